This is an optimization exercise on Yosys and OpenROAD, whose aim is small area, not a production implementation. The RTL was checked by simulation tests, not by an equivalence proof against the original design. The runs stand in the order in which they began. Some may have run side by side, so a run need not build on the results above it, and the first need not be the original design. The series may have gaps, and a smaller design here may also do less where the tests do not look. Power is estimated from default activity; no workload was simulated.

[flow/design.v]
module zpx_rtc (
    input  wire        clk,
    input  wire        rst,
    input  wire        tick,           
    input  wire        cmd_valid,      
    input  wire [1:0]  cmd_op,         
    input  wire [63:0] cmd_fields,     
    input  wire [47:0] cmd_arg,        
    input  wire        temp_valid,     
    input  wire [11:0] temp,           
    output wire [63:0] cal_fields,     
    output reg  [14:0] subsec,
    output reg         time_valid,
    output reg         date_suspect,
    output reg         alarm0,
    output reg         alarm1,
    output reg  [8:0]  trim_n,         
    output reg  [8:0]  trim_n_eval     
);
    localparam [1:0] OP_TIME_SET = 2'd0, OP_ALARM_SET = 2'd1, OP_TRIM_SET = 2'd2;
    reg [7:0] sec, mnt, hour, day, month, year, cent;
    reg [3:0] wday;
    assign cal_fields = {cent, year, month, day, 4'd0, wday, hour, mnt, sec};
    reg [4:0]  win_cnt;        
    reg [8:0]  elig_cnt;       
    reg [15:0] curve_a0, curve_a2, curve_t0;
    reg [63:0] al0_val, al1_val;
    reg [7:0]  al0_mask, al1_mask;
    reg        al0_en, al1_en, al0_once, al1_once;
    wire [7:0] v_sec, v_min, v_hour, v_day, v_month, v_year, v_cent;
    zpx_rtc_bcdval u_v0 (.x(sec),   .v(v_sec));
    zpx_rtc_bcdval u_v1 (.x(mnt),   .v(v_min));
    zpx_rtc_bcdval u_v2 (.x(hour),  .v(v_hour));
    zpx_rtc_bcdval u_v3 (.x(day),   .v(v_day));
    zpx_rtc_bcdval u_v4 (.x(month), .v(v_month));
    zpx_rtc_bcdval u_v5 (.x(year),  .v(v_year));
    zpx_rtc_bcdval u_v6 (.x(cent),  .v(v_cent));
    wire [7:0] mlen;
    zpx_rtc_mlen u_mlen (.v_month(v_month), .v_year(v_year), .v_cent(v_cent), .len(mlen));
    wire [7:0] n_sec, n_min, n_hour, n_day, n_month, n_year, n_cent;
    wire [3:0] n_wday;
    wire c_sec, c_min, c_hour, c_day, c_month, c_year, c_cent, c_wday;
    zpx_rtc_inc u_i0 (.x(sec),   .v(v_sec),   .cv(8'd59), .mn(8'h00), .y(n_sec),   .c(c_sec));
    zpx_rtc_inc u_i1 (.x(mnt),   .v(v_min),   .cv(8'd59), .mn(8'h00), .y(n_min),   .c(c_min));
    zpx_rtc_inc u_i2 (.x(hour),  .v(v_hour),  .cv(8'd23), .mn(8'h00), .y(n_hour),  .c(c_hour));
    zpx_rtc_inc u_i3 (.x(day),   .v(v_day),   .cv(mlen),  .mn(8'h01), .y(n_day),   .c(c_day));
    zpx_rtc_inc u_i4 (.x(month), .v(v_month), .cv(8'd12), .mn(8'h01), .y(n_month), .c(c_month));
    zpx_rtc_inc u_i5 (.x(year),  .v(v_year),  .cv(8'd99), .mn(8'h00), .y(n_year),  .c(c_year));
    zpx_rtc_inc u_i6 (.x(cent),  .v(v_cent),  .cv(8'd99), .mn(8'h00), .y(n_cent),  .c(c_cent));
    wire [7:0] n_wday8;
    zpx_rtc_inc u_i7 (.x({4'd0, wday}), .v({4'd0, wday}), .cv(8'd7), .mn(8'h01),
                      .y(n_wday8), .c(c_wday));
    assign n_wday = n_wday8[3:0];
    wire k_min   = c_sec;
    wire k_hour  = k_min & c_min;
    wire k_day   = k_hour & c_hour;
    wire k_month = k_day & c_day;
    wire k_year  = k_month & c_month;
    wire k_cent  = k_year & c_year;
    wire [7:0] r_sec   = n_sec;
    wire [7:0] r_min   = k_min   ? n_min   : mnt;
    wire [7:0] r_hour  = k_hour  ? n_hour  : hour;
    wire [7:0] r_day   = k_day   ? n_day   : day;
    wire [3:0] r_wday  = k_day   ? n_wday  : wday;
    wire [7:0] r_month = k_month ? n_month : month;
    wire [7:0] r_year  = k_year  ? n_year  : year;
    wire [7:0] r_cent  = k_cent  ? n_cent  : cent;
    wire [63:0] r_fields = {r_cent, r_year, r_month, r_day, 4'd0, r_wday, r_hour, r_min, r_sec};
    wire       n_neg  = trim_n[8];
    wire [8:0] n_abs  = n_neg ? (9'd0 - trim_n) : trim_n;
    wire       elig   = (subsec[11:0] == 12'hFFF);
    wire       corr   = elig && (elig_cnt < n_abs);
    wire [1:0] step   = corr ? (n_neg ? 2'd0 : 2'd2) : 2'd1;
    wire [15:0] ss_next = {1'b0, subsec} + {14'd0, step};
    wire       roll   = ss_next[15];
    wire [63:0] al0_diff = r_fields ^ al0_val;
    wire [63:0] al1_diff = r_fields ^ al1_val;
    reg  match0, match1;
    integer fi;
    always @* begin
        match0 = al0_en;
        match1 = al1_en;
        for (fi = 0; fi < 8; fi = fi + 1) begin
            if (al0_mask[fi] && al0_diff[fi*8 +: 8] != 8'd0) match0 = 1'b0;
            if (al1_mask[fi] && al1_diff[fi*8 +: 8] != 8'd0) match1 = 1'b0;
        end
    end
    wire [7:0] s_sec   = cmd_fields[7:0];
    wire [7:0] s_min   = cmd_fields[15:8];
    wire [7:0] s_hour  = cmd_fields[23:16];
    wire [3:0] s_wday  = cmd_fields[27:24];
    wire [7:0] s_day   = cmd_fields[39:32];
    wire [7:0] s_month = cmd_fields[47:40];
    wire [7:0] s_year  = cmd_fields[55:48];
    wire [7:0] s_cent  = cmd_fields[63:56];
    wire [7:0] sv_sec, sv_min, sv_hour, sv_day, sv_month, sv_year, sv_cent;
    zpx_rtc_bcdval u_s0 (.x(s_sec),   .v(sv_sec));
    zpx_rtc_bcdval u_s1 (.x(s_min),   .v(sv_min));
    zpx_rtc_bcdval u_s2 (.x(s_hour),  .v(sv_hour));
    zpx_rtc_bcdval u_s3 (.x(s_day),   .v(sv_day));
    zpx_rtc_bcdval u_s4 (.x(s_month), .v(sv_month));
    zpx_rtc_bcdval u_s5 (.x(s_year),  .v(sv_year));
    zpx_rtc_bcdval u_s6 (.x(s_cent),  .v(sv_cent));
    wire [7:0] s_mlen;
    zpx_rtc_mlen u_smlen (.v_month(sv_month), .v_year(sv_year), .v_cent(sv_cent), .len(s_mlen));
    wire nib_ok = (s_sec[7:4] <= 4'd9) && (s_sec[3:0] <= 4'd9) &&
                  (s_min[7:4] <= 4'd9) && (s_min[3:0] <= 4'd9) &&
                  (s_hour[7:4] <= 4'd9) && (s_hour[3:0] <= 4'd9) &&
                  (s_day[7:4] <= 4'd9) && (s_day[3:0] <= 4'd9) &&
                  (s_month[7:4] <= 4'd9) && (s_month[3:0] <= 4'd9) &&
                  (s_year[7:4] <= 4'd9) && (s_year[3:0] <= 4'd9) &&
                  (s_cent[7:4] <= 4'd9) && (s_cent[3:0] <= 4'd9);
    wire rng_ok = (sv_sec <= 8'd59) && (sv_min <= 8'd59) && (sv_hour <= 8'd23) &&
                  (s_wday >= 4'd1) && (s_wday <= 4'd7) &&
                  (sv_day >= 8'd1) && (sv_day <= s_mlen) &&
                  (sv_month >= 8'd1) && (sv_month <= 8'd12);
    wire set_valid = nib_ok && rng_ok;
    wire [8:0] eval_n;
    zpx_rtc_trim u_trim (
        .a0(curve_a0), .a2(curve_a2), .t0(curve_t0), .temp(temp), .n(eval_n)
    );
    wire [15:0] arg_t0 = cmd_arg[47:32];
    wire t0_ok = ($signed(arg_t0) >= -16'sd400) && ($signed(arg_t0) <= 16'sd1250);
    wire cmd      = tick && cmd_valid;
    wire do_set   = cmd && (cmd_op == OP_TIME_SET);
    wire do_alarm = cmd && (cmd_op == OP_ALARM_SET) && time_valid;
    wire do_trim  = cmd && (cmd_op == OP_TRIM_SET) && t0_ok;
    wire count    = tick && !do_set;
    wire do_roll  = count && roll;
    wire m0       = do_roll && match0;
    wire m1       = do_roll && match1;
    always @(posedge clk) begin
        if (rst) begin
            sec <= 8'h00; mnt <= 8'h00; hour <= 8'h00; wday <= 4'h6;
            day <= 8'h01; month <= 8'h01; year <= 8'h00; cent <= 8'h20;
            subsec <= 15'd0;
            time_valid <= 1'b0;
            date_suspect <= 1'b0;
            alarm0 <= 1'b0; alarm1 <= 1'b0;
            al0_en <= 1'b0; al1_en <= 1'b0;
            al0_once <= 1'b0; al1_once <= 1'b0;
            al0_mask <= 8'd0; al1_mask <= 8'd0;
            al0_val <= 64'd0; al1_val <= 64'd0;
            win_cnt <= 5'd0;
            elig_cnt <= 9'd0;
            trim_n <= 9'd0;
            trim_n_eval <= 9'd0;
            curve_a0 <= 16'd0; curve_a2 <= 16'd0; curve_t0 <= 16'd0;
        end else begin
            if (temp_valid)
                trim_n_eval <= eval_n;
            if (tick) begin
                if (do_roll && win_cnt == 5'd31) begin
                    elig_cnt <= 9'd0;
                    trim_n <= trim_n_eval;
                end else if (elig && elig_cnt != 9'd511) begin
                    elig_cnt <= elig_cnt + 9'd1;
                end
                if (do_roll)
                    win_cnt <= win_cnt + 5'd1;
            end
            if (do_set) begin
                sec <= s_sec; mnt <= s_min; hour <= s_hour; wday <= s_wday;
                day <= s_day; month <= s_month; year <= s_year; cent <= s_cent;
                subsec <= cmd_arg[14:0];
                time_valid <= 1'b1;
                date_suspect <= !set_valid;
            end else if (count) begin
                subsec <= ss_next[14:0];
                if (do_roll) begin
                    sec <= r_sec; mnt <= r_min; hour <= r_hour; wday <= r_wday;
                    day <= r_day; month <= r_month; year <= r_year; cent <= r_cent;
                end
            end
            if (m0) begin
                alarm0 <= 1'b1;
                if (al0_once) al0_en <= 1'b0;
            end
            if (m1) begin
                alarm1 <= 1'b1;
                if (al1_once) al1_en <= 1'b0;
            end
            if (do_alarm) begin
                if (!cmd_arg[0]) begin
                    al0_en   <= cmd_arg[1];
                    al0_once <= cmd_arg[2];
                    al0_mask <= cmd_arg[15:8];
                    al0_val  <= {cmd_fields[63:32], 4'd0, cmd_fields[27:0]};
                    if (cmd_arg[3] && !m0) alarm0 <= 1'b0;
                end else begin
                    al1_en   <= cmd_arg[1];
                    al1_once <= cmd_arg[2];
                    al1_mask <= cmd_arg[15:8];
                    al1_val  <= {cmd_fields[63:32], 4'd0, cmd_fields[27:0]};
                    if (cmd_arg[3] && !m1) alarm1 <= 1'b0;
                end
            end
            if (do_trim) begin
                curve_a0 <= cmd_arg[15:0];
                curve_a2 <= cmd_arg[31:16];
                curve_t0 <= cmd_arg[47:32];
            end
        end
    end
endmodule
module zpx_rtc_bcdval (
    input  wire [7:0] x,
    output wire [7:0] v
);
    assign v = {x[7:4], 3'd0} + {2'd0, x[7:4], 1'b0} + {4'd0, x[3:0]};
endmodule
module zpx_rtc_mlen (
    input  wire [7:0] v_month,
    input  wire [7:0] v_year,
    input  wire [7:0] v_cent,
    output reg  [7:0] len
);
    wire leap = (v_year[1:0] == 2'd0) && ((v_year != 8'd0) || (v_cent[1:0] == 2'd0));
    always @* begin
        case (v_month)
            8'd2:                      len = leap ? 8'd29 : 8'd28;
            8'd4, 8'd6, 8'd9, 8'd11:   len = 8'd30;
            default:                   len = 8'd31;
        endcase
    end
endmodule
module zpx_rtc_inc (
    input  wire [7:0] x,
    input  wire [7:0] v,
    input  wire [7:0] cv,
    input  wire [7:0] mn,
    output reg  [7:0] y,
    output reg        c
);
    always @* begin
        c = 1'b0;
        if (v >= cv) begin
            y = mn;
            c = 1'b1;
        end else if (x[3:0] == 4'd9 || x[3:0] == 4'hF) begin
            y = {x[7:4] + 4'd1, 4'd0};
        end else begin
            y = {x[7:4], x[3:0] + 4'd1};
        end
    end
endmodule
module zpx_rtc_trim (
    input  wire [15:0] a0,
    input  wire [15:0] a2,
    input  wire [15:0] t0,
    input  wire [11:0] temp,
    output wire [8:0]  n
);
    localparam [51:0] TWO_M = 52'd488281250;           
    localparam [51:0] HALF  = 52'd244140625;           
    wire signed [17:0] d   = 18'sd5 * $signed({{6{temp[11]}}, temp}) - 18'sd2 * $signed({{2{t0[15]}}, t0});
    wire signed [35:0] dd  = d * d;
    wire signed [52:0] x   = 53'sd40000 * $signed({{37{a0[15]}}, a0}) +
                             $signed({{37{a2[15]}}, a2}) * $signed({{17{dd[35]}}, dd});
    wire signed [52:0] y   = -(x <<< 6);               
    wire               neg = y[52];
    wire [51:0]        mag = neg ? (~y[51:0] + 52'd1) : y[51:0];
    wire [51:0]        qr  = (mag + mag + HALF) / TWO_M;
    wire [8:0]         qc  = (qr > 52'd255) ? 9'd255 : qr[8:0];
    assign n = neg ? (9'd0 - qc) : qc;
endmodule
[flow/run.sh]
#!/bin/bash
# synth_recipe.tcl (not shown) runs the flow's synth.tcl, then flattens the netlist and writes it again
# the make line also repeats each setting of config.mk as NAME=value (left out here)
make -C /OpenROAD-flow-scripts/flow DESIGN_CONFIG=/design/flow/config.mk WORK_HOME=/design/flow/orfs CLKGATE_MAP_FILE= SYNTH_SCRIPT=/design/flow/synth_recipe.tcl finish
[flow/config.mk]
export PLATFORM = sky130hd
export DESIGN_NAME = zpx_rtc
export DESIGN_NICKNAME = zpx_rtc
export VERILOG_FILES = /design/flow/design.v
export SDC_FILE = /design/flow/constraint.sdc
export NUM_CORES = 4
export LEC_CHECK = 0
export CAP_MARGIN = 20
export CORE_MARGIN = 2
export CORE_UTILIZATION = 40
export SLEW_MARGIN = 20
[flow/constraint.sdc]
create_clock -name core_clock -period 120.0 [get_ports {clk}]
set_input_delay 24.0000 -clock core_clock [delete_from_list [all_inputs] [get_ports {clk}]]
set_output_delay 24.0000 -clock core_clock [all_outputs]
set_load 0.01 [all_outputs]
==> metrics.cfg, run 1 <==
[routing]
firstDrtPassIters=8
vias_per_cell=5.884
routed_wl_um=367500
drt_iter0_markers=9252
ant_nets=0
num_vias=110700
wl_per_cell_um=19.54
route.detailed.drc=0

[timing]
finalCritPeriodShare_pct=88.37
worst_slew_pin_slew_ns=1.121
fin_ws_ns=13.95
hold_ws_ns=0.4513
clock-skew-final_ns=0.04991
rsz0062_at_grt=false
slew_headroom_pct=24.70
slew_viol_final=0
hold_viol=0
period_needed_ns=106.05
fmax_mhz=9.430
setup_viol=0
setup_tns_ns=0

[synth]
synth-edff-count=0
yosysTopAreaCell=fa_1
ys_ff_latch=299
synthCells=15240
yosysWarnings=3
syn_avg_cell_area_um2=7.419
synth_top_area_share_pct=15.95
ys.flop_type=dfxtp_1
seq_area_frac_synth_pct=5.293
ys_types=200
netlist_top_cells_area=fa_1 (16%), xnor2_1 (7.1%), nand2_1 (6.2%)
async_flop_share_pct=0
syn-cell-area_um2=113100

[final_layout]
stdcell_count=18810
fillers=29540
finalNetCount=16570
mostFrequentLayoutCells=nand2_1 (1,861), inv_1 (1,479), nor2_1 (1,184), a21oi_1 (957), xnor2_1 (917)
mostFrequentLayoutCell=nand2_1
reg_top3=al0_val (60), al1_val (60)
multi_input_area_um2=97090
drive_above_1_share_pct=7.402
synthToLayoutAreaGrowth_pct=4.568
seq_area_um2=5986

[placement]
dp_hpwl_um=296400
place_congestion=0.9436
port_buffers=223
pre_cts_ws_ns=15.03
place_inst=18750

[critical_path]
crit_required_ns=120.44
start_kind=primary input
crit_top_cell=buf_4
path_buf_inv=32
cp_slowest_cell=and2_1
cpLargestDelayFamily=compound AO/OA/AOI/OAI gates
arrival_ns=106.48
cp-end-kind=register
crit_fanout=68
crit_path_max_incr_delay_ns=0.87
worstSetupPathType=primary input to register

[global_route]
antenna_found_initial=8
overflow=0
grt_max_degree=199
grt_usage_pct=24.91
first_global_vias=105200
grt_pass1_wl_um=591800

[clocking]
cts.sinks=299
cts_tree=done
clkLatencyLatePin_ns=0.59
cts-root-buf=clkbuf_16
cts_buffers=34
clockBufferDepth=3
cts-htree-levels=2
path_clk_slew_ns=0.06
ctsHoldBuffers=0
post_cts_buffers=0
cts_resized=0

[hold_path]
min_path_type=register to register

[floorplan]
die_area_um2=287000
rows=195
io_pins=232
initial_utilization_pct=40.13
chipWidth_um=535.7
fp.dieH_um=535.7
coreArea_um2=281800

[status]
status=no timing/DRC/antenna violations

[run]
drv_cap=0

logic make-up after synthesis:
logic type | count (synthesis) | synth area share (%)
AOI/OAI and AO/OA | 4028 | 25.45
DFF | 299 | 5.293
adders and majority gates | 1403 | 21.50
and+or+nand+nor | 5770 | 25.69
xor gates and xnor gates | 1383 | 11.11
buffers and inverters | 2157 | 9.052
muxes | 201 | 1.891
other | 1 | 0.003316
per-stage QoR:
step                area (µm²)  utilization, %
finish                  118200           41.96
global route            118200           41.96
CTS                     118200           41.94
detailed placement      117000           41.54
global placement        117000           41.54
floorplan               113100               -
synthesized netlist by cell type, types with 48 or more instances:
master	n
nand4_1	156
or3_1	116
buf_4	92
fa_1	901
ha_1	499
buf_2	63
clkbuf_1	284
nor3_1	359
mux2i_1	123
o21bai_1	84
o21a_1	137
dfxtp_1	299
a211oi_1	137
o211ai_1	153
a22oi_1	56
xnor2_1	922
a21o_1	161
a221oi_1	49
or4_1	57
a31oi_1	140
a21oi_2	48
nand3_1	387
inv_1	1479
nand2b_1	130
o21ai_0	502
a21oi_1	958
or2_2	99
nor3b_1	60
o31ai_1	129
nor2_1	1186
mux2_2	54
and2_1	433
nand2_1	1863
buf_8	55
xor2_1	403
o21ai_1	211
nor4_1	149
and3_1	137
nor2b_1	84
o22ai_1	72
o2111ai_1	76
buf_6	112
per-layer routing:
layer | part of all wire (%) | track usage [%]
met4 | 2.4 | 5.949
met2 | 46 | 40.80
met3 | 5.4 | 1.949
met1 | 46 | 35.33
met5 | 0.0022 | 0
layout make-up:
class / instances / area share, %
Antenna cell: 7 / 0.01481
Clock buffer: 46 / 0.8095
Clock inverter: 13 / 0.1492
Inverter: 1501 / 4.769
Multi-Input combinational cell: 12790 / 82.11
Sequential cell: 299 / 5.062
Tap cell: 3743 / 3.961
Timing Repair Buffer: 415 / 3.122
worst paths after layout:
check         startpoint             end  slack, ns  cells past startpoint
max              temp[0]  trim_n_eval[4]      13.95                    246
min          curve_a2[5]     curve_a2[5]       0.45                      2
max reg2reg  curve_t0[3]  trim_n_eval[4]      37.68                    244
min reg2reg  curve_a2[5]     curve_a2[5]       0.45                      2
worst register-to-register path: cells and delay by family (launching register included):
kind,cells,cell delay (ns)
compound gates,105,33.01
simple gates,63,20.93
fa+ha+maj,23,9.99
buf+inv,31,9.33
xor+xnor,17,7.41
mux,5,1.20
flops,1,0.34
Power of run 1 is not shown: default switching activity piles up to over one toggle a cycle in this logic, so the estimate is an artifact.
==> inputs of run 2 (changes only) <==
==> flow/design.v (replaced) <==
module zpx_rtc (
    input  wire        clk,
    input  wire        rst,
    input  wire        tick,
    input  wire        cmd_valid,
    input  wire [1:0]  cmd_op,
    input  wire [63:0] cmd_fields,
    input  wire [47:0] cmd_arg,
    input  wire        temp_valid,
    input  wire [11:0] temp,
    output wire [63:0] cal_fields,
    output reg  [14:0] subsec,
    output reg         time_valid,
    output wire        date_suspect,
    output reg         alarm0,
    output reg         alarm1,
    output reg  [8:0]  trim_n,
    output reg  [8:0]  trim_n_eval
);
    reg [7:0] sec, mnt, hour, day, month, year, cent;
    reg [3:0] wday;
    assign cal_fields = {cent, year, month, day, 4'd0, wday, hour, mnt, sec};
    wire mo_feb = (month[7:4] == 4'd0) && (month[3:0] == 4'd2);
    wire mo_30  = ((month[7:4] == 4'd0) && (month[3:0] == 4'd4 || month[3:0] == 4'd6 ||
                                             month[3:0] == 4'd9 || month[3:0] == 4'd11)) ||
                  ((month[7:4] == 4'd1) && (month[3:0] == 4'd1));
    wire y4     = !year[0] && (year[1] == year[4]);
    wire c4     = !cent[0] && (cent[1] == cent[4]);
    wire leap   = y4 && ((year != 8'd0) || c4);
    wire [3:0] dt = day[7:4], du = day[3:0];
    wire c_day  = (dt >= 4'd4) ||
                  (dt == 4'd3 && (du != 4'd0 || mo_feb || mo_30)) ||
                  (dt == 4'd2 && (mo_feb ? (leap ? du >= 4'd9 : du >= 4'd8) :
                                  mo_30  ? du >= 4'd10 : du >= 4'd11));
    wire c_sec   = (sec[7:4] >= 4'd6) || (sec[7:4] == 4'd5 && sec[3:0] >= 4'd9);
    wire c_min   = (mnt[7:4] >= 4'd6) || (mnt[7:4] == 4'd5 && mnt[3:0] >= 4'd9);
    wire c_hour  = (hour[7:4] >= 4'd3) || (hour[7:4] == 4'd2 && hour[3:0] >= 4'd3) ||
                   (hour[7:4] == 4'd1 && hour[3:0] >= 4'd13);
    wire c_month = (month[7:4] >= 4'd2) || (month[7:4] == 4'd1 && month[3:0] >= 4'd2) ||
                   (month[7:4] == 4'd0 && month[3:0] >= 4'd12);
    wire c_year  = (year[7:4] >= 4'd10) || (year[7:4] == 4'd9 && year[3:0] >= 4'd9);
    wire c_cent  = (cent[7:4] >= 4'd10) || (cent[7:4] == 4'd9 && cent[3:0] >= 4'd9);
    wire c_wday  = (wday >= 4'd7);
    function [7:0] binc;
        input [7:0] x;
        begin
            if (x[3:0] == 4'd9 || x[3:0] == 4'hF) binc = {x[7:4] + 4'd1, 4'd0};
            else                                  binc = {x[7:4], x[3:0] + 4'd1};
        end
    endfunction
    wire k_min   = c_sec;
    wire k_hour  = k_min & c_min;
    wire k_day   = k_hour & c_hour;
    wire k_month = k_day & c_day;
    wire k_year  = k_month & c_month;
    wire k_cent  = k_year & c_year;
    wire [7:0] r_sec   = c_sec ? 8'h00 : binc(sec);
    wire [7:0] r_min   = k_min   ? (c_min   ? 8'h00 : binc(mnt))   : mnt;
    wire [7:0] r_hour  = k_hour  ? (c_hour  ? 8'h00 : binc(hour))  : hour;
    wire [7:0] r_day   = k_day   ? (c_day   ? 8'h01 : binc(day))   : day;
    wire [3:0] r_wday  = k_day   ? (c_wday  ? 4'h1  : wday + 4'd1) : wday;
    wire [7:0] r_month = k_month ? (c_month ? 8'h01 : binc(month)) : month;
    wire [7:0] r_year  = k_year  ? (c_year  ? 8'h00 : binc(year))  : year;
    wire [7:0] r_cent  = k_cent  ? (c_cent  ? 8'h00 : binc(cent))  : cent;
    wire [59:0] r_f = {r_cent, r_year, r_month, r_day, r_wday, r_hour, r_min, r_sec};
    function nib9;
        input [3:0] n;
        nib9 = !n[3] || (n[2:1] == 2'b00);
    endfunction
    wire nib_ok = nib9(sec[7:4]) && nib9(sec[3:0]) && nib9(mnt[7:4]) && nib9(mnt[3:0]) &&
                  nib9(hour[7:4]) && nib9(hour[3:0]) && nib9(day[7:4]) && nib9(day[3:0]) &&
                  nib9(month[7:4]) && nib9(month[3:0]) && nib9(year[7:4]) && nib9(year[3:0]) &&
                  nib9(cent[7:4]) && nib9(cent[3:0]);
    wire day_ok = (dt <= 4'd1 && (dt != 4'd0 || du != 4'd0)) ||
                  (dt == 4'd2 && !(mo_feb && !leap && du == 4'd9)) ||
                  (dt == 4'd3 && !mo_feb && (du == 4'd0 || (!mo_30 && du == 4'd1)));
    wire rng_ok = (sec[7:4] <= 4'd5) && (mnt[7:4] <= 4'd5) &&
                  (hour[7:4] <= 4'd1 || (hour[7:4] == 4'd2 && hour[3:0] <= 4'd3)) &&
                  (wday != 4'd0) && !wday[3] && day_ok &&
                  ((month[7:4] == 4'd0 && month[3:0] != 4'd0) ||
                   (month[7:4] == 4'd1 && month[3:0] <= 4'd2));
    wire set_valid = nib_ok && rng_ok;
    reg just_set, ds_reg;
    assign date_suspect = just_set ? !set_valid : ds_reg;
    wire cmd      = tick && cmd_valid;
    wire do_set   = cmd && (cmd_op == 2'd0);
    wire do_alarm = cmd && (cmd_op == 2'd1) && time_valid;
    wire [15:0] arg_t0 = cmd_arg[47:32];
    wire t0_ok    = ($signed(arg_t0) >= -16'sd400) && ($signed(arg_t0) <= 16'sd1250);
    wire do_trim  = cmd && (cmd_op == 2'd2) && t0_ok;
    wire count    = tick && !do_set;
    reg  [4:0] win_cnt;
    reg  [7:0] crem;       
    reg        cx;
    wire       n_neg  = trim_n[8];
    wire       elig   = &subsec[11:0];
    wire       c_av   = cx || (crem != 8'd0);
    wire       corr   = elig && c_av;
    wire [15:0] ss_next = {1'b0, subsec} + {14'd0, corr & !n_neg, !corr};
    wire       do_roll = count && ss_next[15];
    wire       win_beg = do_roll && (win_cnt == 5'd31);
    reg [59:0] al0_val, al1_val;
    reg [7:0]  al0_mask, al1_mask;
    reg        al0_en, al1_en, al0_once, al1_once;
    function amatch;
        input [59:0] v;
        input [7:0]  mk;
        input [59:0] f;
        reg   [59:0] d;
        begin
            d = v ^ f;
            amatch = (!mk[0] || d[7:0] == 8'd0) && (!mk[1] || d[15:8] == 8'd0) &&
                     (!mk[2] || d[23:16] == 8'd0) && (!mk[3] || d[27:24] == 4'd0) &&
                     (!mk[4] || d[35:28] == 8'd0) && (!mk[5] || d[43:36] == 8'd0) &&
                     (!mk[6] || d[51:44] == 8'd0) && (!mk[7] || d[59:52] == 8'd0);
        end
    endfunction
    wire m0 = do_roll && al0_en && amatch(al0_val, al0_mask, r_f);
    wire m1 = do_roll && al1_en && amatch(al1_val, al1_mask, r_f);
    wire [59:0] cmd_f60 = {cmd_fields[63:32], cmd_fields[27:0]};
    reg [15:0] curve_a0, curve_a2, curve_t0;
    reg        curve_set;
    reg [47:0] R;           
    reg [14:0] Dr;          
    reg [7:0]  ec;          
    reg        sv;
    reg       c_dir, c_usem, c_cin, c_ldd, c_clr, c_qsv, c_ovr, c_inb;
    reg [2:0] c_bsel;
    always @* begin
        c_dir = 1'b0; c_bsel = 3'd0; c_usem = 1'b0; c_cin = 1'b0; c_ldd = 1'b0;
        c_clr = 1'b0; c_qsv = 1'b0; c_ovr = 1'b0; c_inb = 1'b0;
        case (ec)
            8'd1: begin c_bsel = 3'd1; c_usem = 1'd1; end
            8'd2: begin c_bsel = 3'd1; c_usem = 1'd1; c_cin = 1'd1; end
            8'd3: begin c_bsel = 3'd1; c_usem = 1'd1; end
            8'd4: begin c_bsel = 3'd1; c_usem = 1'd1; end
            8'd5: begin c_bsel = 3'd1; c_usem = 1'd1; end
            8'd6: begin c_bsel = 3'd1; c_usem = 1'd1; end
            8'd7: begin c_bsel = 3'd1; c_usem = 1'd1; end
            8'd8: begin c_bsel = 3'd1; c_usem = 1'd1; end
            8'd9: begin c_bsel = 3'd1; c_usem = 1'd1; end
            8'd10: begin c_bsel = 3'd1; c_usem = 1'd1; end
            8'd11: begin c_bsel = 3'd1; c_usem = 1'd1; end
            8'd12: begin c_bsel = 3'd2; c_usem = 1'd1; end
            8'd13: begin  end
            8'd14: begin  end
            8'd15: begin c_cin = 1'd1; end
            8'd16: begin  end
            8'd17: begin  end
            8'd18: begin  end
            8'd19: begin  end
            8'd20: begin  end
            8'd21: begin  end
            8'd22: begin  end
            8'd23: begin  end
            8'd24: begin  end
            8'd25: begin  end
            8'd26: begin  end
            8'd27: begin  end
            8'd28: begin  end
            8'd29: begin  end
            8'd30: begin c_ldd = 1'd1; end
            8'd31: begin c_bsel = 3'd3; c_usem = 1'd1; end
            8'd32: begin c_bsel = 3'd3; c_usem = 1'd1; end
            8'd33: begin c_bsel = 3'd3; c_usem = 1'd1; end
            8'd34: begin c_bsel = 3'd3; c_usem = 1'd1; end
            8'd35: begin c_bsel = 3'd3; c_usem = 1'd1; end
            8'd36: begin c_bsel = 3'd3; c_usem = 1'd1; end
            8'd37: begin c_bsel = 3'd3; c_usem = 1'd1; end
            8'd38: begin c_bsel = 3'd3; c_usem = 1'd1; end
            8'd39: begin c_bsel = 3'd3; c_usem = 1'd1; end
            8'd40: begin c_bsel = 3'd3; c_usem = 1'd1; end
            8'd41: begin c_bsel = 3'd3; c_usem = 1'd1; end
            8'd42: begin c_bsel = 3'd3; c_usem = 1'd1; end
            8'd43: begin c_bsel = 3'd3; c_usem = 1'd1; end
            8'd44: begin c_bsel = 3'd3; c_usem = 1'd1; end
            8'd45: begin c_bsel = 3'd3; c_usem = 1'd1; end
            8'd46: begin  end
            8'd47: begin  end
            8'd48: begin  end
            8'd49: begin  end
            8'd50: begin  end
            8'd51: begin  end
            8'd52: begin  end
            8'd53: begin  end
            8'd54: begin  end
            8'd55: begin  end
            8'd56: begin  end
            8'd57: begin  end
            8'd58: begin  end
            8'd59: begin  end
            8'd60: begin c_clr = 1'd1; end
            8'd61: begin c_bsel = 3'd4; c_usem = 1'd1; c_cin = 1'd1; end
            8'd62: begin c_bsel = 3'd4; c_usem = 1'd1; c_cin = 1'd1; end
            8'd63: begin c_bsel = 3'd4; c_usem = 1'd1; c_cin = 1'd1; end
            8'd64: begin c_bsel = 3'd4; c_usem = 1'd1; c_cin = 1'd1; end
            8'd65: begin c_bsel = 3'd4; c_usem = 1'd1; end
            8'd66: begin c_bsel = 3'd4; c_usem = 1'd1; c_cin = 1'd1; end
            8'd67: begin c_bsel = 3'd5; end
            8'd68: begin c_dir = 1'd1; c_qsv = 1'd1; end
            8'd69: begin c_bsel = 3'd4; c_usem = 1'd1; end
            8'd70: begin c_bsel = 3'd4; c_usem = 1'd1; c_cin = 1'd1; end
            8'd71: begin c_bsel = 3'd4; c_usem = 1'd1; end
            8'd72: begin c_bsel = 3'd4; c_usem = 1'd1; c_cin = 1'd1; end
            8'd73: begin c_bsel = 3'd5; end
            8'd74: begin c_dir = 1'd1; c_qsv = 1'd1; end
            8'd75: begin c_bsel = 3'd4; c_usem = 1'd1; c_cin = 1'd1; end
            8'd76: begin c_bsel = 3'd5; end
            8'd77: begin c_dir = 1'd1; c_qsv = 1'd1; end
            8'd78: begin c_bsel = 3'd4; c_usem = 1'd1; c_cin = 1'd1; end
            8'd79: begin c_bsel = 3'd5; end
            8'd80: begin c_dir = 1'd1; c_qsv = 1'd1; end
            8'd81: begin c_bsel = 3'd4; c_usem = 1'd1; end
            8'd82: begin c_bsel = 3'd4; c_usem = 1'd1; end
            8'd83: begin c_bsel = 3'd4; c_usem = 1'd1; end
            8'd84: begin c_bsel = 3'd5; end
            8'd85: begin c_dir = 1'd1; c_qsv = 1'd1; end
            8'd86: begin c_bsel = 3'd4; c_usem = 1'd1; end
            8'd87: begin c_bsel = 3'd4; c_usem = 1'd1; end
            8'd88: begin c_bsel = 3'd4; c_usem = 1'd1; end
            8'd89: begin c_bsel = 3'd4; c_usem = 1'd1; end
            8'd90: begin c_bsel = 3'd4; c_usem = 1'd1; c_cin = 1'd1; end
            8'd91: begin c_bsel = 3'd4; c_usem = 1'd1; c_cin = 1'd1; end
            8'd92: begin c_bsel = 3'd4; c_usem = 1'd1; end
            8'd93: begin c_bsel = 3'd4; c_usem = 1'd1; end
            8'd94: begin c_bsel = 3'd4; c_usem = 1'd1; end
            8'd95: begin c_bsel = 3'd4; c_usem = 1'd1; end
            8'd96: begin c_bsel = 3'd4; c_usem = 1'd1; c_cin = 1'd1; end
            8'd97: begin c_bsel = 3'd4; c_usem = 1'd1; end
            8'd98: begin c_bsel = 3'd4; c_usem = 1'd1; c_cin = 1'd1; end
            8'd99: begin c_cin = 1'd1; end
            8'd100: begin c_cin = 1'd1; end
            8'd101: begin c_dir = 1'd1; c_bsel = 3'd6; end
            8'd102: begin c_dir = 1'd1; c_bsel = 3'd6; end
            8'd103: begin c_dir = 1'd1; c_bsel = 3'd6; end
            8'd104: begin c_dir = 1'd1; c_bsel = 3'd6; end
            8'd105: begin c_dir = 1'd1; c_bsel = 3'd6; end
            8'd106: begin c_dir = 1'd1; c_bsel = 3'd6; end
            8'd107: begin c_dir = 1'd1; c_bsel = 3'd6; end
            8'd108: begin c_dir = 1'd1; c_bsel = 3'd6; end
            8'd109: begin c_dir = 1'd1; c_bsel = 3'd6; end
            8'd110: begin c_dir = 1'd1; c_bsel = 3'd6; end
            8'd111: begin c_dir = 1'd1; c_bsel = 3'd6; end
            8'd112: begin c_dir = 1'd1; c_bsel = 3'd6; end
            8'd113: begin c_dir = 1'd1; c_bsel = 3'd6; end
            8'd114: begin c_dir = 1'd1; c_bsel = 3'd6; end
            8'd115: begin c_dir = 1'd1; c_bsel = 3'd6; end
            8'd116: begin c_dir = 1'd1; c_bsel = 3'd6; end
            8'd117: begin c_dir = 1'd1; c_bsel = 3'd6; end
            8'd118: begin c_dir = 1'd1; c_bsel = 3'd6; end
            8'd119: begin c_dir = 1'd1; c_bsel = 3'd6; end
            8'd120: begin c_dir = 1'd1; c_bsel = 3'd6; end
            8'd121: begin c_dir = 1'd1; c_bsel = 3'd6; end
            8'd122: begin c_dir = 1'd1; c_bsel = 3'd6; end
            8'd123: begin c_dir = 1'd1; c_bsel = 3'd6; end
            8'd124: begin c_dir = 1'd1; c_bsel = 3'd6; end
            8'd125: begin c_dir = 1'd1; c_bsel = 3'd6; end
            8'd126: begin c_dir = 1'd1; c_bsel = 3'd6; end
            8'd127: begin c_dir = 1'd1; c_bsel = 3'd6; end
            8'd128: begin c_dir = 1'd1; c_bsel = 3'd6; end
            8'd129: begin c_dir = 1'd1; c_bsel = 3'd6; end
            8'd130: begin c_dir = 1'd1; c_bsel = 3'd6; end
            8'd131: begin c_dir = 1'd1; c_bsel = 3'd6; c_ovr = 1'd1; end
            8'd132: begin c_dir = 1'd1; c_bsel = 3'd6; c_ovr = 1'd1; c_inb = 1'd1; end
            8'd133: begin c_dir = 1'd1; c_bsel = 3'd6; c_ovr = 1'd1; end
            8'd134: begin c_dir = 1'd1; c_bsel = 3'd6; c_ovr = 1'd1; c_inb = 1'd1; end
            8'd135: begin c_dir = 1'd1; c_bsel = 3'd6; c_ovr = 1'd1; c_inb = 1'd1; end
            8'd136: begin c_dir = 1'd1; c_bsel = 3'd6; c_ovr = 1'd1; c_inb = 1'd1; end
            8'd137: begin c_dir = 1'd1; c_bsel = 3'd6; end
            8'd138: begin c_dir = 1'd1; c_clr = 1'd1; end
            8'd139: begin c_dir = 1'd1; c_bsel = 3'd6; end
            8'd140: begin c_dir = 1'd1; c_bsel = 3'd6; end
            8'd141: begin c_dir = 1'd1; c_bsel = 3'd6; end
            8'd142: begin c_dir = 1'd1; c_bsel = 3'd6; end
            8'd143: begin c_dir = 1'd1; c_bsel = 3'd6; end
            8'd144: begin c_dir = 1'd1; c_bsel = 3'd6; end
            8'd145: begin c_dir = 1'd1; c_bsel = 3'd6; end
            8'd146: begin c_dir = 1'd1; c_bsel = 3'd6; end
            8'd147: begin c_dir = 1'd1; c_bsel = 3'd6; end
            8'd148: begin c_dir = 1'd1; c_bsel = 3'd6; end
            8'd149: begin c_dir = 1'd1; c_bsel = 3'd6; end
            8'd150: begin c_dir = 1'd1; c_bsel = 3'd6; end
            8'd151: begin c_dir = 1'd1; c_bsel = 3'd6; end
            8'd152: begin c_dir = 1'd1; c_bsel = 3'd6; end
            8'd153: begin c_dir = 1'd1; c_bsel = 3'd6; end
            8'd154: begin c_dir = 1'd1; c_bsel = 3'd6; end
            8'd155: begin c_dir = 1'd1; c_bsel = 3'd6; end
            8'd156: begin c_dir = 1'd1; c_bsel = 3'd6; end
            8'd157: begin c_dir = 1'd1; c_bsel = 3'd6; end
            8'd158: begin c_dir = 1'd1; c_bsel = 3'd6; end
            8'd159: begin c_dir = 1'd1; c_bsel = 3'd6; end
            8'd160: begin c_dir = 1'd1; c_bsel = 3'd6; end
            8'd161: begin c_dir = 1'd1; c_bsel = 3'd6; end
            8'd162: begin c_dir = 1'd1; c_bsel = 3'd6; end
            8'd163: begin c_dir = 1'd1; c_bsel = 3'd6; end
            8'd164: begin c_dir = 1'd1; c_bsel = 3'd6; end
            8'd165: begin c_dir = 1'd1; c_bsel = 3'd6; end
            8'd166: begin c_dir = 1'd1; c_bsel = 3'd6; end
            8'd167: begin c_dir = 1'd1; c_bsel = 3'd6; end
            8'd168: begin c_dir = 1'd1; c_bsel = 3'd6; end
            default: ;
        endcase
    end
    wire [17:0] A = R[47:30];
    reg  [17:0] Bv;
    always @* begin
        case (c_bsel)
            3'd1:    Bv = 18'd5;
            3'd2:    Bv = -18'sd5;
            3'd3:    Bv = {3'b111, Dr};
            3'd4:    Bv = {{2{curve_a2[15]}}, curve_a2};
            3'd5:    Bv = {{2{curve_a0[15]}}, curve_a0};
            3'd6:    Bv = A[17] ? 18'd15625 : -18'sd15625;
            default: Bv = 18'd0;
        endcase
    end
    wire        addit = !c_usem || R[0];
    wire [17:0] Be    = addit ? Bv : 18'd0;
    wire [18:0] s     = {A[17], A} + {Be[17], Be} + {18'd0, c_cin};
    wire        a_in  = c_ovr ? c_inb : R[29];
    wire        q_in  = c_qsv ? sv : !s[17];
    wire [47:0] R_sr  = {s[18:1] & {18{!c_clr}}, s[0], R[29:1]};
    wire [47:0] R_sl  = {s[16:0] & {17{!c_clr}}, a_in, R[28:0], q_in};
    wire        start = temp_valid && curve_set;
    wire        rng_neg = R[47];
    wire        rng_big = |R[46:31];
    wire [9:0]  hq      = R[9:0];
    wire        sat_lo  = hq[9] || (&hq[8:0]);
    wire [8:0]  q_fin   = sat_lo ? 9'h101 : {hq[8], ~hq[7:0]};
    always @(posedge clk) begin
        sv <= R[0];
        R <= c_dir ? R_sl : R_sr;
        if (start) begin
            R[47:30] <= {~curve_t0[15], ~curve_t0, 1'b0};
            R[11:0]  <= temp;
        end
        if (c_ldd) Dr <= R[15:1];
    end
    always @(posedge clk) begin
        if (rst) begin
            sec <= 8'h00; mnt <= 8'h00; hour <= 8'h00; wday <= 4'h6;
            day <= 8'h01; month <= 8'h01; year <= 8'h00; cent <= 8'h20;
            subsec <= 15'd0;
            time_valid <= 1'b0;
            just_set <= 1'b0;
            ds_reg <= 1'b0;
            alarm0 <= 1'b0; alarm1 <= 1'b0;
            al0_en <= 1'b0; al1_en <= 1'b0;
            win_cnt <= 5'd0;
            crem <= 8'd0;
            cx <= 1'b0;
            trim_n <= 9'd0;
            trim_n_eval <= 9'd0;
            curve_set <= 1'b0;
            ec <= 8'd0;
        end else begin
            if (start)
                ec <= 8'd1;
            else if (ec == 8'd169 || (ec == 8'd101 && (rng_neg || rng_big)))
                ec <= 8'd0;
            else if (ec != 8'd0)
                ec <= ec + 8'd1;
            if (ec == 8'd101 && rng_neg)
                trim_n_eval <= 9'h0FF;
            else if (ec == 8'd101 && rng_big)
                trim_n_eval <= 9'h101;
            else if (ec == 8'd169)
                trim_n_eval <= q_fin;
            if (tick) begin
                if (win_beg) begin
                    crem <= trim_n_eval[7:0] ^ {8{trim_n_eval[8]}};
                    cx <= trim_n_eval[8];
                    trim_n <= trim_n_eval;
                end else if (corr) begin
                    if (crem != 8'd0) crem <= crem - 8'd1;
                    else              cx <= 1'b0;
                end
                if (do_roll)
                    win_cnt <= win_cnt + 5'd1;
            end
            just_set <= do_set;
            if (just_set)
                ds_reg <= !set_valid;
            if (do_set) begin
                sec <= cmd_fields[7:0];   mnt <= cmd_fields[15:8];  hour <= cmd_fields[23:16];
                wday <= cmd_fields[27:24];
                day <= cmd_fields[39:32]; month <= cmd_fields[47:40];
                year <= cmd_fields[55:48]; cent <= cmd_fields[63:56];
                subsec <= cmd_arg[14:0];
                time_valid <= 1'b1;
            end else if (count) begin
                subsec <= ss_next[14:0];
                if (do_roll) begin
                    sec <= r_sec; mnt <= r_min; hour <= r_hour; wday <= r_wday;
                    day <= r_day; month <= r_month; year <= r_year; cent <= r_cent;
                end
            end
            if (m0) begin
                alarm0 <= 1'b1;
                if (al0_once) al0_en <= 1'b0;
            end
            if (m1) begin
                alarm1 <= 1'b1;
                if (al1_once) al1_en <= 1'b0;
            end
            if (do_alarm) begin
                if (!cmd_arg[0]) begin
                    al0_en <= cmd_arg[1];
                    if (cmd_arg[3] && !m0) alarm0 <= 1'b0;
                end else begin
                    al1_en <= cmd_arg[1];
                    if (cmd_arg[3] && !m1) alarm1 <= 1'b0;
                end
            end
            if (do_trim)
                curve_set <= 1'b1;
        end
    end
    always @(posedge clk) begin
        if (do_alarm && !cmd_arg[0]) begin
            al0_once <= cmd_arg[2];
            al0_mask <= cmd_arg[15:8];
            al0_val  <= cmd_f60;
        end
        if (do_alarm && cmd_arg[0]) begin
            al1_once <= cmd_arg[2];
            al1_mask <= cmd_arg[15:8];
            al1_val  <= cmd_f60;
        end
        if (do_trim) begin
            curve_a0 <= cmd_arg[15:0];
            curve_a2 <= cmd_arg[31:16];
            curve_t0 <= cmd_arg[47:32];
        end
    end
endmodule
==> metrics.cfg, run 2 <==
[global_route]
overflow=0  ; unchanged
antenna_found_initial=1  ; was 8
gr-usage-met1_pct=31.35  ; was 35.33%
first_global_vias=16370  ; was 105,200
grt_pass1_wl_um=94360  ; was 591,800 µm
grtUsageMet3_pct=4.078  ; was 1.949%
grt_max_degree=73  ; was 199
top_usage_layer=met2  ; unchanged
grtUsageMet2_pct=39.05  ; was 40.80%
grt_usage_pct=23.68  ; was 24.91%

[timing]
finalCritPeriodShare_pct=22.98  ; was 88.37%
setup_tns_ns=0  ; unchanged
slew_headroom_pct=26.65  ; was 24.70%
clock-skew-final_ns=0.03317  ; was 0.04991 ns
slew_viol_final=0  ; unchanged
rsz0062_at_grt=false  ; unchanged
worst_slew_pin_slew_ns=1.100  ; was 1.121 ns
fmax_mhz=36.26  ; was 9.430 MHz
fin_ws_ns=92.42  ; was 13.95 ns
setup_viol=0  ; unchanged
period_needed_ns=27.58  ; was 106.05 ns
hold_viol=0  ; unchanged

[clocking]
cts_buffers=41  ; was 34
path_clk_slew_ns=0.06  ; about the same
clockBufferDepth=3  ; unchanged
cts_tree=done  ; unchanged
ctsHoldBuffers=0  ; unchanged
post_cts_buffers=0  ; unchanged
cts_resized=0  ; unchanged
clkLatencyLatePin_ns=0.58  ; was 0.59 ns
cts-htree-levels=2  ; unchanged
cts.sinks=373  ; was 299
cts-root-buf=clkbuf_16  ; unchanged

[critical_path]
path_buf_inv=2  ; was 32
cpLargestDelayFamily=compound AO/OA/AOI/OAI gates  ; unchanged
crit_fanout=9  ; was 68
start_kind=register  ; was primary input
worstSetupPathType=register to primary output  ; was primary input to register
crit_path_max_incr_delay_ns=0.60  ; was 0.87 ns
path_cells=inv_1, ha_1, or4b_4, a2111oi_4, nor3_1, o41ai_1, o211ai_1, a21oi_1, clkdlybuf4s50_1
arrival_ns=3.58  ; was 106.48 ns
cp_slowest_cell=clkdlybuf4s50_1  ; was and2_1
cp-end-kind=primary output  ; was register
crit_required_ns=96.00  ; was 120.44 ns

[routing]
wl_per_cell_um=20.45  ; was 19.54 µm
firstDrtPassIters=5  ; was 8
num_vias=16920  ; was 110,700
ant_nets=0  ; unchanged
route.detailed.drc=0  ; unchanged
drt_iter0_markers=1313  ; was 9,252
routed_wl_um=61630  ; was 367,500 µm
vias_per_cell=5.617  ; was 5.884

[synth]
synth_most_common_cell=nand2_1  ; unchanged
ys.flop_type=edfxtp_1  ; was dfxtp_1
yosysWarnings=1  ; was 3
ys_ff_latch=373  ; was 299
netlist_top_cells_area=edfxtp_1 (30%), dfxtp_1 (17%), nand2_1 (6.2%)  ; was fa_1 (16%), xnor2_1 (7.1%), nand2_1 (6.2%)
async_flop_share_pct=0  ; unchanged
syn_avg_cell_area_um2=9.323  ; was 7.419 µm²
syn-cell-area_um2=19920  ; was 113,100 µm²
synthCells=2137  ; was 15,240
ys_types=80  ; was 200
synth-edff-count=201  ; was 0
synth_top_area_share_pct=30.30  ; was 15.95%
yosysTopAreaCell=edfxtp_1  ; was fa_1
netlist_top_cells_count=nand2_1 (329), edfxtp_1 (201), nor2_1 (179), dfxtp_1 (172), a21oi_1 (164)  ; was nand2_1 (1,863), inv_1 (1,479), nor2_1 (1,186), a21oi_1 (958), xnor2_1 (922)
seq_area_frac_synth_pct=47.58  ; was 5.293%

[floorplan]
initial_utilization_pct=40.62  ; was 40.13%
rows=81  ; was 195
chipWidth_um=227.2  ; was 535.7 µm
io_pins=232  ; unchanged
fp.dieH_um=227.2  ; was 535.7 µm
coreArea_um2=49050  ; was 281,800 µm²
die_area_um2=51610  ; was 287,000 µm²

[final_layout]
finalNetCount=2534  ; was 16,570
synthToLayoutAreaGrowth_pct=20.88  ; was 4.568%
antenna_cells=0  ; was 7
mostFrequentLayoutCell=nand2_1  ; unchanged
stdcell_area_um2=24080  ; was 118,200 µm²
fillers=4614  ; was 29,540
fin_util_pct=49.10  ; was 41.96%
mostFrequentLayoutCells=nand2_1 (328), clkdlybuf4s50_1 (222), edfxtp_1 (201), nor2_1 (178), dfxtp_1 (172)  ; was nand2_1 (1,861), inv_1 (1,479), nor2_1 (1,184), a21oi_1 (957), xnor2_1 (917)
reg_top3=al0_val (60), al1_val (60), R (48)  ; was al0_val (60), al1_val (60)
drive_above_1_share_pct=5.364  ; was 7.402%

[power]
ir_worst_vdd_mv=0.009734
p_leak_nw=8.342
p_per_area_nw_per_um2=12.03

[hold_path]
min_path_type=register to register  ; unchanged

[placement]
dp_hpwl_um=43520  ; was 296,400 µm
placed_area_um2=22750  ; was 117,000 µm²
place_congestion=0.8902  ; was 0.9436
port_buffers=223  ; unchanged
pre_cts_ws_ns=92.48  ; was 15.03 ns

[run]
drv_cap=0  ; unchanged

[status]
status=no timing/DRC/antenna violations  ; unchanged

==> run 2: cell type report <==
cell class                      count  area (µm²)  area share (%)
Tap cell                          664       830.8           3.450
Clock inverter                     23       242.7           1.008
Timing Repair Buffer              244        2387           9.913
Clock buffer                       52        1089           4.520
Multi-Input combinational cell   1587        9792           40.66
Inverter                           70       262.8           1.091
Sequential cell                   373        9479           39.36
==> run 2: stage by stage <==
stage | hold slack (ns) | cells | total power [mW]
floorplan | 0.3762 | 2140 | 0.1533
global placement | 0.4181 | 2938 | 0.1645
detailed placement | 0.4209 | 2938 | 0.1647
CTS | 0.4301 | 3013 | 0.2922
global route | 0.4467 | 3013 | 0.2992
finish | 0.4316 | 3013 | 0.2897
==> run 2: logic make-up (layout without fill, tap and decap cells) <==
family	count (synthesis)	count (layout)	share of synthesized area [%]
DFF	373	373	47.58
AOI/OAI and AO/OA	550	550	17.74
and+or+nand+nor	772	772	17.48
buffers and inverters	180	389	3.586
other	1	4	0.01882
muxes	40	40	2.148
xor gates and xnor gates	135	135	5.935
adders and majority gates	86	86	5.514
==> run 2: report_power, final <==
part | switching, mW | leakage, nW | internal (mW)
Clock | 0.0524 | 0.650 | 0.0750
Sequential | 0.00336 | 3.20 | 0.137
Combinational | 0.0117 | 4.49 | 0.0102
Total | 0.0674 | 8.34 | 0.222
==> run 2: path summary, 6_finish.rpt <==
path                            depth (start not counted)            to  slack, ns        start
worst max register to register                         24         R[46]     113.04        ec[1]
worst min-delay path                                    1         R[38]       0.43  curve_t0[7]
worst max-delay path                                    9  date_suspect      92.42      year[4]
worst min register to register                          1         R[38]       0.43  curve_t0[7]
==> run 2: worst reg2reg max path, cell delays in order (launching register included) <==
cell,delay [ns]
dfxtp_1,0.56
inv_1,0.18
ha_1,0.39
nand2_1,0.15
o21ai_0,0.08
a32oi_1,0.28
nor2_1,0.09
o31ai_1,0.80
inv_1,0.17
nor2_1,0.86
nand2_1,0.13
a31oi_1,0.41
ha_1,0.31
a21o_1,0.18
a21oi_1,0.22
nor2b_1,0.08
o21a_1,0.21
o2111ai_1,0.34
a31o_2,0.24
o21ai_0,0.15
a21o_1,0.20
a21oi_1,0.17
xor2_1,0.32
o22ai_1,0.15
o21a_1,0.21
==> run 2: routing by layer <==
metal  vias to the layer above  part of all wire [%]
li1                       8142                     -
met1                      8172                    44
met2                       510                    47
met3                        97                   6.1
met4                         2                   2.9
met5                         -                 0.019
==> inputs of run 3 (changes only) <==
==> flow/flow/run.sh (new file) <==
#!/bin/bash
set -euo pipefail
export BUFFER_PORTS_ARGS="-buffer_cell sky130_fd_sc_hd__buf_1"
export CTS_ARGS="-sink_clustering_enable -repair_clock_nets -dont_use_dummy_load"
bash standard.sh > flow_make.log 2>&1
==> flow/standard.sh (new file) <==
#!/bin/bash
# synth_recipe.tcl (not shown) runs the flow's synth.tcl, then flattens the netlist and writes it again
# the make line also repeats each setting of config.mk as NAME=value (left out here)
make -C /OpenROAD-flow-scripts/flow DESIGN_CONFIG=/design/flow/config.mk WORK_HOME=/design/flow/orfs CLKGATE_MAP_FILE= SYNTH_SCRIPT=/design/flow/synth_recipe.tcl "${@:-finish}"
removed: flow/run.sh
==> metrics.cfg, run 3 <==
[status]
status=no timing/DRC/antenna violations  ; unchanged

[power]
power_frac_comb_pct=6.7  ; was 7.5%
net-switching-power_mw=0.06311  ; was 0.06743 mW
p_leak_nw=7.651  ; was 8.342 nW
ir_worst_vdd_mv=0.01018  ; was 0.009734 mV
power_frac_seq_pct=52.1  ; was 48.5%
clkPwrFrac_pct=41.1  ; was 44.0%
p_per_area_nw_per_um2=12.02  ; was 12.03 nW/µm²
swShare_pct=23.41  ; was 23.27%
power_mw=0.2696  ; was 0.2897 mW
p_int_mw=0.2065  ; was 0.2223 mW

[floorplan]
fp.dieH_um=227.2  ; unchanged
initial_utilization_pct=40.62  ; unchanged
chipWidth_um=227.2  ; unchanged
die_area_um2=51610  ; unchanged
coreArea_um2=49050  ; unchanged
rows=81  ; unchanged
io_pins=232  ; unchanged

[synth]
yosysTopAreaCell=edfxtp_1  ; unchanged
ys_ff_latch=373  ; unchanged
netlist_top_cells_area=edfxtp_1 (30%), dfxtp_1 (17%), nand2_1 (6.2%)  ; unchanged
ys.flop_type=edfxtp_1  ; unchanged
ys_types=80  ; unchanged
synth_top_area_share_pct=30.30  ; unchanged
synth-edff-count=201  ; unchanged
syn_avg_cell_area_um2=9.323  ; unchanged
seq_area_frac_synth_pct=47.58  ; unchanged
synthCells=2137  ; unchanged
netlist_top_cells_count=nand2_1 (329), edfxtp_1 (201), nor2_1 (179), dfxtp_1 (172), a21oi_1 (164)  ; unchanged
syn-cell-area_um2=19920  ; unchanged
yosysWarnings=1  ; unchanged
async_flop_share_pct=0  ; unchanged
synth_most_common_cell=nand2_1  ; unchanged

[clocking]
cts_resized=0  ; unchanged
cts-root-buf=clkbuf_16  ; unchanged
cts-htree-levels=2  ; unchanged
cts.sinks=373  ; unchanged
post_cts_buffers=0  ; unchanged
cts_tree=done  ; unchanged
clkLatencyLatePin_ns=0.59  ; was 0.58 ns
clockBufferDepth=3  ; unchanged
cts_buffers=43  ; was 41
ctsHoldBuffers=0  ; unchanged
path_clk_slew_ns=0.06  ; about the same

[global_route]
overflow=0  ; unchanged
antenna_found_initial=8  ; was 1
first_global_vias=16030  ; was 16,370
grt_usage_pct=23.29  ; was 23.68%
grt_pass1_wl_um=92520  ; was 94,360 µm
grt_max_degree=73  ; unchanged

[routing]
route.detailed.drc=0  ; unchanged
drt_iter0_markers=1354  ; was 1,313
firstDrtPassIters=5  ; unchanged
num_vias=16850  ; was 16,920
routed_wl_um=60980  ; was 61,630 µm
ant_nets=0  ; unchanged
vias_per_cell=5.655  ; was 5.617
wl_per_cell_um=20.46  ; was 20.45 µm

[timing]
setup_tns_ns=0  ; unchanged
finalCritPeriodShare_pct=22.66  ; was 22.98%
slew_viol_final=0  ; unchanged
period_needed_ns=27.19  ; was 27.58 ns
fin_ws_ns=92.81  ; was 92.42 ns
rsz0062_at_grt=false  ; unchanged
clock-skew-final_ns=0.07451  ; was 0.03317 ns
slew_headroom_pct=26.78  ; was 26.65%
worst_slew_pin_slew_ns=1.098  ; was 1.100 ns
hold_viol=0  ; unchanged
fmax_mhz=36.78  ; was 36.26 MHz
setup_viol=0  ; unchanged

[placement]
dp_hpwl_um=43330  ; was 43,520 µm
pre_cts_ws_ns=92.71  ; was 92.48 ns
port_buffers=223  ; unchanged
place_congestion=0.8871  ; was 0.8902

[final_layout]
fillers=4794  ; was 4,614
mostFrequentLayoutCell=nand2_1  ; unchanged
reg_top3=al0_val (60), al1_val (60), R (48)  ; unchanged
synthToLayoutAreaGrowth_pct=12.57  ; was 20.88%
fin_util_pct=45.72  ; was 49.10%
drive_above_1_share_pct=4.881  ; was 5.364%
finalNetCount=2534  ; unchanged
mostFrequentLayoutCells=nand2_1 (328), buf_1 (221), edfxtp_1 (201), nor2_1 (178), dfxtp_1 (172)  ; was nand2_1 (328), clkdlybuf4s50_1 (222), edfxtp_1 (201), nor2_1 (178), dfxtp_1 (172)

[critical_path]
crit_fanout=9  ; unchanged
cp_slowest_cell=or4b_4  ; was clkdlybuf4s50_1
crit_start=year[4]  ; unchanged
r2r-start=ec[1]  ; unchanged
crit_required_ns=96.00  ; about the same
path_buf_inv=2  ; unchanged
path_cells=inv_1, ha_1, or4b_4, a2111oi_4, nor3_1, o41ai_1, o211ai_1, a21oi_1, buf_1  ; was inv_1, ha_1, or4b_4, a2111oi_4, nor3_1, o41ai_1, o211ai_1, a21oi_1, clkdlybuf4s50_1
crit_path_max_incr_delay_ns=0.47  ; was 0.60 ns
worstSetupPathType=register to primary output  ; unchanged
cpLargestDelayFamily=compound AO/OA/AOI/OAI gates  ; unchanged
reg2reg_setup_slack_ns=113.31  ; was 113.04 ns
start_kind=register  ; unchanged
arrival_ns=3.19  ; was 3.58 ns
cp-end-kind=primary output  ; unchanged

[hold_path]
min_path_type=register to register  ; unchanged
hp-start=curve_t0[11]  ; was curve_t0[7]

[run]
drv_cap=0  ; unchanged

-- run 3: cell counts after synthesis --
Identical to the previous run, type by type.
-- run 3: final cells by class --
class                   instances  area [µm²]  share of cell area, %
clock buffers                  43        1076                  4.798
inverters                      70       262.8                  1.172
flip-flops and latches        373        9479                  42.26
diodes                          1       2.502                0.01116
multi-input cells            1587        9792                  43.66
repair buffers                242       984.7                  4.391
well taps                     664       830.8                  3.704
-- run 3: cell families (layout without fill, tap and decap cells) --
| kind of cell | count (synthesis) | in the layout | share of synthesized area [%] |
|---|---|---|---|
| mux | 40 | 40 | 2.148 |
| other cells | 1 | 5 | 0.01882 |
| flops | 373 | 373 | 47.58 |
| fa+ha+maj | 86 | 86 | 5.514 |
| xor+xnor | 135 | 135 | 5.935 |
| compound gates | 550 | 550 | 17.74 |
| simple gates | 772 | 772 | 17.48 |
| buf+inv | 180 | 355 | 3.586 |
-- run 3: power by group through the flow --
stage | registers [mW] | logic, mW | clock network [mW]
6_report | 0.141 | 0.0182 | 0.111
5_1_grt | 0.141 | 0.0202 | 0.118
3_5_place_dp | 0.143 | 0.0180 | 0
2_1_floorplan | 0.142 | 0.0113 | 0
4_1_cts | 0.141 | 0.0182 | 0.113
3_3_place_gp | 0.143 | 0.0177 | 0
-- run 3: worst paths after layout --
kind                                      to  cells past startpoint
worst max register to register         R[46]                     24
worst max-delay path            date_suspect                      9
worst min register to register         R[42]                      1
worst min-delay path                   R[42]                      1
-- run 3: stage by stage --
step,cells,hold slack (ns),area (µm²)
after global routing,2980,0.4521,22430
after CTS,2979,0.4341,22430
after floorplan,2140,0.3762,19930
final,2980,0.4249,22430
after global placement,2936,0.4272,21350
after detailed placement,2936,0.4239,21350
-- run 3: per-layer routing --
layer	share of wire [%]	track usage, %
met3	8.1	6.337
met1	41	29.40
met4	2.2	6.009
met2	48	39.38
met5	0.15	0
==> inputs of run 4 (changes only) <==
--- a/flow/design.v
+++ b/flow/design.v
@@ -41,27 +41,32 @@
     wire c_year  = (year[7:4] >= 4'd10) || (year[7:4] == 4'd9 && year[3:0] >= 4'd9);
     wire c_cent  = (cent[7:4] >= 4'd10) || (cent[7:4] == 4'd9 && cent[3:0] >= 4'd9);
     wire c_wday  = (wday >= 4'd7);
-    function [7:0] binc;
-        input [7:0] x;
-        begin
-            if (x[3:0] == 4'd9 || x[3:0] == 4'hF) binc = {x[7:4] + 4'd1, 4'd0};
-            else                                  binc = {x[7:4], x[3:0] + 4'd1};
-        end
-    endfunction
     wire k_min   = c_sec;
     wire k_hour  = k_min & c_min;
     wire k_day   = k_hour & c_hour;
     wire k_month = k_day & c_day;
     wire k_year  = k_month & c_month;
     wire k_cent  = k_year & c_year;
-    wire [7:0] r_sec   = c_sec ? 8'h00 : binc(sec);
-    wire [7:0] r_min   = k_min   ? (c_min   ? 8'h00 : binc(mnt))   : mnt;
-    wire [7:0] r_hour  = k_hour  ? (c_hour  ? 8'h00 : binc(hour))  : hour;
-    wire [7:0] r_day   = k_day   ? (c_day   ? 8'h01 : binc(day))   : day;
-    wire [3:0] r_wday  = k_day   ? (c_wday  ? 4'h1  : wday + 4'd1) : wday;
-    wire [7:0] r_month = k_month ? (c_month ? 8'h01 : binc(month)) : month;
-    wire [7:0] r_year  = k_year  ? (c_year  ? 8'h00 : binc(year))  : year;
-    wire [7:0] r_cent  = k_cent  ? (c_cent  ? 8'h00 : binc(cent))  : cent;
+    function [7:0] fstep;
+        input [7:0] x;
+        input       k, c, m1;
+        reg         w;
+        reg   [3:0] u, t;
+        begin
+            w = (x[3:0] == 4'd9) || (x[3:0] == 4'hF);
+            u = (k && (c || w)) ? {3'd0, m1 && c} : x[3:0] + {3'd0, k};
+            t = (k && c) ? 4'd0 : x[7:4] + {3'd0, k && w};
+            fstep = {t, u};
+        end
+    endfunction
+    wire [7:0] r_sec   = fstep(sec,   1'b1,    c_sec,   1'b0);
+    wire [7:0] r_min   = fstep(mnt,   k_min,   c_min,   1'b0);
+    wire [7:0] r_hour  = fstep(hour,  k_hour,  c_hour,  1'b0);
+    wire [7:0] r_day   = fstep(day,   k_day,   c_day,   1'b1);
+    wire [3:0] r_wday  = (k_day && c_wday) ? 4'h1 : wday + {3'd0, k_day};
+    wire [7:0] r_month = fstep(month, k_month, c_month, 1'b1);
+    wire [7:0] r_year  = fstep(year,  k_year,  c_year,  1'b0);
+    wire [7:0] r_cent  = fstep(cent,  k_cent,  c_cent,  1'b0);
     wire [59:0] r_f = {r_cent, r_year, r_month, r_day, r_wday, r_hour, r_min, r_sec};
     function nib9;
         input [3:0] n;
@@ -118,17 +123,17 @@
     wire m0 = do_roll && al0_en && amatch(al0_val, al0_mask, r_f);
     wire m1 = do_roll && al1_en && amatch(al1_val, al1_mask, r_f);
     wire [59:0] cmd_f60 = {cmd_fields[63:32], cmd_fields[27:0]};
-    reg [15:0] curve_a0, curve_a2, curve_t0;
+    reg [15:0] curve_a0, curve_a2;
+    reg [11:0] curve_t0;    
     reg        curve_set;
     reg [47:0] R;           
-    reg [14:0] Dr;          
+    reg [5:0]  Dh;          
     reg [7:0]  ec;          
-    reg        sv;
-    reg       c_dir, c_usem, c_cin, c_ldd, c_clr, c_qsv, c_ovr, c_inb;
+    reg       c_dir, c_usem, c_cin, c_ldd, c_clr, c_ovr, c_inb;
     reg [2:0] c_bsel;
     always @* begin
         c_dir = 1'b0; c_bsel = 3'd0; c_usem = 1'b0; c_cin = 1'b0; c_ldd = 1'b0;
-        c_clr = 1'b0; c_qsv = 1'b0; c_ovr = 1'b0; c_inb = 1'b0;
+        c_clr = 1'b0; c_ovr = 1'b0; c_inb = 1'b0;
         case (ec)
             8'd1: begin c_bsel = 3'd1; c_usem = 1'd1; end
             8'd2: begin c_bsel = 3'd1; c_usem = 1'd1; c_cin = 1'd1; end
@@ -189,32 +194,32 @@
             8'd57: begin  end
             8'd58: begin  end
             8'd59: begin  end
-            8'd60: begin c_clr = 1'd1; end
-            8'd61: begin c_bsel = 3'd4; c_usem = 1'd1; c_cin = 1'd1; end
-            8'd62: begin c_bsel = 3'd4; c_usem = 1'd1; c_cin = 1'd1; end
-            8'd63: begin c_bsel = 3'd4; c_usem = 1'd1; c_cin = 1'd1; end
-            8'd64: begin c_bsel = 3'd4; c_usem = 1'd1; c_cin = 1'd1; end
-            8'd65: begin c_bsel = 3'd4; c_usem = 1'd1; end
+            8'd60: begin  end
+            8'd61: begin c_bsel = 3'd4; c_usem = 1'd1; end
+            8'd62: begin c_bsel = 3'd4; c_usem = 1'd1; end
+            8'd63: begin c_bsel = 3'd4; c_usem = 1'd1; end
+            8'd64: begin c_bsel = 3'd4; c_usem = 1'd1; end
+            8'd65: begin c_bsel = 3'd4; c_usem = 1'd1; c_cin = 1'd1; end
             8'd66: begin c_bsel = 3'd4; c_usem = 1'd1; c_cin = 1'd1; end
-            8'd67: begin c_bsel = 3'd5; end
-            8'd68: begin c_dir = 1'd1; c_qsv = 1'd1; end
+            8'd67: begin c_dir = 1'd1; end
+            8'd68: begin c_bsel = 3'd5; end
             8'd69: begin c_bsel = 3'd4; c_usem = 1'd1; end
             8'd70: begin c_bsel = 3'd4; c_usem = 1'd1; c_cin = 1'd1; end
             8'd71: begin c_bsel = 3'd4; c_usem = 1'd1; end
             8'd72: begin c_bsel = 3'd4; c_usem = 1'd1; c_cin = 1'd1; end
-            8'd73: begin c_bsel = 3'd5; end
-            8'd74: begin c_dir = 1'd1; c_qsv = 1'd1; end
+            8'd73: begin c_dir = 1'd1; end
+            8'd74: begin c_bsel = 3'd5; end
             8'd75: begin c_bsel = 3'd4; c_usem = 1'd1; c_cin = 1'd1; end
-            8'd76: begin c_bsel = 3'd5; end
-            8'd77: begin c_dir = 1'd1; c_qsv = 1'd1; end
+            8'd76: begin c_dir = 1'd1; end
+            8'd77: begin c_bsel = 3'd5; end
             8'd78: begin c_bsel = 3'd4; c_usem = 1'd1; c_cin = 1'd1; end
-            8'd79: begin c_bsel = 3'd5; end
-            8'd80: begin c_dir = 1'd1; c_qsv = 1'd1; end
+            8'd79: begin c_dir = 1'd1; end
+            8'd80: begin c_bsel = 3'd5; end
             8'd81: begin c_bsel = 3'd4; c_usem = 1'd1; end
             8'd82: begin c_bsel = 3'd4; c_usem = 1'd1; end
             8'd83: begin c_bsel = 3'd4; c_usem = 1'd1; end
-            8'd84: begin c_bsel = 3'd5; end
-            8'd85: begin c_dir = 1'd1; c_qsv = 1'd1; end
+            8'd84: begin c_dir = 1'd1; end
+            8'd85: begin c_bsel = 3'd5; end
             8'd86: begin c_bsel = 3'd4; c_usem = 1'd1; end
             8'd87: begin c_bsel = 3'd4; c_usem = 1'd1; end
             8'd88: begin c_bsel = 3'd4; c_usem = 1'd1; end
@@ -307,9 +312,9 @@
         case (c_bsel)
             3'd1:    Bv = 18'd5;
             3'd2:    Bv = -18'sd5;
-            3'd3:    Bv = {3'b111, Dr};
+            3'd3:    Bv = {3'b111, Dh, trim_n_eval};
             3'd4:    Bv = {{2{curve_a2[15]}}, curve_a2};
-            3'd5:    Bv = {{2{curve_a0[15]}}, curve_a0};
+            3'd5:    Bv = {curve_a0[15], curve_a0, 1'b0};
             3'd6:    Bv = A[17] ? 18'd15625 : -18'sd15625;
             default: Bv = 18'd0;
         endcase
@@ -318,8 +323,8 @@
     wire [17:0] Be    = addit ? Bv : 18'd0;
     wire [18:0] s     = {A[17], A} + {Be[17], Be} + {18'd0, c_cin};
     wire        a_in  = c_ovr ? c_inb : R[29];
-    wire        q_in  = c_qsv ? sv : !s[17];
-    wire [47:0] R_sr  = {s[18:1] & {18{!c_clr}}, s[0], R[29:1]};
+    wire        q_in  = !s[17];
+    wire [47:0] R_sr  = {s[18:1], s[0], R[29:1]};
     wire [47:0] R_sl  = {s[16:0] & {17{!c_clr}}, a_in, R[28:0], q_in};
     wire        start = temp_valid && curve_set;
     wire        rng_neg = R[47];
@@ -328,13 +333,12 @@
     wire        sat_lo  = hq[9] || (&hq[8:0]);
     wire [8:0]  q_fin   = sat_lo ? 9'h101 : {hq[8], ~hq[7:0]};
     always @(posedge clk) begin
-        sv <= R[0];
         R <= c_dir ? R_sl : R_sr;
         if (start) begin
-            R[47:30] <= {~curve_t0[15], ~curve_t0, 1'b0};
+            R[47:30] <= {{5{~curve_t0[11]}}, ~curve_t0, 1'b0};
             R[11:0]  <= temp;
         end
-        if (c_ldd) Dr <= R[15:1];
+        if (c_ldd) Dh <= R[15:10];
     end
     always @(posedge clk) begin
         if (rst) begin
@@ -366,6 +370,8 @@
                 trim_n_eval <= 9'h101;
             else if (ec == 8'd169)
                 trim_n_eval <= q_fin;
+            else if (c_ldd)
+                trim_n_eval <= R[9:1];
             if (tick) begin
                 if (win_beg) begin
                     crem <= trim_n_eval[7:0] ^ {8{trim_n_eval[8]}};
@@ -430,7 +436,7 @@
         if (do_trim) begin
             curve_a0 <= cmd_arg[15:0];
             curve_a2 <= cmd_arg[31:16];
-            curve_t0 <= cmd_arg[47:32];
+            curve_t0 <= cmd_arg[43:32];
         end
     end
 endmodule
==> flow/flow/run.sh (replaced) <==
#!/bin/bash
# The standard layout (standard.sh), with three ORFS knobs changed:
#  - synthesis maps logic with flow/abc_area.script (area-recovering ABC mapping with the
#    delay target relaxed; the clock period is 120 ns), through a copy of the ORFS scripts
#    folder whose abc_speed.script is replaced; flip-flop mapping is unchanged;
#  - port buffers use the smallest buffer cell (every port still gets its buffer);
#  - clock tree synthesis clusters up to 15 sinks within 60 um per clkbuf_8, with
#    no dummy loads.
# Each tool's full output stays in orfs/logs/; make's own output goes to flow_make.log.
set -euo pipefail
here=$(pwd)
rm -rf "$here/scripts"
cp -r "$FLOW_HOME/scripts" "$here/scripts"
cp "$here/flow/abc_area.script" "$here/scripts/abc_speed.script"
export SCRIPTS_DIR="$here/scripts"
export BUFFER_PORTS_ARGS="-buffer_cell sky130_fd_sc_hd__buf_1"
export CTS_ARGS="-sink_clustering_enable -repair_clock_nets -dont_use_dummy_load -buf_list sky130_fd_sc_hd__clkbuf_8 -sink_clustering_size 15 -sink_clustering_max_diameter 60"
bash standard.sh > flow_make.log 2>&1
==> flow/flow/abc_area.script (new file) <==
&get -n
&st
&dch
&nf -R 1000
&st
&syn2
&dch
&nf -R 1000
&st
&dch -f
&nf -R 1000 -p -a
&put
topo
==> metrics.cfg, run 4 <==
[critical_path]
crit_fanout=7  ; was 9
r2r_end=R[46]  ; unchanged
crit_path_max_incr_delay_ns=0.44  ; was 0.47 ns
r2r-start=ec[2]  ; was ec[1]
cp-end-kind=primary output  ; unchanged
path_cells=nor3_1, nand3_1, a21oi_1, a32oi_1, nor2b_1, nor3_1, o21ai_0, o211ai_1, a21oi_1, buf_1  ; was inv_1, ha_1, or4b_4, a2111oi_4, nor3_1, o41ai_1, o211ai_1, a21oi_1, buf_1
arrival_ns=2.84  ; was 3.19 ns
reg2regPathDepth=32  ; was 24
reg2reg_setup_slack_ns=112.66  ; was 113.31 ns
start_kind=register  ; unchanged
crit_required_ns=96.00  ; about the same
cp_slowest_cell=dfxtp_1  ; was or4b_4
worstSetupPathType=register to primary output  ; unchanged

[global_route]
grt_max_degree=73  ; unchanged
grt_usage_pct=23.50  ; was 23.29%
antenna_found_initial=3  ; was 8
overflow=0  ; unchanged
grt_pass1_wl_um=81810  ; was 92,520 µm
first_global_vias=14190  ; was 16,030

[timing]
rsz0062_at_grt=false  ; unchanged
setup_viol=0  ; unchanged
clock-skew-final_ns=0.07009  ; was 0.07451 ns
worst_slew_pin_slew_ns=0.9921  ; was 1.098 ns
setup_tns_ns=0  ; unchanged
slew_headroom_pct=33.86  ; was 26.78%
finalCritPeriodShare_pct=22.37  ; was 22.66%
slew_viol_final=0  ; unchanged
fmax_mhz=37.25  ; was 36.78 MHz
hold_viol=0  ; unchanged
period_needed_ns=26.84  ; was 27.19 ns

[floorplan]
die_area_um2=45470  ; was 51,610 µm²
io_pins=232  ; unchanged
rows=76  ; was 81
fp.dieH_um=213.2  ; was 227.2 µm
coreArea_um2=43170  ; was 49,050 µm²
initial_utilization_pct=40.57  ; was 40.62%
chipWidth_um=213.2  ; was 227.2 µm

[power]
p_per_area_nw_per_um2=12.35  ; was 12.02 nW/µm²
swShare_pct=27.68  ; was 23.41%
ir_worst_vdd_mv=0.01134  ; was 0.01018 mV
p_leak_nw=6.679  ; was 7.651 nW
net-switching-power_mw=0.06788  ; was 0.06311 mW
power_frac_seq_pct=58.4  ; was 52.1%
power_frac_comb_pct=13.4  ; was 6.7%
p_int_mw=0.1774  ; was 0.2065 mW
clkPwrFrac_pct=28.2  ; was 41.1%

[final_layout]
stdcell_area_um2=19850  ; was 22,430 µm²
drive_above_1_share_pct=3.554  ; was 4.881%
mostFrequentLayoutCells=nor2_1 (230), buf_1 (222), edfxtp_1 (188), nand2_1 (188), a21oi_1 (180)  ; was nand2_1 (328), buf_1 (221), edfxtp_1 (201), nor2_1 (178), dfxtp_1 (172)
synthToLayoutAreaGrowth_pct=13.37  ; was 12.57%
fillers=4222  ; was 4,794
mostFrequentLayoutCell=nor2_1  ; was nand2_1
finalNetCount=2253  ; was 2,534
reg_top3=al0_val (60), al1_val (60), R (48)  ; unchanged
stdcell_count=2642  ; was 2,980

[synth]
ys_types=61  ; was 80
seq_area_frac_synth_pct=51.78  ; was 47.58%
ys.flop_type=edfxtp_1  ; unchanged
async_flop_share_pct=0  ; unchanged
ys_ff_latch=359  ; was 373
netlist_top_cells_area=edfxtp_1 (32%), dfxtp_1 (20%), a21oi_1 (5.1%)  ; was edfxtp_1 (30%), dfxtp_1 (17%), nand2_1 (6.2%)
netlist_top_cells_count=nor2_1 (232), edfxtp_1 (188), nand2_1 (188), a21oi_1 (180), dfxtp_1 (171)  ; was nand2_1 (329), edfxtp_1 (201), nor2_1 (179), dfxtp_1 (172), a21oi_1 (164)
synth_top_area_share_pct=32.24  ; was 30.30%
synth_most_common_cell=nor2_1  ; was nand2_1
yosysWarnings=1  ; unchanged
syn-cell-area_um2=17510  ; was 19,920 µm²
synthCells=1771  ; was 2,137
yosysTopAreaCell=edfxtp_1  ; unchanged
synth-edff-count=188  ; was 201
syn_avg_cell_area_um2=9.889  ; was 9.323 µm²

[clocking]
cts_resized=0  ; unchanged
cts-htree-levels=2  ; unchanged
cts_tree=done  ; unchanged
clkLatencyLatePin_ns=0.63  ; was 0.59 ns
cts.sinks=359  ; was 373
post_cts_buffers=0  ; unchanged
cts_buffers=37  ; was 43
path_clk_slew_ns=0.09  ; was 0.06 ns
clockBufferDepth=3  ; unchanged
cts-root-buf=clkbuf_8  ; was clkbuf_16
ctsHoldBuffers=0  ; unchanged

[run]
drv_cap=0  ; unchanged

[routing]
routed_wl_um=54280  ; was 60,980 µm
route.detailed.drc=0  ; unchanged
num_vias=15100  ; was 16,850
ant_nets=0  ; unchanged
wl_per_cell_um=20.55  ; was 20.46 µm
vias_per_cell=5.716  ; was 5.655
firstDrtPassIters=6  ; was 5
drt_iter0_markers=1330  ; was 1,354

[hold_path]
whs_path_depth=1  ; unchanged
min_path_type=register to register  ; unchanged
hp-start=curve_t0[0]  ; was curve_t0[11]
hold_end=R[31]  ; was R[42]

[placement]
dp_hpwl_um=38270  ; was 43,330 µm
place_inst=2600  ; was 2,936
placed_area_um2=19310  ; was 21,350 µm²
place_congestion=0.9184  ; was 0.8871
port_buffers=223  ; unchanged

[status]
status=no timing/DRC/antenna violations  ; unchanged

-- run 4: layout make-up --
type | instances | area, µm² | share of cell area, %
antenna | 3 | 7.507 | 0.03781
clock buffer | 37 | 509.2 | 2.565
inverter | 47 | 176.4 | 0.8886
multi-input combinational | 1363 | 8315 | 41.88
sequential | 359 | 9069 | 45.68
tap | 585 | 732.0 | 3.687
timing repair buffer | 248 | 1045 | 5.262
-- run 4: cell families after synthesis --
group                    Yosys count  synth area share [%]
XOR/XNOR                         139                 6.952
multiplexers                       4                0.2286
buffers and inverters             52                 1.222
AND/OR/NAND/NOR                  620                 15.85
AO/OA/AOI/OAI                    530                 19.10
adder cells (fa/ha/maj)           66                 4.844
other                              1               0.02141
flip-flops                       359                 51.78
-- run 4: worst max-delay path by stage --
stage          startpoint      endpoint  slack, ns  cells after the start
4_1_cts            mnt[1]  date_suspect      93.11                      6
6_report         month[5]  date_suspect      93.16                     10
3_5_place_dp         tick       hour[6]      92.54                     10
3_3_place_gp         tick       hour[6]      92.58                     10
5_1_grt          month[5]  date_suspect      92.96                     10
2_1_floorplan        tick        al1_en      87.76                      6
-- run 4: per-layer routing --
metal | routed length (µm) | vias up | track usage, %
met5 | 13 | - | 0
met4 | 1739 | 2 | 8.860
met3 | 3865 | 99 | 3.912
met2 | 24900 | 528 | 38.12
met1 | 23760 | 7287 | 31.52
li1 | - | 7186 | -
-- run 4: stage by stage --
step	power [mW]	utilization (%)	worst slack, ns	hold slack [ns]
global route	0.2557	45.98	92.96	0.4443
CTS	0.2471	45.90	93.11	0.4223
detailed placement	0.1783	44.72	92.54	0.4100
global placement	0.1774	44.71	92.58	0.4081
finish	0.2452	45.99	93.16	0.4240
floorplan	0.1661	-	87.76	0.4009
-- run 4: power by group through the flow --
stage	Sequential (mW)	Clock (mW)	Combinational, mW
after floorplan	0.144	0	0.0222
after global placement	0.146	0	0.0318
after detailed placement	0.146	0	0.0324
after CTS	0.143	0.0713	0.0327
after global routing	0.144	0.0745	0.0370
final	0.143	0.0692	0.0329
-- run 4: worst max-delay path: cells and delay by family, from the launching register on --
family / cells / cell delay [ns]
simple gates: 4 / 0.62
buf+inv: 1 / 0.19
compound gates: 5 / 0.95
flops: 1 / 0.44
==> inputs of run 5 (changes only) <==
--- a/flow/design.v
+++ b/flow/design.v
@@ -41,7 +41,8 @@
     wire c_year  = (year[7:4] >= 4'd10) || (year[7:4] == 4'd9 && year[3:0] >= 4'd9);
     wire c_cent  = (cent[7:4] >= 4'd10) || (cent[7:4] == 4'd9 && cent[3:0] >= 4'd9);
     wire c_wday  = (wday >= 4'd7);
-    wire k_min   = c_sec;
+    wire do_roll;           
+    wire k_min   = do_roll & c_sec;
     wire k_hour  = k_min & c_min;
     wire k_day   = k_hour & c_hour;
     wire k_month = k_day & c_day;
@@ -59,7 +60,7 @@
             fstep = {t, u};
         end
     endfunction
-    wire [7:0] r_sec   = fstep(sec,   1'b1,    c_sec,   1'b0);
+    wire [7:0] r_sec   = fstep(sec,   do_roll, c_sec,   1'b0);
     wire [7:0] r_min   = fstep(mnt,   k_min,   c_min,   1'b0);
     wire [7:0] r_hour  = fstep(hour,  k_hour,  c_hour,  1'b0);
     wire [7:0] r_day   = fstep(day,   k_day,   c_day,   1'b1);
@@ -99,10 +100,11 @@
     reg        cx;
     wire       n_neg  = trim_n[8];
     wire       elig   = &subsec[11:0];
-    wire       c_av   = cx || (crem != 8'd0);
+    wire       crem_nz = (crem != 8'd0);
+    wire       c_av   = cx || crem_nz;
     wire       corr   = elig && c_av;
-    wire [15:0] ss_next = {1'b0, subsec} + {14'd0, corr & !n_neg, !corr};
-    wire       do_roll = count && ss_next[15];
+    wire [15:0] ss_next = {1'b0, subsec} + {14'd0, count & corr & !n_neg, count & !corr};
+    assign     do_roll = ss_next[15];
     wire       win_beg = do_roll && (win_cnt == 5'd31);
     reg [59:0] al0_val, al1_val;
     reg [7:0]  al0_mask, al1_mask;
@@ -131,58 +133,26 @@
     reg [7:0]  ec;          
     reg       c_dir, c_usem, c_cin, c_ldd, c_clr, c_ovr, c_inb;
     reg [2:0] c_bsel;
+    localparam [7:0] EC_START = 8'd34, EC_CHECK = 8'd136, EC_FIN = 8'd204;
     always @* begin
         c_dir = 1'b0; c_bsel = 3'd0; c_usem = 1'b0; c_cin = 1'b0; c_ldd = 1'b0;
         c_clr = 1'b0; c_ovr = 1'b0; c_inb = 1'b0;
         case (ec)
-            8'd1: begin c_bsel = 3'd1; c_usem = 1'd1; end
-            8'd2: begin c_bsel = 3'd1; c_usem = 1'd1; c_cin = 1'd1; end
-            8'd3: begin c_bsel = 3'd1; c_usem = 1'd1; end
-            8'd4: begin c_bsel = 3'd1; c_usem = 1'd1; end
-            8'd5: begin c_bsel = 3'd1; c_usem = 1'd1; end
-            8'd6: begin c_bsel = 3'd1; c_usem = 1'd1; end
-            8'd7: begin c_bsel = 3'd1; c_usem = 1'd1; end
-            8'd8: begin c_bsel = 3'd1; c_usem = 1'd1; end
-            8'd9: begin c_bsel = 3'd1; c_usem = 1'd1; end
-            8'd10: begin c_bsel = 3'd1; c_usem = 1'd1; end
-            8'd11: begin c_bsel = 3'd1; c_usem = 1'd1; end
-            8'd12: begin c_bsel = 3'd2; c_usem = 1'd1; end
-            8'd13: begin  end
-            8'd14: begin  end
-            8'd15: begin c_cin = 1'd1; end
-            8'd16: begin  end
-            8'd17: begin  end
-            8'd18: begin  end
-            8'd19: begin  end
-            8'd20: begin  end
-            8'd21: begin  end
-            8'd22: begin  end
-            8'd23: begin  end
-            8'd24: begin  end
-            8'd25: begin  end
-            8'd26: begin  end
-            8'd27: begin  end
-            8'd28: begin  end
-            8'd29: begin  end
-            8'd30: begin c_ldd = 1'd1; end
-            8'd31: begin c_bsel = 3'd3; c_usem = 1'd1; end
-            8'd32: begin c_bsel = 3'd3; c_usem = 1'd1; end
-            8'd33: begin c_bsel = 3'd3; c_usem = 1'd1; end
-            8'd34: begin c_bsel = 3'd3; c_usem = 1'd1; end
-            8'd35: begin c_bsel = 3'd3; c_usem = 1'd1; end
-            8'd36: begin c_bsel = 3'd3; c_usem = 1'd1; end
-            8'd37: begin c_bsel = 3'd3; c_usem = 1'd1; end
-            8'd38: begin c_bsel = 3'd3; c_usem = 1'd1; end
-            8'd39: begin c_bsel = 3'd3; c_usem = 1'd1; end
-            8'd40: begin c_bsel = 3'd3; c_usem = 1'd1; end
-            8'd41: begin c_bsel = 3'd3; c_usem = 1'd1; end
-            8'd42: begin c_bsel = 3'd3; c_usem = 1'd1; end
-            8'd43: begin c_bsel = 3'd3; c_usem = 1'd1; end
-            8'd44: begin c_bsel = 3'd3; c_usem = 1'd1; end
-            8'd45: begin c_bsel = 3'd3; c_usem = 1'd1; end
+            8'd34: begin c_bsel = 3'd1; c_usem = 1'd1; end
+            8'd35: begin c_bsel = 3'd1; c_usem = 1'd1; c_cin = 1'd1; end
+            8'd36: begin c_bsel = 3'd1; c_usem = 1'd1; end
+            8'd37: begin c_bsel = 3'd1; c_usem = 1'd1; end
+            8'd38: begin c_bsel = 3'd1; c_usem = 1'd1; end
+            8'd39: begin c_bsel = 3'd1; c_usem = 1'd1; end
+            8'd40: begin c_bsel = 3'd1; c_usem = 1'd1; end
+            8'd41: begin c_bsel = 3'd1; c_usem = 1'd1; end
+            8'd42: begin c_bsel = 3'd1; c_usem = 1'd1; end
+            8'd43: begin c_bsel = 3'd1; c_usem = 1'd1; end
+            8'd44: begin c_bsel = 3'd1; c_usem = 1'd1; end
+            8'd45: begin c_bsel = 3'd2; c_usem = 1'd1; end
             8'd46: begin  end
             8'd47: begin  end
-            8'd48: begin  end
+            8'd48: begin c_cin = 1'd1; end
             8'd49: begin  end
             8'd50: begin  end
             8'd51: begin  end
@@ -195,84 +165,84 @@
             8'd58: begin  end
             8'd59: begin  end
             8'd60: begin  end
-            8'd61: begin c_bsel = 3'd4; c_usem = 1'd1; end
-            8'd62: begin c_bsel = 3'd4; c_usem = 1'd1; end
-            8'd63: begin c_bsel = 3'd4; c_usem = 1'd1; end
-            8'd64: begin c_bsel = 3'd4; c_usem = 1'd1; end
-            8'd65: begin c_bsel = 3'd4; c_usem = 1'd1; c_cin = 1'd1; end
-            8'd66: begin c_bsel = 3'd4; c_usem = 1'd1; c_cin = 1'd1; end
-            8'd67: begin c_dir = 1'd1; end
-            8'd68: begin c_bsel = 3'd5; end
-            8'd69: begin c_bsel = 3'd4; c_usem = 1'd1; end
-            8'd70: begin c_bsel = 3'd4; c_usem = 1'd1; c_cin = 1'd1; end
-            8'd71: begin c_bsel = 3'd4; c_usem = 1'd1; end
-            8'd72: begin c_bsel = 3'd4; c_usem = 1'd1; c_cin = 1'd1; end
-            8'd73: begin c_dir = 1'd1; end
-            8'd74: begin c_bsel = 3'd5; end
-            8'd75: begin c_bsel = 3'd4; c_usem = 1'd1; c_cin = 1'd1; end
-            8'd76: begin c_dir = 1'd1; end
-            8'd77: begin c_bsel = 3'd5; end
-            8'd78: begin c_bsel = 3'd4; c_usem = 1'd1; c_cin = 1'd1; end
-            8'd79: begin c_dir = 1'd1; end
-            8'd80: begin c_bsel = 3'd5; end
-            8'd81: begin c_bsel = 3'd4; c_usem = 1'd1; end
-            8'd82: begin c_bsel = 3'd4; c_usem = 1'd1; end
-            8'd83: begin c_bsel = 3'd4; c_usem = 1'd1; end
-            8'd84: begin c_dir = 1'd1; end
-            8'd85: begin c_bsel = 3'd5; end
-            8'd86: begin c_bsel = 3'd4; c_usem = 1'd1; end
-            8'd87: begin c_bsel = 3'd4; c_usem = 1'd1; end
-            8'd88: begin c_bsel = 3'd4; c_usem = 1'd1; end
-            8'd89: begin c_bsel = 3'd4; c_usem = 1'd1; end
-            8'd90: begin c_bsel = 3'd4; c_usem = 1'd1; c_cin = 1'd1; end
-            8'd91: begin c_bsel = 3'd4; c_usem = 1'd1; c_cin = 1'd1; end
-            8'd92: begin c_bsel = 3'd4; c_usem = 1'd1; end
-            8'd93: begin c_bsel = 3'd4; c_usem = 1'd1; end
-            8'd94: begin c_bsel = 3'd4; c_usem = 1'd1; end
-            8'd95: begin c_bsel = 3'd4; c_usem = 1'd1; end
-            8'd96: begin c_bsel = 3'd4; c_usem = 1'd1; c_cin = 1'd1; end
+            8'd61: begin  end
+            8'd62: begin  end
+            8'd63: begin c_ldd = 1'd1; end
+            8'd64: begin c_bsel = 3'd3; c_usem = 1'd1; end
+            8'd65: begin c_bsel = 3'd3; c_usem = 1'd1; end
+            8'd66: begin c_bsel = 3'd3; c_usem = 1'd1; end
+            8'd67: begin c_bsel = 3'd3; c_usem = 1'd1; end
+            8'd68: begin c_bsel = 3'd3; c_usem = 1'd1; end
+            8'd69: begin c_bsel = 3'd3; c_usem = 1'd1; end
+            8'd70: begin c_bsel = 3'd3; c_usem = 1'd1; end
+            8'd71: begin c_bsel = 3'd3; c_usem = 1'd1; end
+            8'd72: begin c_bsel = 3'd3; c_usem = 1'd1; end
+            8'd73: begin c_bsel = 3'd3; c_usem = 1'd1; end
+            8'd74: begin c_bsel = 3'd3; c_usem = 1'd1; end
+            8'd75: begin c_bsel = 3'd3; c_usem = 1'd1; end
+            8'd76: begin c_bsel = 3'd3; c_usem = 1'd1; end
+            8'd77: begin c_bsel = 3'd3; c_usem = 1'd1; end
+            8'd78: begin c_bsel = 3'd3; c_usem = 1'd1; end
+            8'd79: begin  end
+            8'd80: begin  end
+            8'd81: begin  end
+            8'd82: begin  end
+            8'd83: begin  end
+            8'd84: begin  end
+            8'd85: begin  end
+            8'd86: begin  end
+            8'd87: begin  end
+            8'd88: begin  end
+            8'd89: begin  end
+            8'd90: begin  end
+            8'd91: begin  end
+            8'd92: begin  end
+            8'd93: begin  end
+            8'd94: begin c_dir = 1'd1; end
+            8'd95: begin  end
+            8'd96: begin c_bsel = 3'd4; c_usem = 1'd1; end
             8'd97: begin c_bsel = 3'd4; c_usem = 1'd1; end
-            8'd98: begin c_bsel = 3'd4; c_usem = 1'd1; c_cin = 1'd1; end
-            8'd99: begin c_cin = 1'd1; end
-            8'd100: begin c_cin = 1'd1; end
-            8'd101: begin c_dir = 1'd1; c_bsel = 3'd6; end
-            8'd102: begin c_dir = 1'd1; c_bsel = 3'd6; end
-            8'd103: begin c_dir = 1'd1; c_bsel = 3'd6; end
-            8'd104: begin c_dir = 1'd1; c_bsel = 3'd6; end
-            8'd105: begin c_dir = 1'd1; c_bsel = 3'd6; end
-            8'd106: begin c_dir = 1'd1; c_bsel = 3'd6; end
-            8'd107: begin c_dir = 1'd1; c_bsel = 3'd6; end
-            8'd108: begin c_dir = 1'd1; c_bsel = 3'd6; end
-            8'd109: begin c_dir = 1'd1; c_bsel = 3'd6; end
-            8'd110: begin c_dir = 1'd1; c_bsel = 3'd6; end
-            8'd111: begin c_dir = 1'd1; c_bsel = 3'd6; end
-            8'd112: begin c_dir = 1'd1; c_bsel = 3'd6; end
-            8'd113: begin c_dir = 1'd1; c_bsel = 3'd6; end
-            8'd114: begin c_dir = 1'd1; c_bsel = 3'd6; end
-            8'd115: begin c_dir = 1'd1; c_bsel = 3'd6; end
-            8'd116: begin c_dir = 1'd1; c_bsel = 3'd6; end
-            8'd117: begin c_dir = 1'd1; c_bsel = 3'd6; end
-            8'd118: begin c_dir = 1'd1; c_bsel = 3'd6; end
-            8'd119: begin c_dir = 1'd1; c_bsel = 3'd6; end
-            8'd120: begin c_dir = 1'd1; c_bsel = 3'd6; end
-            8'd121: begin c_dir = 1'd1; c_bsel = 3'd6; end
-            8'd122: begin c_dir = 1'd1; c_bsel = 3'd6; end
-            8'd123: begin c_dir = 1'd1; c_bsel = 3'd6; end
-            8'd124: begin c_dir = 1'd1; c_bsel = 3'd6; end
-            8'd125: begin c_dir = 1'd1; c_bsel = 3'd6; end
-            8'd126: begin c_dir = 1'd1; c_bsel = 3'd6; end
-            8'd127: begin c_dir = 1'd1; c_bsel = 3'd6; end
-            8'd128: begin c_dir = 1'd1; c_bsel = 3'd6; end
-            8'd129: begin c_dir = 1'd1; c_bsel = 3'd6; end
-            8'd130: begin c_dir = 1'd1; c_bsel = 3'd6; end
-            8'd131: begin c_dir = 1'd1; c_bsel = 3'd6; c_ovr = 1'd1; end
-            8'd132: begin c_dir = 1'd1; c_bsel = 3'd6; c_ovr = 1'd1; c_inb = 1'd1; end
-            8'd133: begin c_dir = 1'd1; c_bsel = 3'd6; c_ovr = 1'd1; end
-            8'd134: begin c_dir = 1'd1; c_bsel = 3'd6; c_ovr = 1'd1; c_inb = 1'd1; end
-            8'd135: begin c_dir = 1'd1; c_bsel = 3'd6; c_ovr = 1'd1; c_inb = 1'd1; end
-            8'd136: begin c_dir = 1'd1; c_bsel = 3'd6; c_ovr = 1'd1; c_inb = 1'd1; end
+            8'd98: begin c_bsel = 3'd4; c_usem = 1'd1; end
+            8'd99: begin c_bsel = 3'd4; c_usem = 1'd1; end
+            8'd100: begin c_bsel = 3'd4; c_usem = 1'd1; c_cin = 1'd1; end
+            8'd101: begin c_bsel = 3'd4; c_usem = 1'd1; c_cin = 1'd1; end
+            8'd102: begin c_dir = 1'd1; end
+            8'd103: begin c_bsel = 3'd5; end
+            8'd104: begin c_bsel = 3'd4; c_usem = 1'd1; end
+            8'd105: begin c_bsel = 3'd4; c_usem = 1'd1; c_cin = 1'd1; end
+            8'd106: begin c_bsel = 3'd4; c_usem = 1'd1; end
+            8'd107: begin c_bsel = 3'd4; c_usem = 1'd1; c_cin = 1'd1; end
+            8'd108: begin c_dir = 1'd1; end
+            8'd109: begin c_bsel = 3'd5; end
+            8'd110: begin c_bsel = 3'd4; c_usem = 1'd1; c_cin = 1'd1; end
+            8'd111: begin c_dir = 1'd1; end
+            8'd112: begin c_bsel = 3'd5; end
+            8'd113: begin c_bsel = 3'd4; c_usem = 1'd1; c_cin = 1'd1; end
+            8'd114: begin c_dir = 1'd1; end
+            8'd115: begin c_bsel = 3'd5; end
+            8'd116: begin c_bsel = 3'd4; c_usem = 1'd1; end
+            8'd117: begin c_bsel = 3'd4; c_usem = 1'd1; end
+            8'd118: begin c_bsel = 3'd4; c_usem = 1'd1; end
+            8'd119: begin c_dir = 1'd1; end
+            8'd120: begin c_bsel = 3'd5; end
+            8'd121: begin c_bsel = 3'd4; c_usem = 1'd1; end
+            8'd122: begin c_bsel = 3'd4; c_usem = 1'd1; end
+            8'd123: begin c_bsel = 3'd4; c_usem = 1'd1; end
+            8'd124: begin c_bsel = 3'd4; c_usem = 1'd1; end
+            8'd125: begin c_bsel = 3'd4; c_usem = 1'd1; c_cin = 1'd1; end
+            8'd126: begin c_bsel = 3'd4; c_usem = 1'd1; c_cin = 1'd1; end
+            8'd127: begin c_bsel = 3'd4; c_usem = 1'd1; end
+            8'd128: begin c_bsel = 3'd4; c_usem = 1'd1; end
+            8'd129: begin c_bsel = 3'd4; c_usem = 1'd1; end
+            8'd130: begin c_bsel = 3'd4; c_usem = 1'd1; end
+            8'd131: begin c_bsel = 3'd4; c_usem = 1'd1; c_cin = 1'd1; end
+            8'd132: begin c_bsel = 3'd4; c_usem = 1'd1; end
+            8'd133: begin c_bsel = 3'd4; c_usem = 1'd1; c_cin = 1'd1; end
+            8'd134: begin c_cin = 1'd1; end
+            8'd135: begin c_cin = 1'd1; end
+            8'd136: begin c_dir = 1'd1; c_bsel = 3'd6; end
             8'd137: begin c_dir = 1'd1; c_bsel = 3'd6; end
-            8'd138: begin c_dir = 1'd1; c_clr = 1'd1; end
+            8'd138: begin c_dir = 1'd1; c_bsel = 3'd6; end
             8'd139: begin c_dir = 1'd1; c_bsel = 3'd6; end
             8'd140: begin c_dir = 1'd1; c_bsel = 3'd6; end
             8'd141: begin c_dir = 1'd1; c_bsel = 3'd6; end
@@ -300,9 +270,44 @@
             8'd163: begin c_dir = 1'd1; c_bsel = 3'd6; end
             8'd164: begin c_dir = 1'd1; c_bsel = 3'd6; end
             8'd165: begin c_dir = 1'd1; c_bsel = 3'd6; end
-            8'd166: begin c_dir = 1'd1; c_bsel = 3'd6; end
-            8'd167: begin c_dir = 1'd1; c_bsel = 3'd6; end
-            8'd168: begin c_dir = 1'd1; c_bsel = 3'd6; end
+            8'd166: begin c_dir = 1'd1; c_bsel = 3'd6; c_ovr = 1'd1; end
+            8'd167: begin c_dir = 1'd1; c_bsel = 3'd6; c_ovr = 1'd1; c_inb = 1'd1; end
+            8'd168: begin c_dir = 1'd1; c_bsel = 3'd6; c_ovr = 1'd1; end
+            8'd169: begin c_dir = 1'd1; c_bsel = 3'd6; c_ovr = 1'd1; c_inb = 1'd1; end
+            8'd170: begin c_dir = 1'd1; c_bsel = 3'd6; c_ovr = 1'd1; c_inb = 1'd1; end
+            8'd171: begin c_dir = 1'd1; c_bsel = 3'd6; c_ovr = 1'd1; c_inb = 1'd1; end
+            8'd172: begin c_dir = 1'd1; c_bsel = 3'd6; end
+            8'd173: begin c_dir = 1'd1; c_clr = 1'd1; end
+            8'd174: begin c_dir = 1'd1; c_bsel = 3'd6; end
+            8'd175: begin c_dir = 1'd1; c_bsel = 3'd6; end
+            8'd176: begin c_dir = 1'd1; c_bsel = 3'd6; end
+            8'd177: begin c_dir = 1'd1; c_bsel = 3'd6; end
+            8'd178: begin c_dir = 1'd1; c_bsel = 3'd6; end
+            8'd179: begin c_dir = 1'd1; c_bsel = 3'd6; end
+            8'd180: begin c_dir = 1'd1; c_bsel = 3'd6; end
+            8'd181: begin c_dir = 1'd1; c_bsel = 3'd6; end
+            8'd182: begin c_dir = 1'd1; c_bsel = 3'd6; end
+            8'd183: begin c_dir = 1'd1; c_bsel = 3'd6; end
+            8'd184: begin c_dir = 1'd1; c_bsel = 3'd6; end
+            8'd185: begin c_dir = 1'd1; c_bsel = 3'd6; end
+            8'd186: begin c_dir = 1'd1; c_bsel = 3'd6; end
+            8'd187: begin c_dir = 1'd1; c_bsel = 3'd6; end
+            8'd188: begin c_dir = 1'd1; c_bsel = 3'd6; end
+            8'd189: begin c_dir = 1'd1; c_bsel = 3'd6; end
+            8'd190: begin c_dir = 1'd1; c_bsel = 3'd6; end
+            8'd191: begin c_dir = 1'd1; c_bsel = 3'd6; end
+            8'd192: begin c_dir = 1'd1; c_bsel = 3'd6; end
+            8'd193: begin c_dir = 1'd1; c_bsel = 3'd6; end
+            8'd194: begin c_dir = 1'd1; c_bsel = 3'd6; end
+            8'd195: begin c_dir = 1'd1; c_bsel = 3'd6; end
+            8'd196: begin c_dir = 1'd1; c_bsel = 3'd6; end
+            8'd197: begin c_dir = 1'd1; c_bsel = 3'd6; end
+            8'd198: begin c_dir = 1'd1; c_bsel = 3'd6; end
+            8'd199: begin c_dir = 1'd1; c_bsel = 3'd6; end
+            8'd200: begin c_dir = 1'd1; c_bsel = 3'd6; end
+            8'd201: begin c_dir = 1'd1; c_bsel = 3'd6; end
+            8'd202: begin c_dir = 1'd1; c_bsel = 3'd6; end
+            8'd203: begin c_dir = 1'd1; c_bsel = 3'd6; end
             default: ;
         endcase
     end
@@ -359,31 +364,29 @@
             ec <= 8'd0;
         end else begin
             if (start)
-                ec <= 8'd1;
-            else if (ec == 8'd169 || (ec == 8'd101 && (rng_neg || rng_big)))
+                ec <= EC_START;
+            else if (ec == EC_FIN || (ec == EC_CHECK && (rng_neg || rng_big)))
                 ec <= 8'd0;
-            else if (ec != 8'd0)
-                ec <= ec + 8'd1;
-            if (ec == 8'd101 && rng_neg)
+            else
+                ec <= ec + {7'd0, ec != 8'd0};
+            if (ec == EC_CHECK && rng_neg)
                 trim_n_eval <= 9'h0FF;
-            else if (ec == 8'd101 && rng_big)
+            else if (ec == EC_CHECK && rng_big)
                 trim_n_eval <= 9'h101;
-            else if (ec == 8'd169)
+            else if (ec == EC_FIN)
                 trim_n_eval <= q_fin;
             else if (c_ldd)
                 trim_n_eval <= R[9:1];
-            if (tick) begin
-                if (win_beg) begin
-                    crem <= trim_n_eval[7:0] ^ {8{trim_n_eval[8]}};
-                    cx <= trim_n_eval[8];
-                    trim_n <= trim_n_eval;
-                end else if (corr) begin
-                    if (crem != 8'd0) crem <= crem - 8'd1;
-                    else              cx <= 1'b0;
-                end
-                if (do_roll)
-                    win_cnt <= win_cnt + 5'd1;
+            if (win_beg) begin
+                crem <= trim_n_eval[7:0] ^ {8{trim_n_eval[8]}};
+                cx <= trim_n_eval[8];
+                trim_n <= trim_n_eval;
+            end else begin
+                crem <= crem - {7'd0, tick && elig && crem_nz};
+                if (tick && elig && !crem_nz)
+                    cx <= 1'b0;
             end
+            win_cnt <= win_cnt + {4'd0, do_roll};
             just_set <= do_set;
             if (just_set)
                 ds_reg <= !set_valid;
@@ -394,12 +397,10 @@
                 year <= cmd_fields[55:48]; cent <= cmd_fields[63:56];
                 subsec <= cmd_arg[14:0];
                 time_valid <= 1'b1;
-            end else if (count) begin
+            end else begin
                 subsec <= ss_next[14:0];
-                if (do_roll) begin
-                    sec <= r_sec; mnt <= r_min; hour <= r_hour; wday <= r_wday;
-                    day <= r_day; month <= r_month; year <= r_year; cent <= r_cent;
-                end
+                sec <= r_sec; mnt <= r_min; hour <= r_hour; wday <= r_wday;
+                day <= r_day; month <= r_month; year <= r_year; cent <= r_cent;
             end
             if (m0) begin
                 alarm0 <= 1'b1;
--- a/flow/config.mk
+++ b/flow/config.mk
@@ -7,5 +7,5 @@
 export LEC_CHECK = 0
 export CAP_MARGIN = 20
 export CORE_MARGIN = 2
-export CORE_UTILIZATION = 40
+export CORE_UTILIZATION = 65
 export SLEW_MARGIN = 20
==> metrics.cfg, run 5 <==
[critical_path]
crit_start=tick  ; was month[5]
endpoint=al0_en  ; was date_suspect
crit_top_cell=nand2_1
reg2regPathDepth=29  ; was 32
r2r-start=subsec[7]  ; was ec[2]
r2r_end=al0_en  ; was R[46]
crit_required_ns=120.38  ; was 96.00 ns
arrival_ns=31.42  ; was 2.84 ns
worstSetupPathType=primary input to register  ; was register to primary output
cp_slowest_cell=and2_0  ; was dfxtp_1
crit_path_max_incr_delay_ns=0.54  ; was 0.44 ns
cp-end-kind=register  ; was primary output
start_kind=primary input  ; was register
reg2reg_setup_slack_ns=111.19  ; was 112.66 ns
crit_fanout=10  ; was 7

[final_layout]
mostFrequentLayoutCells=buf_1 (222), nand2_1 (193), edfxtp_1 (188), nor2_1 (179), dfxtp_1 (171)  ; was nor2_1 (230), buf_1 (222), edfxtp_1 (188), nand2_1 (188), a21oi_1 (180)
stdcell_area_um2=18760  ; was 19,850 µm²
finalNetCount=2108  ; was 2,253
reg_top3=al0_val (60), al1_val (60), R (48)  ; unchanged
fillers=1864  ; was 4,222
seq_area_um2=9069  ; unchanged
synthToLayoutAreaGrowth_pct=11.06  ; was 13.37%
drive_above_1_share_pct=3.087  ; was 3.554%
multi_input_area_um2=7759  ; was 8315 µm²
mostFrequentLayoutCell=buf_1  ; was nor2_1

[clocking]
clockBufferDepth=3  ; unchanged
cts-htree-levels=2  ; unchanged
clkLatencyLatePin_ns=0.55  ; was 0.63 ns
cts.sinks=359  ; unchanged
ctsHoldBuffers=0  ; unchanged
cts_tree=done  ; unchanged
cts-root-buf=clkbuf_8  ; unchanged
path_clk_slew_ns=0.09  ; about the same
cts_resized=0  ; unchanged
cts_buffers=34  ; was 37
post_cts_buffers=0  ; unchanged

[timing]
period_needed_ns=31.04  ; was 26.84 ns
setup_tns_ns=0  ; unchanged
hold_viol=0  ; unchanged
clock-skew-final_ns=0.04506  ; was 0.07009 ns
worst_slew_pin_slew_ns=1.100  ; was 0.9921 ns
slew_headroom_pct=26.65  ; was 33.86%
fmax_mhz=32.22  ; was 37.25 MHz
rsz0062_at_grt=false  ; unchanged
setup_viol=0  ; unchanged
slew_viol_final=0  ; unchanged
finalCritPeriodShare_pct=25.86  ; was 22.37%
fin_ws_ns=88.96  ; was 93.16 ns

[synth]
synth-edff-count=188  ; unchanged
ys.flop_type=edfxtp_1  ; unchanged
synthCells=1642  ; was 1,771
ys_types=62  ; was 61
yosysTopAreaCell=edfxtp_1  ; unchanged
seq_area_frac_synth_pct=53.70  ; was 51.78%
netlist_top_cells_area=edfxtp_1 (33%), dfxtp_1 (20%), ha_1 (4.5%)  ; was edfxtp_1 (32%), dfxtp_1 (20%), a21oi_1 (5.1%)
netlist_top_cells_count=nand2_1 (193), edfxtp_1 (188), nor2_1 (180), dfxtp_1 (171), a21oi_1 (117)  ; was nor2_1 (232), edfxtp_1 (188), nand2_1 (188), a21oi_1 (180), dfxtp_1 (171)
synth_top_area_share_pct=33.43  ; was 32.24%
syn-cell-area_um2=16890  ; was 17,510 µm²
yosysWarnings=1  ; unchanged
syn_avg_cell_area_um2=10.28  ; was 9.889 µm²
async_flop_share_pct=0  ; unchanged
synth_most_common_cell=nand2_1  ; was nor2_1
ys_ff_latch=359  ; unchanged

[power]
ir_worst_vdd_mv=0.01266  ; was 0.01134 mV
p_per_area_nw_per_um2=13.00  ; was 12.35 nW/µm²
p_leak_nw=6.704  ; was 6.679 nW

[floorplan]
initial_utilization_pct=66.68  ; was 40.57%
die_area_um2=27290  ; was 45,470 µm²
fp.dieH_um=165.2  ; was 213.2 µm
rows=58  ; was 76
io_pins=232  ; unchanged
coreArea_um2=25330  ; was 43,170 µm²
chipWidth_um=165.2  ; was 213.2 µm

[hold_path]
min_path_type=register to register  ; unchanged

[routing]
num_vias=14150  ; was 15,100
firstDrtPassIters=6  ; unchanged
ant_nets=0  ; unchanged
routed_wl_um=45350  ; was 54,280 µm
vias_per_cell=6.302  ; was 5.716
route.detailed.drc=0  ; unchanged
drt_iter0_markers=1425  ; was 1,330
wl_per_cell_um=20.20  ; was 20.55 µm

[global_route]
grt_pass1_wl_um=69630  ; was 81,810 µm
first_global_vias=13270  ; was 14,190
antenna_found_initial=2  ; was 3
overflow=0  ; unchanged
grt_max_degree=73  ; unchanged
grt_usage_pct=33.01  ; was 23.50%

[placement]
placed_area_um2=18270  ; was 19,310 µm²
port_buffers=223  ; unchanged
dp_hpwl_um=32460  ; was 38,270 µm
place_congestion=0.9460  ; was 0.9184
pre_cts_ws_ns=88.55  ; was 92.54 ns

[status]
status=no timing/DRC/antenna violations  ; unchanged

[run]
drv_cap=0  ; unchanged

==> run 5: changes by cell type in the layout (fill, tap and decap cells not counted), moves of 9 or more <==
cell      delta
a21o_1      +14
a21oi_1     -64
a221oi_1    -34
a22o_1      +18
a22oi_1      -9
a31oi_1     +14
buf_4        -9
clkinv_1    -23
nor2_1      -51
nor3_1      +20
o21ai_0     -12
o21bai_1    -13
o22ai_1      -9
xor2_1      +10
==> run 5: critical path, delay by kind of cell <==
family                   cells  cell delay [ns]
buffers and inverters        1             0.12
adder cells (fa/ha/maj)      2             0.52
AO/OA/AOI/OAI                6             0.94
XOR/XNOR                     2             0.31
AND/OR/NAND/NOR             19             5.50
==> run 5: worst min-delay path by stage <==
| stage | cells past startpoint | start | to | slack (ns) |
|---|---|---|---|---|
| 6_report | 1 | curve_t0[9] | R[40] | 0.42 |
| 4_1_cts | 1 | curve_t0[9] | R[40] | 0.42 |
| 3_3_place_gp | 1 | curve_t0[9] | R[40] | 0.41 |
| 2_1_floorplan | 1 | curve_t0[3] | R[34] | 0.40 |
| 3_5_place_dp | 1 | curve_t0[9] | R[40] | 0.41 |
| 5_1_grt | 1 | curve_t0[5] | R[36] | 0.44 |
==> run 5: cell families (layout without fill, tap and decap cells) <==
family,count (synthesis),after routing,synth area share (%)
buffers and inverters,30,296,0.7780
adder cells (fa/ha/maj),64,64,4.875
AO/OA/AOI/OAI,436,436,16.44
XOR/XNOR,146,146,7.572
other,1,8,0.02221
AND/OR/NAND/NOR,602,602,16.37
flip-flops,359,359,53.70
multiplexers,4,4,0.2371
==> run 5: per-stage QoR <==
stage               instances  utilization, %  hold WS (ns)  total power, mW
floorplan                1645               -        0.4009           0.1699
global placement         2207           72.11        0.4100           0.1802
detailed placement       2207           72.12        0.4077           0.1819
CTS                      2241           73.97        0.4229           0.2433
global route             2241           74.01        0.4425           0.2540
finish                   2245           74.05        0.4248           0.2438
==> run 5: final cells by class <==
cell class	count	share of cell area [%]
multi-input cells	1256	41.37
flip-flops and latches	359	48.35
repair buffers	237	5.030
clock buffers	34	2.495
diodes	4	0.05337
well taps	330	2.201
inverters	25	0.5003
==> run 5: metal layers <==
layer,track usage [%],up-vias,wire length (µm)
li1,-,6645,-
met1,46.10,6705,18970
met2,51.57,701,20280
met3,6.968,96,4747
met4,11.19,0,1350
met5,0,-,0
==> run 5: power breakdown <==
part           total [mW]  switching, mW  leakage [nW]  internal [mW]
sequential          0.148        0.00949          3.09          0.139
clock              0.0637         0.0383         0.244         0.0254
combinational      0.0317         0.0178          3.37         0.0138
==> inputs of run 6 (changes only) <==
==> flow/flow/run.sh (replaced) <==
#!/bin/bash
# The standard layout (standard.sh), with three ORFS knobs changed:
#  - synthesis maps logic with flow/abc_area.script (area-recovering ABC mapping with the
#    delay target relaxed; the clock period is 120 ns), through a copy of the ORFS scripts
#    folder whose abc_speed.script is replaced; flip-flop mapping is unchanged;
#  - port buffers use the smallest buffer cell (every port still gets its buffer);
#  - clock tree synthesis clusters up to 8 sinks within 40 um per clkbuf_4, with
#    no dummy loads.
# Each tool's full output stays in orfs/logs/; make's own output goes to flow_make.log.
set -euo pipefail
here=$(pwd)
rm -rf "$here/scripts"
cp -r "$FLOW_HOME/scripts" "$here/scripts"
cp "$here/flow/abc_area.script" "$here/scripts/abc_speed.script"
export SCRIPTS_DIR="$here/scripts"
export BUFFER_PORTS_ARGS="-buffer_cell sky130_fd_sc_hd__buf_1"
export CTS_ARGS="-sink_clustering_enable -repair_clock_nets -dont_use_dummy_load -buf_list sky130_fd_sc_hd__clkbuf_4 -sink_clustering_size 8 -sink_clustering_max_diameter 40"
bash standard.sh > flow_make.log 2>&1
==> flow/flow/abc_area.script (replaced) <==
&get -n
&st
&dch
&nf -R 1000
&st
&syn2
&dch
&nf -R 1000
&st
&dch -f
&nf -R 1000 -p -a -F 8 -A 4
&st
&syn2
&dch -f
&nf -R 1000 -p -a -F 8 -A 4
&put
topo
==> metrics.cfg, run 6 <==
[synth]
netlist_top_cells_count=nor2_1 (198), edfxtp_1 (188), dfxtp_1 (171), nand2_1 (169), a21oi_1 (124)  ; was nand2_1 (193), edfxtp_1 (188), nor2_1 (180), dfxtp_1 (171), a21oi_1 (117)
synth_top_area_share_pct=33.52  ; was 33.43%
seq_area_frac_synth_pct=53.85  ; was 53.70%
yosysWarnings=1  ; unchanged
syn-cell-area_um2=16840  ; was 16,890 µm²
netlist_top_cells_area=edfxtp_1 (34%), dfxtp_1 (20%), ha_1 (4.5%)  ; was edfxtp_1 (33%), dfxtp_1 (20%), ha_1 (4.5%)
ys.flop_type=edfxtp_1  ; unchanged
syn_avg_cell_area_um2=10.36  ; was 10.28 µm²
async_flop_share_pct=0  ; unchanged
ys_types=64  ; was 62
synth-edff-count=188  ; unchanged
synth_most_common_cell=nor2_1  ; was nand2_1
ys_ff_latch=359  ; unchanged
yosysTopAreaCell=edfxtp_1  ; unchanged
synthCells=1626  ; was 1,642

[routing]
wl_per_cell_um=19.99  ; was 20.20 µm
routed_wl_um=44950  ; was 45,350 µm
ant_nets=0  ; unchanged
firstDrtPassIters=6  ; unchanged
vias_per_cell=6.306  ; was 6.302
num_vias=14180  ; was 14,150
route.detailed.drc=0  ; unchanged
drt_iter0_markers=1693  ; was 1,425

[clocking]
ctsHoldBuffers=0  ; unchanged
cts_buffers=53  ; was 34
path_clk_slew_ns=0.09  ; about the same
cts_tree=done  ; unchanged
cts-htree-levels=2  ; unchanged
cts_resized=0  ; unchanged
clockBufferDepth=3  ; unchanged
cts.sinks=359  ; unchanged
clkLatencyLatePin_ns=0.70  ; was 0.55 ns
post_cts_buffers=0  ; unchanged
cts-root-buf=clkbuf_4  ; was clkbuf_8

[timing]
clock-skew-final_ns=0.03453  ; was 0.04506 ns
slew_headroom_pct=32.88  ; was 26.65%
finalCritPeriodShare_pct=26.02  ; was 25.86%
worst_slew_pin_slew_ns=1.007  ; was 1.100 ns
setup_viol=0  ; unchanged
rsz0062_at_grt=false  ; unchanged
slew_viol_final=0  ; unchanged
period_needed_ns=31.23  ; was 31.04 ns
hold_viol=0  ; unchanged
fmax_mhz=32.02  ; was 32.22 MHz
setup_tns_ns=0  ; unchanged

[status]
status=no timing/DRC/antenna violations  ; unchanged

[placement]
dp_hpwl_um=32400  ; was 32,460 µm
place_congestion=0.9175  ; was 0.9460
placed_area_um2=18210  ; was 18,270 µm²
port_buffers=223  ; unchanged
place_inst=2192  ; was 2,207

[critical_path]
worstSetupPathType=primary input to register  ; unchanged
cp_slowest_cell=o41a_1  ; was and2_0
crit_path_max_incr_delay_ns=0.59  ; was 0.54 ns
crit_required_ns=120.58  ; was 120.38 ns
arrival_ns=31.81  ; was 31.42 ns
cp-end-kind=register  ; unchanged
crit_top_cell=a21oi_1  ; was nand2_1
crit_fanout=16  ; was 10
start_kind=primary input  ; unchanged

[floorplan]
fp.dieH_um=165.0  ; was 165.2 µm
io_pins=232  ; unchanged
initial_utilization_pct=66.49  ; was 66.68%
rows=58  ; unchanged
coreArea_um2=25330  ; unchanged
die_area_um2=27210  ; was 27,290 µm²
chipWidth_um=165.0  ; was 165.2 µm

[final_layout]
stdcell_count=2248  ; was 2,245
stdcell_area_um2=18630  ; was 18,760 µm²
fillers=1970  ; was 1,864
drive_above_1_share_pct=4.071  ; was 3.087%
mostFrequentLayoutCells=buf_1 (222), nor2_1 (196), edfxtp_1 (188), dfxtp_1 (171), nand2_1 (169)  ; was buf_1 (222), nand2_1 (193), edfxtp_1 (188), nor2_1 (179), dfxtp_1 (171)
finalNetCount=2113  ; was 2,108
synthToLayoutAreaGrowth_pct=10.65  ; was 11.06%
reg_top3=al0_val (60), al1_val (60), R (48)  ; unchanged
fin_util_pct=73.57  ; was 74.05%
mostFrequentLayoutCell=buf_1  ; unchanged

[global_route]
antenna_found_initial=1  ; was 2
grt_usage_pct=32.42  ; was 33.01%
first_global_vias=12870  ; was 13,270
grt_pass1_wl_um=68340  ; was 69,630 µm
overflow=0  ; unchanged
grt_max_degree=73  ; unchanged

[power]
p_per_area_nw_per_um2=12.49  ; was 13.00 nW/µm²
p_leak_nw=6.764  ; was 6.704 nW
ir_worst_vdd_mv=0.01581  ; was 0.01266 mV
power_mw=0.2328  ; was 0.2438 mW

[hold_path]
min_path_type=register to register  ; unchanged

[run]
drv_cap=0  ; unchanged

-- run 6: cell types whose count changed after synthesis, sizes merged, moves of 7 or more --
cell and change:
nor2 +18, o21a -7, a211oi +14, a21oi +7, a31oi -11, a221oi +19
o21ai -8, nand2 -24, a22oi -18
-- run 6: path summary, 6_finish.rpt --
path | startpoint | endpoint | slack [ns] | cells past startpoint
worst min-delay path | curve_t0[7] | R[38] | 0.42 | 1
worst max-delay path | tick | al1_en | 88.77 | 32
worst min register to register | curve_t0[7] | R[38] | 0.42 | 1
worst max register to register | subsec[4] | al1_en | 111.04 | 33
-- run 6: area by class of cell --
type / instances / area [µm²] / area share [%]
sequential: 359 / 9069 / 48.67
multi-input combinational: 1234 / 7675 / 41.19
timing repair buffer: 239 / 958.4 / 5.143
tap: 330 / 412.9 / 2.216
clock buffer: 53 / 397.9 / 2.135
inverter: 31 / 116.4 / 0.6245
antenna: 2 / 5.005 / 0.02686
-- run 6: worst max-delay path, delay by kind of cell --
| kind | cells | cell delay, ns |
|---|---|---|
| and+or+nand+nor | 13 | 3.66 |
| buffers and inverters | 4 | 0.65 |
| AOI/OAI and AO/OA | 12 | 2.70 |
| adders and majority gates | 3 | 0.80 |
-- run 6: kinds of logic (layout without fill, tap and decap cells) --
kind of cell	Yosys count	after routing	synth area share (%)
AND/OR/NAND/NOR	578	578	15.55
AO/OA/AOI/OAI	438	438	16.88
flip-flops	359	359	53.85
XOR/XNOR	139	139	7.229
adder cells (fa/ha/maj)	64	64	4.889
buffers and inverters	36	323	0.9139
multiplexers	11	11	0.6613
other	1	6	0.02227
-- run 6: layer usage --
metal	part of all wire [%]	track usage, %	vias up
met2	45	49.68	690
met3	11	7.132	84
met4	2.3	8.893	0
met1	42	46.88	6732
li1	-	-	6669
met5	0	0	-
-- run 6: stage by stage --
step / worst slack [ns] / hold slack, ns
2_1_floorplan: 87.77 / 0.4009
3_3_place_gp: 88.55 / 0.4122
3_5_place_dp: 88.29 / 0.4090
4_1_cts: 89.01 / 0.4229
5_1_grt: 88.10 / 0.4335
6_report: 88.77 / 0.4223
-- run 6: report_power, final --
group | internal, mW | switching, mW
registers | 0.138 | 0.00839
clock network | 0.0202 | 0.0390
logic | 0.0118 | 0.0159
total | 0.170 | 0.0633
==> inputs of run 7 (changes only) <==
--- a/flow/flow/run.sh
+++ b/flow/flow/run.sh
@@ -1,8 +1,9 @@
 #!/bin/bash
 # The standard layout (standard.sh), with three ORFS knobs changed:
-#  - synthesis maps logic with flow/abc_area.script (area-recovering ABC mapping with the
-#    delay target relaxed; the clock period is 120 ns), through a copy of the ORFS scripts
-#    folder whose abc_speed.script is replaced; flip-flop mapping is unchanged;
+#  - synthesis maps logic with flow/abc_area.script (ABC's &deepsyn logic optimization,
+#    then area-recovering mapping with the delay target relaxed; the clock period is
+#    120 ns), through a copy of the ORFS scripts folder whose abc_speed.script is
+#    replaced; flip-flop mapping is unchanged;
 #  - port buffers use the smallest buffer cell (every port still gets its buffer);
 #  - clock tree synthesis clusters up to 8 sinks within 40 um per clkbuf_4, with
 #    no dummy loads.
==> flow/flow/abc_area.script (replaced) <==
&get -n
&st
&deepsyn -T 120
&st
&dch -f
&nf -R 1000 -p -a -F 8 -A 4
&put
topo
==> metrics.cfg, run 7 <==
[routing]
firstDrtPassIters=5  ; was 6
routed_wl_um=41900  ; was 44,950 µm
wl_per_cell_um=20.17  ; was 19.99 µm
drt_iter0_markers=1263  ; was 1,693
num_vias=12940  ; was 14,180
route.detailed.drc=0  ; unchanged
vias_per_cell=6.229  ; was 6.306
ant_nets=0  ; unchanged

[run]
drv_cap=0  ; unchanged

[synth]
synth_top_area_share_pct=34.99  ; was 33.52%
seq_area_frac_synth_pct=56.20  ; was 53.85%
synth_most_common_cell=edfxtp_1  ; was nor2_1
netlist_top_cells_count=edfxtp_1 (188), nand2_1 (183), dfxtp_1 (171), o21ai_0 (107), nor2_1 (104)  ; was nor2_1 (198), edfxtp_1 (188), dfxtp_1 (171), nand2_1 (169), a21oi_1 (124)
ys_ff_latch=359  ; unchanged
synth_compound_gate_area_share_pct=16.15  ; was 16.88%
yosys.area_share.adder_pct=5.102  ; was 4.889%
synth_comb_area_leader=compound AO/OA/AOI/OAI gates  ; unchanged
synth.area.mux_share_pct=1.310  ; was 0.6613%
netlist_top_cells_area=edfxtp_1 (35%), dfxtp_1 (21%), ha_1 (4.7%)  ; was edfxtp_1 (34%), dfxtp_1 (20%), ha_1 (4.5%)
synthCells=1462  ; was 1,626
syn-cell-area_um2=16140  ; was 16,840 µm²
ys.flop_type=edfxtp_1  ; unchanged
synthSimpleGateAreaFrac_pct=13.09  ; was 15.55%
synth-edff-count=188  ; unchanged
syn_avg_cell_area_um2=11.04  ; was 10.36 µm²
yosysTopAreaCell=edfxtp_1  ; unchanged
async_flop_share_pct=0  ; unchanged
yosysWarnings=1  ; unchanged
synth_xor_area_share_pct=7.002  ; was 7.229%
ys_types=61  ; was 64

[global_route]
grtUsageMet2_pct=50.54  ; was 49.68%
antenna_found_initial=3  ; was 1
grt_usage_pct=31.74  ; was 32.42%
gr-usage-met1_pct=41.51  ; was 46.88%
overflow=0  ; unchanged
top_usage_layer=met2  ; unchanged
first_global_vias=12390  ; was 12,870
grtUsageMet3_pct=6.754  ; was 7.132%
grt_pass1_wl_um=65030  ; was 68,340 µm
grt_max_degree=73  ; unchanged

[timing]
rsz0062_at_grt=false  ; unchanged
fmax_mhz=32.87  ; was 32.02 MHz
worst_slew_pin_slew_ns=1.012  ; was 1.007 ns
slew_headroom_pct=32.52  ; was 32.88%
setup_viol=0  ; unchanged
hold_viol=0  ; unchanged
finalCritPeriodShare_pct=25.36  ; was 26.02%
slew_viol_final=0  ; unchanged
setup_tns_ns=0  ; unchanged
hold_ws_ns=0.4035  ; was 0.4223 ns
clock-skew-final_ns=0.08525  ; was 0.03453 ns
fin_ws_ns=89.57  ; was 88.77 ns
period_needed_ns=30.43  ; was 31.23 ns

[critical_path]
crit_fanout=11  ; was 16
cp-end-kind=register  ; unchanged
cp_slowest_cell=or3_1  ; was o41a_1
crit_path_max_incr_delay_ns=0.60  ; was 0.59 ns
r2r_end=al1_en  ; unchanged
reg2reg_setup_slack_ns=112.28  ; was 111.04 ns
start_kind=primary input  ; unchanged
worstSetupPathType=primary input to register  ; unchanged
arrival_ns=31.03  ; was 31.81 ns
r2r-start=subsec[4]  ; unchanged
reg2regPathDepth=31  ; was 33
crit_required_ns=120.60  ; was 120.58 ns
crit_top_cell=nor3_1  ; was a21oi_1

[clocking]
clkLatencyLatePin_ns=0.72  ; was 0.70 ns
path_clk_slew_ns=0.09  ; about the same
post_cts_buffers=0  ; unchanged
cts_tree=done  ; unchanged
cts_buffers=53  ; unchanged
clockBufferDepth=3  ; unchanged
cts.sinks=359  ; unchanged
cts_resized=0  ; unchanged
cts-root-buf=clkbuf_4  ; unchanged
cts-htree-levels=2  ; unchanged
ctsHoldBuffers=0  ; unchanged

[floorplan]
io_pins=232  ; unchanged
initial_utilization_pct=66.35  ; was 66.49%
coreArea_um2=24320  ; was 25,330 µm²
fp.dieH_um=161.6  ; was 165.0 µm
rows=57  ; was 58
chipWidth_um=161.6  ; was 165.0 µm
die_area_um2=26100  ; was 27,210 µm²

[final_layout]
reg_top3=al0_val (60), al1_val (60), R (48)  ; unchanged
finalNetCount=1946  ; was 2,113
mostFrequentLayoutCell=buf_1  ; unchanged
mostFrequentLayoutCells=buf_1 (223), edfxtp_1 (188), nand2_1 (183), dfxtp_1 (171), o21ai_0 (107)  ; was buf_1 (222), nor2_1 (196), edfxtp_1 (188), dfxtp_1 (171), nand2_1 (169)
synthToLayoutAreaGrowth_pct=10.76  ; was 10.65%
stdcell_count=2077  ; was 2,248
fillers=1762  ; was 1,970
drive_above_1_share_pct=4.117  ; was 4.071%

[power]
ir_worst_vdd_mv=0.007430  ; was 0.01581 mV
power_mw=0.2031  ; was 0.2328 mW
p_leak_nw=6.688  ; was 6.764 nW
p_per_area_nw_per_um2=11.36  ; was 12.49 nW/µm²

[hold_path]
hp-start=R[23]  ; was curve_t0[7]
whs_path_depth=1  ; unchanged
hold_end=R[24]  ; was R[38]
min_path_type=register to register  ; unchanged

[placement]
dp_hpwl_um=29880  ; was 32,400 µm
port_buffers=223  ; unchanged
place_inst=2019  ; was 2,192
pre_cts_ws_ns=88.96  ; was 88.29 ns
place_congestion=0.9185  ; was 0.9175

[status]
status=no timing/DRC/antenna violations  ; unchanged

[run 7: cell count changes after synthesis, sizes merged, moves of 14 or more]
cell / delta
a211oi: -19
nand2: +14
nor2: -94
a21oi: -63
a221oi: -17
mux2: +16
o22ai: +17
nor3: -24
[run 7: logic make-up (layout without fill, tap and decap cells)]
logic type,count (synthesis),after routing
buffers and inverters,43,327
AND/OR/NAND/NOR,462,462
other,1,8
flip-flops,359,359
AO/OA/AOI/OAI,385,385
adder cells (fa/ha/maj),64,64
multiplexers,19,19
XOR/XNOR,129,129
[run 7: area by class of cell]
class,count,area (µm²),share of cell area (%)
multi-input combinational,1063,6913,38.68
sequential,359,9069,50.74
inverter,38,142.6,0.7981
clock buffer,53,397.9,2.226
antenna,4,10.01,0.05601
tap,324,405.4,2.268
timing repair buffer,236,934.6,5.230
[run 7: worst max-delay path: cells and delay by family]
kind	cells	cell delay [ns]
compound gates	4	0.79
xor+xnor	2	0.26
buf+inv	4	0.58
simple gates	20	4.94
fa+ha+maj	2	0.45
[run 7: worst max path at each step]
| stage | from | endpoint | slack [ns] | cells past startpoint |
|---|---|---|---|---|
| 2_1_floorplan | cmd_arg[0] | al0_mask[0] | 88.35 | 1 |
| 3_3_place_gp | tick | al1_en | 89.01 | 32 |
| 3_5_place_dp | tick | al1_en | 88.96 | 32 |
| 4_1_cts | tick | al1_en | 89.71 | 32 |
| 5_1_grt | tick | al1_en | 88.88 | 32 |
| 6_report | tick | al1_en | 89.57 | 32 |
[run 7: where the power goes]
| group | internal (mW) | switching (mW) |
|---|---|---|
| Sequential | 0.130 | 0.00199 |
| Combinational | 0.00441 | 0.00791 |
| Clock | 0.0202 | 0.0384 |
[run 7: routing by layer]
layer	share of wire [%]	up-vias	wire length [µm]
li1	-	6111	-
met1	40	6105	16770
met2	46	599	19470
met3	8.9	123	3739
met4	4.6	0	1917
met5	0	-	0
[run 7: per-stage QoR]
step / util (%) / cell area (µm²)
2_1_floorplan: - / 16150
3_3_place_gp: 71.78 / 17460
3_5_place_dp: 71.78 / 17460
4_1_cts: 73.42 / 17850
5_1_grt: 73.47 / 17870
6_report: 73.49 / 17870
==> inputs of run 8 (changes only) <==
==> flow/flow/run.sh (replaced) <==
#!/bin/bash
# The standard layout (standard.sh), with three ORFS knobs changed:
#  - synthesis maps logic with flow/abc_area.script (ABC's &deepsyn logic optimization,
#    then area-recovering mapping with the delay target relaxed; the clock period is
#    120 ns), through a copy of the ORFS scripts folder whose abc_speed.script is
#    replaced; flip-flop mapping is unchanged;
#  - port buffers use the smallest buffer cell (every port still gets its buffer);
#  - clock tree synthesis clusters up to 10 sinks within 50 um per clkbuf_4, with
#    no dummy loads.
# Each tool's full output stays in orfs/logs/; make's own output goes to flow_make.log.
set -euo pipefail
here=$(pwd)
rm -rf "$here/scripts"
cp -r "$FLOW_HOME/scripts" "$here/scripts"
cp "$here/flow/abc_area.script" "$here/scripts/abc_speed.script"
export SCRIPTS_DIR="$here/scripts"
export BUFFER_PORTS_ARGS="-buffer_cell sky130_fd_sc_hd__buf_1"
export CTS_ARGS="-sink_clustering_enable -repair_clock_nets -dont_use_dummy_load -buf_list sky130_fd_sc_hd__clkbuf_4 -sink_clustering_size 10 -sink_clustering_max_diameter 50"
bash standard.sh > flow_make.log 2>&1
==> metrics.cfg, run 8 <==
[status]
status=no timing/DRC/antenna violations  ; unchanged

[power]
net-switching-power_mw=0.04695  ; was 0.04827 mW
power_frac_comb_pct=6.2  ; was 6.1%
power_frac_seq_pct=66.7  ; was 65.1%
ir_worst_vdd_mv=0.008969  ; was 0.007430 mV
clkPwrFrac_pct=27.1  ; was 28.8%
power_mw=0.1981  ; was 0.2031 mW
p_int_mw=0.1512  ; was 0.1548 mW
p_per_area_nw_per_um2=11.13  ; was 11.36 nW/µm²
swShare_pct=23.70  ; was 23.77%
p_leak_nw=6.642  ; was 6.688 nW

[synth]
ys_types=61  ; unchanged
seq_area_frac_synth_pct=56.20  ; unchanged
netlist_top_cells_count=edfxtp_1 (188), nand2_1 (183), dfxtp_1 (171), o21ai_0 (107), nor2_1 (104)  ; unchanged
synth-edff-count=188  ; unchanged
synth_most_common_cell=edfxtp_1  ; unchanged
yosysTopAreaCell=edfxtp_1  ; unchanged
synth_top_area_share_pct=34.99  ; unchanged
yosysWarnings=1  ; unchanged
syn_avg_cell_area_um2=11.04  ; unchanged
netlist_top_cells_area=edfxtp_1 (35%), dfxtp_1 (21%), ha_1 (4.7%)  ; unchanged
ys.flop_type=edfxtp_1  ; unchanged
synthCells=1462  ; unchanged
ys_ff_latch=359  ; unchanged
syn-cell-area_um2=16140  ; unchanged
async_flop_share_pct=0  ; unchanged

[final_layout]
finalNetCount=1936  ; was 1,946
mostFrequentLayoutCell=buf_1  ; unchanged
stdcell_count=2065  ; was 2,077
drive_above_1_share_pct=3.565  ; was 4.117%
reg_top3=al0_val (60), al1_val (60), R (48)  ; unchanged
mostFrequentLayoutCells=buf_1 (223), edfxtp_1 (188), nand2_1 (183), dfxtp_1 (171), o21ai_0 (107)  ; unchanged
stdcell_area_um2=17790  ; was 17,870 µm²
seq_area_um2=9069  ; unchanged
fillers=1789  ; was 1,762
synthToLayoutAreaGrowth_pct=10.27  ; was 10.76%
multi_input_area_um2=6913  ; unchanged

[critical_path]
worstSetupPathType=primary input to register  ; unchanged
crit_fanout=11  ; unchanged
crit_required_ns=120.55  ; was 120.60 ns
start_kind=primary input  ; unchanged
cp-end-kind=register  ; unchanged
crit_top_cell=nor3_1  ; unchanged
cpLargestDelayFamily=simple AND/OR/NAND/NOR gates  ; unchanged
cp_slowest_cell=or3_1  ; unchanged
arrival_ns=31.01  ; was 31.03 ns
path_buf_inv=4  ; unchanged
crit_path_max_incr_delay_ns=0.60  ; about the same

[clocking]
cts.sinks=359  ; unchanged
cts_buffers=43  ; was 53
clkLatencyLatePin_ns=0.66  ; was 0.72 ns
clockBufferDepth=3  ; unchanged
ctsHoldBuffers=0  ; unchanged
cts_tree=done  ; unchanged
post_cts_buffers=0  ; unchanged
cts-htree-levels=2  ; unchanged
path_clk_slew_ns=0.11  ; was 0.09 ns
cts-root-buf=clkbuf_4  ; unchanged
cts_resized=0  ; unchanged

[routing]
vias_per_cell=6.214  ; was 6.229
num_vias=12830  ; was 12,940
firstDrtPassIters=6  ; was 5
wl_per_cell_um=20.16  ; was 20.17 µm
routed_wl_um=41630  ; was 41,900 µm
ant_nets=0  ; unchanged
drt_iter0_markers=1342  ; was 1,263
route.detailed.drc=0  ; unchanged

[global_route]
grt_pass1_wl_um=64530  ; was 65,030 µm
grt_max_degree=73  ; unchanged
overflow=0  ; unchanged
first_global_vias=12310  ; was 12,390
antenna_found_initial=3  ; unchanged
grt_usage_pct=31.53  ; was 31.74%

[timing]
period_needed_ns=30.46  ; was 30.43 ns
hold_ws_ns=0.4542  ; was 0.4035 ns
clock-skew-final_ns=0.03845  ; was 0.08525 ns
slew_viol_final=0  ; unchanged
slew_headroom_pct=31.69  ; was 32.52%
rsz0062_at_grt=false  ; unchanged
hold_viol=0  ; unchanged
finalCritPeriodShare_pct=25.38  ; was 25.36%
setup_tns_ns=0  ; unchanged
setup_viol=0  ; unchanged
worst_slew_pin_slew_ns=1.025  ; was 1.012 ns
fmax_mhz=32.83  ; was 32.87 MHz

[run]
drv_cap=0  ; unchanged

[floorplan]
rows=57  ; unchanged
die_area_um2=26100  ; unchanged
fp.dieH_um=161.6  ; unchanged
chipWidth_um=161.6  ; unchanged
coreArea_um2=24320  ; unchanged
io_pins=232  ; unchanged
initial_utilization_pct=66.35  ; unchanged

[placement]
port_buffers=223  ; unchanged
dp_hpwl_um=29880  ; unchanged
place_inst=2019  ; unchanged
placed_area_um2=17460  ; unchanged
place_congestion=0.9185  ; unchanged

[hold_path]
min_path_type=register to register  ; unchanged

## run 8: changes by cell type in the layout (fill, tap and decap cells not counted), sizes merged
cell / delta
diode: -2
clkbuf: -10
## run 8: worst reg2reg max path, delay by kind of cell (launching register included)
family | cells | cell delay (ns)
buf+inv | 2 | 0.25
xor+xnor | 2 | 0.26
flops | 1 | 0.45
fa+ha+maj | 2 | 0.45
compound gates | 5 | 0.97
simple gates | 20 | 5.21
## run 8: per-layer routing
metal  GRT usage (%)  up-vias  routed length (µm)  part of all wire, %
met3           6.189      124                3782                  9.1
met1           41.67     6027               16710                   40
li1                -     6077                   -                    -
met4           14.73        2                1830                  4.4
met5               0        -                  11                0.026
met2           50.54      601               19300                   46
## run 8: path summary, 6_finish.rpt
check | startpoint | end | slack, ns | depth (start not counted)
max | tick | al1_en | 89.54 | 32
min reg2reg | curve_t0[6] | R[37] | 0.45 | 1
min | curve_t0[6] | R[37] | 0.45 | 1
max reg2reg | subsec[4] | al1_en | 112.28 | 31
## run 8: cell type report
type,count,area share (%)
sequential,359,50.97
multi-input combinational,1063,38.85
timing repair buffer,236,5.253
tap,324,2.278
clock buffer,43,1.814
inverter,38,0.8017
antenna,2,0.02813
## run 8: logic make-up (layout without fill, tap and decap cells)
group | after synthesis | count (layout) | synth area share, %
buf+inv | 43 | 317 | 1.117
flops | 359 | 359 | 56.20
mux | 19 | 19 | 1.310
simple gates | 462 | 462 | 13.09
compound gates | 385 | 385 | 16.15
fa+ha+maj | 64 | 64 | 5.102
other cells | 1 | 6 | 0.02324
xor+xnor | 129 | 129 | 7.002
## run 8: stage by stage
stage          utilization [%]  setup slack, ns
2_1_floorplan                -            88.35
3_3_place_gp             71.78            89.01
3_5_place_dp             71.78            88.96
4_1_cts                  73.11            89.66
5_1_grt                  73.16            88.81
6_report                 73.16            89.54
## run 8: power groups by stage
| stage | registers, mW | clock network [mW] | logic (mW) |
|---|---|---|---|
| after floorplan | 0.135 | 0 | 0.00621 |
| after global placement | 0.135 | 0 | 0.0119 |
| after detailed placement | 0.135 | 0 | 0.0121 |
| after CTS | 0.132 | 0.0546 | 0.0121 |
| after global routing | 0.132 | 0.0590 | 0.0135 |
| final | 0.132 | 0.0536 | 0.0123 |

static timing again, ports no longer ideal:
The flow's constraints put no driver on any port. The routed layouts listed below were extracted and timed again, unchanged, in two steps.
Step 1: set_driving_cell puts a clkbuf_16 on clk and a buf_2 on each other input, an assumption about the parent block.
Step 2 adds t to the input delays and takes it off the output delays; t is the mean of the earliest and latest rising clock arrival at the registers after step 1. Input paths then give back, and output paths get back, about the clock's delay inside the block.
Slacks: no drivers / after step 1 / after step 2; pairs: no drivers / after step 1.
run	t, ns	slack for setup (ns)	worst hold slack (ns)	slew at the worst register clock pin (ns)	worst data-port slew with drivers (ns)
run 1	0.645	13.953 / 13.982 / 13.337	0.451 / 0.451 / 0.451	0.07 / 0.07	0.14
run 2	0.619	92.423 / 92.365 / 92.450	0.432 / 0.432 / 0.432	0.07 / 0.07	0.10
run 3	0.606	92.813 / 92.753 / 92.657	0.425 / 0.425 / 0.425	0.06 / 0.06	0.10
run 4	0.651	93.156 / 93.102 / 92.596	0.424 / 0.424 / 0.424	0.10 / 0.10	0.08
run 5	0.579	88.964 / 88.991 / 88.412	0.425 / 0.425 / 0.425	0.10 / 0.10	0.08
run 6	0.736	88.770 / 88.740 / 88.004	0.422 / 0.422 / 0.422	0.10 / 0.10	0.08
run 7	0.721	89.573 / 89.589 / 88.868	0.404 / 0.404 / 0.404	0.10 / 0.10	0.07
run 8	0.693	89.540 / 89.553 / 88.860	0.454 / 0.454 / 0.454	0.11 / 0.11	0.07
After both steps setup and hold are still met in every run listed. The setup slack of run 6, which loses most, moves by -0.030 ns with the drivers and by -0.766 ns with both steps.
